From an optimization exercise on the open Yosys and OpenROAD flow, aimed at small area, a short achievable clock period and few clock cycles per item; shortcuts taken in it are not production practice.
In this exercise RTL edits were held to simulation tests only and were not proved equivalent to the original.
Runs are listed by start time; runs that overlapped did not see each other's results, and the first one shown may already differ from the original design.
Not every run is shown, and edits may drop behaviour that the tests do not exercise.

`config.mk`:
```
export PLATFORM = sky130hd
export DESIGN_NAME = pix_cond
export DESIGN_NICKNAME = pix_cond
export VERILOG_FILES = /design/flow/design.v
export SDC_FILE = /design/flow/constraint.sdc
export NUM_CORES = 4
export LEC_CHECK = 0
export CAP_MARGIN = 20
export CORE_MARGIN = 2
export CORE_UTILIZATION = 40
export SLEW_MARGIN = 20
```
`constraint.sdc`:
```
create_clock -name core_clock -period 12.0 [get_ports {clk}]
set_input_delay 2.4000 -clock core_clock [delete_from_list [all_inputs] [get_ports {clk}]]
set_output_delay 2.4000 -clock core_clock [all_outputs]
set_load 0.01 [all_outputs]
```
`design.v`:
```
module pix_cond (
    input  wire         clk,
    input  wire         rst,
    input  wire         in_valid,
    output wire         in_ready,
    input  wire [1:0]   in_fmt,      
    input  wire [47:0]  in_rgb,      
    input  wire [143:0] in_m,        
    input  wire [15:0]  in_e,        
    output wire [29:0]  g_addr,      
    input  wire [47:0]  g_lo,        
    input  wire [47:0]  g_hi,        
    output reg          out_valid,
    input  wire         out_ready,
    output reg  [47:0]  out_o
);
    wire adv = !out_valid || out_ready;
    assign in_ready = adv;
    function [15:0] expand;
        input [1:0]  fmt;
        input [15:0] raw;
        begin
            case (fmt)
                2'd0:    expand = {raw[9:0], raw[9:4]};
                2'd1:    expand = {raw[11:0], raw[11:8]};
                default: expand = raw;
            endcase
        end
    endfunction
    wire [15:0] ex0 = expand(in_fmt, in_rgb[15:0]);
    wire [15:0] ex1 = (in_fmt == 2'd3) ? in_rgb[15:0] : expand(in_fmt, in_rgb[31:16]);
    wire [15:0] ex2 = (in_fmt == 2'd3) ? in_rgb[15:0] : expand(in_fmt, in_rgb[47:32]);
    reg         va;
    reg [47:0]  xa;
    reg [143:0] ma;
    reg [15:0]  ea;
    always @(posedge clk) begin
        if (rst) begin
            va <= 1'b0;
        end else if (adv) begin
            va <= in_valid;
            xa <= {ex2, ex1, ex0};
            ma <= in_m;
            ea <= in_e;
        end
    end
    assign g_addr = adv ? {ex2[15:6], ex1[15:6], ex0[15:6]}
                        : {xa[47:38], xa[31:22], xa[15:6]};
    function [15:0] gamma;
        input [15:0] x;
        input [15:0] lo;
        input [15:0] hi;
        reg signed [16:0] d;
        reg signed [23:0] p;
        reg signed [17:0] s;
        begin
            d = $signed({1'b0, hi}) - $signed({1'b0, lo});
            p = d * $signed({1'b0, x[5:0]}) + 24'sd32;
            s = $signed({2'b00, lo}) + (p >>> 6);
            gamma = (x == 16'hFFFF) ? hi : s[15:0];
        end
    endfunction
    wire [15:0] y0 = gamma(xa[15:0],  g_lo[15:0],  g_hi[15:0]);
    wire [15:0] y1 = gamma(xa[31:16], g_lo[31:16], g_hi[31:16]);
    wire [15:0] y2 = gamma(xa[47:32], g_lo[47:32], g_hi[47:32]);
    reg         vb;
    reg [47:0]  yb;
    reg [143:0] mb;
    reg [15:0]  eb;
    always @(posedge clk) begin
        if (rst) begin
            vb <= 1'b0;
        end else if (adv) begin
            vb <= va;
            yb <= {y2, y1, y0};
            mb <= ma;
            eb <= ea;
        end
    end
    function [15:0] calib;
        input [47:0] m;    
        input [47:0] y;
        reg signed [34:0] acc;
        reg signed [20:0] q;
        begin
            acc = $signed(m[15:0])  * $signed({1'b0, y[15:0]})
                + $signed(m[31:16]) * $signed({1'b0, y[31:16]})
                + $signed(m[47:32]) * $signed({1'b0, y[47:32]})
                + 35'sd8192;
            q = acc >>> 14;
            if (q < 0)
                calib = 16'd0;
            else if (q > 21'sd65535)
                calib = 16'hFFFF;
            else
                calib = q[15:0];
        end
    endfunction
    wire [15:0] c0 = calib(mb[47:0],   yb);
    wire [15:0] c1 = calib(mb[95:48],  yb);
    wire [15:0] c2 = calib(mb[143:96], yb);
    reg         vc;
    reg [47:0]  cc;
    reg [15:0]  ec;
    always @(posedge clk) begin
        if (rst) begin
            vc <= 1'b0;
        end else if (adv) begin
            vc <= vb;
            cc <= {c2, c1, c0};
            ec <= eb;
        end
    end
    function [15:0] level;
        input [15:0] c;
        input [15:0] e;
        reg [31:0] p;
        reg [32:0] q;
        begin
            p = c * e + 32'd32767;
            q = {1'b0, p} + {17'd0, p[31:16]} + 33'd1;
            level = q[31:16];
        end
    endfunction
    always @(posedge clk) begin
        if (rst) begin
            out_valid <= 1'b0;
        end else if (adv) begin
            out_valid <= vc;
            out_o     <= {level(cc[47:32], ec), level(cc[31:16], ec), level(cc[15:0], ec)};
        end
    end
endmodule
```
`run.sh`:
```
#!/bin/bash
# synth_recipe.tcl (not shown) runs the flow's synth.tcl, then flattens the netlist and writes it again
# the make line also repeats each setting of config.mk as NAME=value (left out here)
make -C /OpenROAD-flow-scripts/flow DESIGN_CONFIG=/design/flow/config.mk WORK_HOME=/design/flow/orfs CLKGATE_MAP_FILE= SYNTH_SCRIPT=/design/flow/synth_recipe.tcl finish
```
==> results.sh, run 1 <==
export IMPL_status="timing/DRC/antenna clean"
export IMPL_syn_to_final_growth_pct=8.416
export IMPL_rows=218
export IMPL_grt_pass1_wl_um=616300
export IMPL_netlist_area_um2=141100
export IMPL_synth_compound_area_share_pct=3.499
export IMPL_wl_per_cell_um=19.86
export IMPL_worst_pin_slew_ns=1.209
export IMPL_setup_viol=0
export IMPL_drive_gt1_share_pct=2.643
export IMPL_root_buffer="clkbuf_16"
export IMPL_tns_ns=0
export IMPL_r2r_slack_ns=1.70
export IMPL_timing_rr_start="yb[34]"
export IMPL_start_util_pct=40.09
export IMPL_seq_area_frac_synth_pct=11.30
export IMPL_cts_sinks=532
export IMPL_dp_hpwl_um=323000
export IMPL_critPathMaxStageDelay_ns=1.11
export IMPL_hold_end="mb[82]"
export IMPL_synth_comb_area_leader="adder cells"
export IMPL_synthMuxAreaShare_pct=0.7255
export IMPL_cts_hold_buffers=0
export IMPL_cts_max_level=3
export IMPL_cp_end_kind="flip-flop"
export IMPL_synth_cells=14790
export IMPL_drt_first_pass_iters=5
export IMPL_antenna_found_initial=33
export IMPL_cts_max_path_buffers=4
export IMPL_ys_seq_elements=532
export IMPL_portBuffers=389
export IMPL_drv_slew=0
export IMPL_worstSkewPairLatency_ns=0.85
export IMPL_min_period_ns=10.30
export IMPL_io_pins=390
export IMPL_arrival_ns=10.78
export IMPL_multiInputGateArea_um2=108700
export IMPL_dieArea_um2=357400
export IMPL_wirelength_um=388000
export IMPL_fp_dieW_um=597.9
export IMPL_relSlewSlack_pct=19.39
export IMPL_hold_path_class="flip-flop to flip-flop"
export IMPL_crit_top_cell="fa_1"
export IMPL_path_clk_slew_ns=0.07
export IMPL_hold_viol=0
export IMPL_die_height_um=597.9
export IMPL_synth_edf_count=528
export IMPL_vias=97360
export IMPL_min_path_cells=0
export IMPL_crit_slowest_cell="edfxtp_1"
export IMPL_fmax_mhz=97.12
export IMPL_ant_nets=0
export IMPL_synth_xor_area_share_pct=1.968
export IMPL_rsz0062_at_grt="no"
export IMPL_avgSynthCellArea_um2=9.536
export IMPL_n_fill_cell=34430
export IMPL_cts_resized=0
export IMPL_finalCritPeriodShare_pct=85.80
export IMPL_crit_family="adder cells"
export IMPL_cp_start_kind="flip-flop"
export IMPL_yosys_area_share_simple_pct=15.06
export IMPL_grt_max_degree=125
export IMPL_worstRegToRegCells=28
export IMPL_yosys_warnings=1
export IMPL_max_cap_violations=0
export IMPL_fin_cells=19540
export IMPL_seq_area_um2=15940
export IMPL_avgViaCountPerCell=4.983
export IMPL_async_reset_ff_share_pct=0
export IMPL_setup_worst_path_start="yb[34]"
export IMPL_cp_required_ns=12.48
export IMPL_synthAdderAreaFrac_pct=55.74
export IMPL_critical_path_class="flip-flop to flip-flop"
export IMPL_nNetsFinal=19660
export IMPL_place_congestion=0.8850
export IMPL_yosys_cell_types_count=96
export IMPL_core_area_um2=351900
export IMPL_grt_pass1_vias=106300
export IMPL_drt_initial_drc_count=4883
export IMPL_tritoncts="built"
export IMPL_r2r_end="cc[18]"
export IMPL_final_setup_skew_ns=0.1017
export IMPL_synth_nets=19610
export IMPL_drc_errors=0
export IMPL_cts_setup_buffers=0
export IMPL_min_from="ma[82]"
export IMPL_placed_cells=19380
export IMPL_grt_usage_pct=22.44
export IMPL_numCtsBuffers=82
export IMPL_grt_overflow=0
export IMPL_synthFlopType="edfxtp_1"
export IMPL_critical_path_buf_inv_count=6
export IMPL_crit_fanout=32
[state kept, by name (all words and copies together), names as in the netlist]
name       cells
out_valid      1
ma           144
ec            16
va             1
ea            16
eb            16
vb             1
cc            48
mb           144
yb            48
out_o         48
xa            48
vc             1
[Yosys cell counts, drive strengths merged, types with 32 or more instances]
cell,count,area (µm²)
nor2,341,1280
mux4,32,720.7
nor3,71,360.3
fa,2964,59340
nor2b,91,569.3
and2,1694,10600
nand2,1736,6516
nand4,46,300.3
nand2b,54,337.8
inv,3805,14280
ha,1542,19290
xor2,99,867.1
edfxtp,528,15860
clkbuf,568,2132
xnor2,218,1909
a211oi,32,240.2
o21ai,159,795.8
o21a,69,518.0
nand3,79,407.9
a21o,83,623.1
a21oi,215,1080
[stage by stage]
stage	hold WS [ns]	utilization, %	setup WS, ns	area [µm²]
final	0.4079	43.47	1.703	152900
after global routing	0.4208	43.46	1.091	152900
after CTS	0.4089	43.46	1.703	152900
after detailed placement	0.4045	42.66	0.9162	150100
after global placement	0.4012	42.64	0.9073	150000
after floorplan	0.4003	-	0.8797	141100
[layout make-up]
class                           instances  area share [%]
Multi-Input combinational cell       9866           71.05
Clock inverter                         51          0.4581
Antenna cell                           13         0.02127
Tap cell                             4620           3.780
Clock buffer                           92           1.380
Sequential cell                       532           10.42
Inverter                             3809           9.348
Timing Repair Buffer                  557           3.547
[cells by family (layout without fill, tap and decap cells)]
| logic type | after synthesis | after routing |
|---|---|---|
| compound gates | 757 | 757 |
| xor+xnor | 317 | 317 |
| fa+ha+maj | 4506 | 4506 |
| buf+inv | 4396 | 4509 |
| flops | 532 | 532 |
| mux | 60 | 60 |
| other cells | 0 | 13 |
| simple gates | 4226 | 4226 |
[layer usage]
layer | share of wire [%] | track usage [%] | routed length (µm) | vias up
met5 | 0.029 | 0 | 114 | -
met4 | 3.5 | 6.969 | 13620 | 16
met3 | 4.9 | 2.590 | 18820 | 578
met2 | 51 | 40.33 | 198700 | 2308
met1 | 40 | 28.07 | 156700 | 50570
li1 | - | - | - | 43890
[cells in the final DEF (no fill, tap or decap), drive strengths merged, types with 69 or more instances in the layout]
cell type         n
nand2          1736
edfxtp          528
nor2b            91
a21o             83
nor2            341
o21a             69
and2           1694
inv            3815
clkdlybuf4s50   387
fa             2964
a21oi           215
xnor2           218
xor2             99
nor3             71
buf             170
nand3            79
ha             1542
o21ai           159
clkbuf           92
[how the worst max path moves through the flow]
stage | end | slack, ns | cells past startpoint
finish | cc[18] | 1.70 | 28
detailed placement | yb[15] | 0.92 | 36
global placement | yb[15] | 0.91 | 36
floorplan | cc[0] | 0.88 | 4
CTS | cc[18] | 1.70 | 28
global route | yb[15] | 1.09 | 35
Testbench counts, summed over its fixed seeds: cycles 12,032, pixels 12,000.
Power of run 1 is left out: the tool's default activity adds up to more than one toggle a clock period on the data nets, which glitch-free logic cannot reach.
==> run 2: too many edits to list; what changed since run 1 <==
design.v: 133 -> 12701 lines; modules unchanged: 0
  pix_cond: edited, 133 -> 12701 lines, shown in part
==> module pix_cond, changes in run 2, first 60 of 12783 lines <==
@@ -4,17 +4,38 @@
     input  wire         in_valid,
     output wire         in_ready,
-    input  wire [1:0]   in_fmt,      
-    input  wire [47:0]  in_rgb,      
-    input  wire [143:0] in_m,        
-    input  wire [15:0]  in_e,        
-    output wire [29:0]  g_addr,      
-    input  wire [47:0]  g_lo,        
-    input  wire [47:0]  g_hi,        
+    input  wire [1:0]   in_fmt,
+    input  wire [47:0]  in_rgb,
+    input  wire [143:0] in_m,
+    input  wire [15:0]  in_e,
+    output wire [29:0]  g_addr,
+    input  wire [47:0]  g_lo,
+    input  wire [47:0]  g_hi,
     output reg          out_valid,
     input  wire         out_ready,
     output reg  [47:0]  out_o
 );
-    wire adv = !out_valid || out_ready;
-    assign in_ready = adv;
+    reg rdy_s0;
+    wire en_s0 = rdy_s0;
+    reg rdy_s1;
+    wire en_s1 = rdy_s1;
+    reg rdy_s2;
+    wire en_s2 = rdy_s2;
+    reg rdy_s3;
+    wire en_s3 = rdy_s3;
+    reg rdy_s4;
+    wire en_s4 = rdy_s4;
+    reg rdy_s5;
+    wire en_s5 = rdy_s5;
+    reg rdy_s6;
+    wire en_s6 = rdy_s6;
+    reg rdy_ob;
+    wire en_ob = rdy_ob;
+    reg rdy_io;
+    wire en_io = rdy_io;
+    reg rdy_ga;
+    wire en_ga = rdy_ga;
+    reg         sv;          
+    reg  [47:0] sd;
+    assign in_ready = rdy_io;
     function [15:0] expand;
         input [1:0]  fmt;
@@ -31,103 +52,12650 @@
     wire [15:0] ex1 = (in_fmt == 2'd3) ? in_rgb[15:0] : expand(in_fmt, in_rgb[31:16]);
     wire [15:0] ex2 = (in_fmt == 2'd3) ? in_rgb[15:0] : expand(in_fmt, in_rgb[47:32]);
-    reg         va;
-    reg [47:0]  xa;
-    reg [143:0] ma;
-    reg [15:0]  ea;
+    reg         v0, v1, v2, v3, v4, v5, v6;
+    reg [29:0]  i0;
+    reg [17:0]  f0, f1, f2, f2b;
+    reg [2:0]   h0, h1, h2, h2b;
+    reg [143:0] m0, m1, m2;
--- a/config.mk
+++ b/config.mk
@@ -6,6 +6,6 @@
 export NUM_CORES = 4
 export LEC_CHECK = 0
-export CAP_MARGIN = 20
+export CAP_MARGIN = 50
 export CORE_MARGIN = 2
 export CORE_UTILIZATION = 40
-export SLEW_MARGIN = 20
+export SLEW_MARGIN = 60
==> run 2 against run 1 <==
Effect of this change:
- clock-buffer cell count is 150 higher
- routed wire length increased by 11%
- die area grew 5.2%
==> results.sh, run 2 <==
export IMPL_status="timing/DRC/antenna clean"
export IMPL_critical_path_buf_inv_count=0
export IMPL_grt_pass1_wl_um=653000
export IMPL_root_buffer="clkbuf_16"
export IMPL_hold_viol=0
export IMPL_ys_top_cells_by_count="inv_1, edfxtp_1, fa_1"
export IMPL_dp_hpwl_um=324300
export IMPL_synthFlopType="edfxtp_1"
export IMPL_io_pins=390
export IMPL_setup_viol=0
export IMPL_avgSynthCellArea_um2=11.72
export IMPL_hold_path_class="flip-flop to flip-flop"
export IMPL_rows=223
export IMPL_yosysTopAreaCell="edfxtp_1"
export IMPL_cp_end_kind="flip-flop"
export IMPL_grt_max_degree=76
export IMPL_fp_dieW_um=613.3
export IMPL_portBuffers=389
export IMPL_drc_errors=0
export IMPL_tritoncts="built"
export IMPL_synth_edf_count=1737
export IMPL_final_setup_skew_ns=0.1101
export IMPL_final_common_cell="inv_1"
export IMPL_worst_pin_slew_ns=0.6369
export IMPL_path_clk_slew_ns=0.06
export IMPL_min_period_ns=5.727
export IMPL_cts_max_level=4
export IMPL_wl_per_cell_um=23.96
export IMPL_min_path_cells=0
export IMPL_grt_overflow=0
export IMPL_drv_slew=0
export IMPL_critPathMaxStageDelay_ns=0.50
export IMPL_nNetsFinal=15550
export IMPL_min_from="e2[11]"
export IMPL_cts_resized=0
export IMPL_async_reset_ff_share_pct=0
export IMPL_worstSkewPairLatency_ns=0.94
export IMPL_cts_hold_buffers=0
export IMPL_hold_end="e3[11]"
export IMPL_yosysMostFrequentCell="inv_1"
export IMPL_cts_max_path_buffers=4
export IMPL_ant_nets=0
export IMPL_crit_family="compound AO/OA/AOI/OAI gates"
export IMPL_numCtsBuffers=207
export IMPL_critical_path_class="flip-flop to flip-flop"
export IMPL_cp_start_kind="flip-flop"
export IMPL_drt_first_pass_iters=6
export IMPL_wirelength_um=431700
export IMPL_avgViaCountPerCell=5.384
export IMPL_seq_area_frac_synth_pct=35.37
export IMPL_synth_top_area_share_pct=35.12
export IMPL_start_util_pct=40.23
export IMPL_yosys_warnings=1
export IMPL_crit_slowest_cell="o31ai_1"
export IMPL_vias=97030
export IMPL_dieArea_um2=376200
export IMPL_drt_initial_drc_count=9859
export IMPL_synthTopCellsByArea="edfxtp_1, fa_1, a22oi_1"
export IMPL_ys_seq_elements=1755
export IMPL_finalCritPeriodShare_pct=47.72
export IMPL_core_area_um2=369100
export IMPL_cts_sinks=1755
export IMPL_relSlewSlack_pct=57.54
export IMPL_timing_rr_start="t6k1_1_0"
export IMPL_rsz0062_at_grt="no"
export IMPL_die_height_um=613.3
export IMPL_r2r_end="out_o[30]"
export IMPL_fmax_mhz=174.6
export IMPL_r2r_slack_ns=6.27
export IMPL_synth_cells=12670
export IMPL_reg_largest_list="m0 x144, m1 x144, m2 x144"
export IMPL_arrival_ns=6.39
export IMPL_syn_to_final_growth_pct=12.70
export IMPL_antenna_found_initial=16
export IMPL_tns_ns=0
export IMPL_grt_pass1_vias=101700
export IMPL_worstPathCellList="ha_1 > a211oi_1 > o21ai_0 > a311oi_2 > o31ai_1 > a21o_1 > a21oi_1 > o21ai_0 > a31oi_1 > o21bai_1 > a221oi_1 > ha_1 > nand3_1 > nor3_1 > nand4b_1 > o32ai_1 > o31ai_1 > a211o_1 > o31ai_1 > a21oi_1 > xnor2_1 > mux2_2"
export IMPL_final_cell_mix="inv_1, edfxtp_1, fa_1"
export IMPL_crit_fanout=5
export IMPL_cts_setup_buffers=0
export IMPL_cp_required_ns=12.67
export IMPL_crit_top_cell="o31ai_1"
export IMPL_drive_gt1_share_pct=9.706
export IMPL_netlist_area_um2=148500
export IMPL_worstRegToRegCells=22
export IMPL_yosys_cell_types_count=83
export IMPL_place_congestion=0.9179
export IMPL_max_cap_violations=0
export IMPL_grt_usage_pct=22.92
export IMPL_synth_nets=15330
==> run 2: cell types whose count changed after synthesis, sizes merged, moves of 216 or more <==
cell    change
xor2      +878
a22oi    +1442
mux2i     +229
ha        -918
mux2      +216
and2     -1654
nor2      -219
inv      -1622
nand2    -1407
edfxtp   +1209
fa       -1239
xnor2     +640
==> run 2: worst max path at each step <==
stage	startpoint	slack [ns]	end	cells past startpoint
after floorplan	rdy_s4	2.13	a4k0_0_0	0
after global placement	t6k1_1_0	6.24	out_o[30]	22
after detailed placement	t6k1_1_0	6.30	out_o[30]	22
after CTS	t6k1_1_0	6.25	out_o[30]	22
after global routing	t6k1_1_0	5.69	out_o[31]	22
final	t6k1_1_0	6.27	out_o[30]	22
==> run 2: cell type report <==
| cell class | instances | area [µm²] |
|---|---|---|
| repair buffers | 983 | 9231 |
| clock inverters | 138 | 1458 |
| fillers | 33870 | 201800 |
| multi-input cells | 7751 | 84280 |
| inverters | 2195 | 8253 |
| diodes | 7 | 17.52 |
| well taps | 4950 | 6193 |
| clock buffers | 242 | 5375 |
| flip-flops and latches | 1755 | 52550 |
==> run 2: metal layers <==
layer / GRT usage [%] / share of wire (%)
met5: 0.09040 / 0.029
met4: 7.657 / 3.6
met3: 5.229 / 9.4
met2: 35.88 / 45
met1: 31.36 / 42
==> run 2: per-stage QoR <==
step	instances	setup WS, ns	hold WS, ns	utilization, %	cell area (µm²)
detailed placement	17620	6.305	0.4045	43.42	160300
floorplan	12670	2.133	0.4003	-	148500
CTS	18000	6.252	0.3647	45.27	167100
global route	18020	5.694	0.3723	45.34	167400
finish	18020	6.273	0.3637	45.34	167400
global placement	17240	6.236	0.4011	42.41	156500
==> run 2: logic make-up (layout without fill, tap and decap cells) <==
kind of cell	count (synthesis)	in the layout	synth area share [%]
AOI/OAI and AO/OA	2184	2184	10.45
and+or+nand+nor	878	878	2.972
other	0	7	0
buffers and inverters	3160	3558	8.008
xor gates and xnor gates	1835	1835	10.82
muxes	505	505	3.871
adders and majority gates	2349	2349	28.51
DFF	1755	1755	35.37
==> run 2: worst register-to-register path, stage by stage (launching register included) <==
cell      delay [ns]
edfxtp_1        0.43
ha_1            0.31
a211oi_1        0.23
o21ai_0         0.15
a311oi_2        0.47
o31ai_1         0.16
a21o_1          0.22
a21oi_1         0.10
o21ai_0         0.11
a31oi_1         0.20
o21bai_1        0.08
a221oi_1        0.33
ha_1            0.29
nand3_1         0.15
nor3_1          0.22
nand4b_1        0.14
o32ai_1         0.33
o31ai_1         0.14
a211o_1         0.34
o31ai_1         0.51
a21oi_1         0.16
xnor2_1         0.16
mux2_2          0.26
Testbench counts for the RTL of run 2, summed over its fixed seeds: cycles 12,064, pixels 12,000.
Power of run 2 is left out for the same reason.
--- run 3: outline of the changes from run 2 ---
design.v: 12701 -> 12326 lines; modules unchanged: 0
  pix_cond: edited, 12701 -> 12326 lines, shown in part
==> module pix_cond, changes in run 3, first 78 of 20486 lines <==
@@ -35,4 +35,36 @@
     reg rdy_ga;
     wire en_ga = rdy_ga;
+    reg rdy_s1b;
+    wire en_s1b = rdy_s1b;
+    reg rdy_s2k0;
+    wire en_s2k0 = rdy_s2k0;
+    reg rdy_s2k1;
+    wire en_s2k1 = rdy_s2k1;
+    reg rdy_s2k2;
+    wire en_s2k2 = rdy_s2k2;
+    reg rdy_s3y0;
+    wire en_s3y0 = rdy_s3y0;
+    reg rdy_s3y1;
+    wire en_s3y1 = rdy_s3y1;
+    reg rdy_s3y2;
+    wire en_s3y2 = rdy_s3y2;
+    reg rdy_s4k0;
+    wire en_s4k0 = rdy_s4k0;
+    reg rdy_s4k1;
+    wire en_s4k1 = rdy_s4k1;
+    reg rdy_s4k2;
+    wire en_s4k2 = rdy_s4k2;
+    reg rdy_s5e0;
+    wire en_s5e0 = rdy_s5e0;
+    reg rdy_s5e1;
+    wire en_s5e1 = rdy_s5e1;
+    reg rdy_s5e2;
+    wire en_s5e2 = rdy_s5e2;
+    reg rdy_s6k0;
+    wire en_s6k0 = rdy_s6k0;
+    reg rdy_s6k1;
+    wire en_s6k1 = rdy_s6k1;
+    reg rdy_s6k2;
+    wire en_s6k2 = rdy_s6k2;
     reg         sv;          
     reg  [47:0] sd;
@@ -54,9 +86,134 @@
     reg         v0, v1, v2, v3, v4, v5, v6;
     reg [29:0]  i0;
-    reg [17:0]  f0, f1, f2, f2b;
-    reg [2:0]   h0, h1, h2, h2b;
+    reg [17:0]  f0, f1, f1b;
+    reg [2:0]   h0, h1, h1b;
     reg [143:0] m0, m1, m2;
     reg [15:0]  e0, e1, e2;
-    reg [47:0]  lo2, hi2;
+    reg g2k0_0_0;
+    reg g2k0_0_1;
+    reg g2k0_1_0;
+    reg g2k0_1_1;
+    reg g2k0_2_0;
+    reg g2k0_2_1;
+    reg g2k0_3_0;
+    reg g2k0_3_1;
+    reg g2k0_4_0;
+    reg g2k0_4_1;
+    reg g2k0_5_0;
+    reg g2k0_5_1;
+    reg g2k0_6_0;
+    reg g2k0_6_1;
+    reg g2k0_7_0;
+    reg g2k0_7_1;
+    reg g2k0_8_0;
+    reg g2k0_8_1;
+    reg g2k0_9_0;
+    reg g2k0_9_1;
+    reg g2k0_10_0;
+    reg g2k0_10_1;
+    reg g2k0_11_0;
+    reg g2k0_11_1;
+    reg g2k0_12_0;
+    reg g2k0_12_1;
+    reg g2k0_13_0;
+    reg g2k0_13_1;
+    reg g2k0_14_0;
+    reg g2k0_14_1;
+    reg g2k0_15_0;
==> run 3 against run 2 <==
Effect of this change:
- via count shrank 0.98%
- clock skew is 0.024 ns higher
- core utilization is 0.27 points higher
- fmax rose by 20%
- non-clock buffer count rose by 111
- critical path depth down 11
- routed wire length is 2.9% lower
- sequential share of layout area increased by 0.36 points
- worst hold slack better by 0.0018 ns
- critical endpoint is now a4k0_17_2
==> results.sh, run 3 <==
export IMPL_drv_slew=0
export IMPL_drive_gt1_share_pct=10.38
export IMPL_yosys_cell_types_count=87
export IMPL_dieArea_um2=381900
export IMPL_io_pins=390
export IMPL_start_util_pct=40.15
export IMPL_status="timing/DRC/antenna clean"
export IMPL_place_congestion=0.9303
export IMPL_synth_xor_area_share_pct=8.172
export IMPL_cp_required_ns=12.59
export IMPL_grt_usage_pct=21.95
export IMPL_drt_initial_drc_count=9043
export IMPL_grt_pass1_vias=100800
export IMPL_numCtsBuffers=212
export IMPL_avgSynthCellArea_um2=12.00
export IMPL_ys_top_cells_by_count="inv_1, fa_1, edfxtp_1"
export IMPL_cts_sinks=1821
export IMPL_avgViaCountPerCell=5.290
export IMPL_wirelength_um=419400
export IMPL_worstSkewPairLatency_ns=0.98
export IMPL_cp_end_kind="flip-flop"
export IMPL_nNetsFinal=15780
export IMPL_synth_cells=12570
export IMPL_min_path_cells=0
export IMPL_wl_per_cell_um=23.09
export IMPL_rsz0062_at_grt="no"
export IMPL_final_common_cell="inv_1"
export IMPL_min_from="e2[6]"
export IMPL_grt_max_degree=74
export IMPL_hold_worst_slack_ns=0.3655
export IMPL_synth_top_area_share_pct=35.59
export IMPL_drt_first_pass_iters=6
export IMPL_vias=96080
export IMPL_relSlewSlack_pct=60.26
export IMPL_core_area_um2=375500
export IMPL_final_setup_skew_ns=0.1336
export IMPL_yosysMostFrequentCell="inv_1"
export IMPL_r2r_end="a4k0_17_2"
export IMPL_grt_met2_usage_pct=35.52
export IMPL_rows=225
export IMPL_yosys_warnings=1
export IMPL_yosysTopAreaCell="edfxtp_1"
export IMPL_synthMuxAreaShare_pct=3.726
export IMPL_drc_errors=0
export IMPL_antenna_found_initial=59
export IMPL_cts_setup_buffers=0
export IMPL_seq_area_frac_synth_pct=36.04
export IMPL_async_reset_ff_share_pct=0
export IMPL_top_usage_layer="met2"
export IMPL_syn_to_final_growth_pct=13.59
export IMPL_synth_compound_area_share_pct=8.700
export IMPL_synth_comb_area_leader="adder cells"
export IMPL_path_clk_slew_ns=0.06
export IMPL_worst_pin_slew_ns=0.5922
export IMPL_synthAdderAreaFrac_pct=30.65
export IMPL_cts_hold_buffers=0
export IMPL_synthFlopType="edfxtp_1"
export IMPL_cts_max_level=4
export IMPL_ys_seq_elements=1821
export IMPL_synthTopCellsByArea="edfxtp_1, fa_1, a22oi_1"
export IMPL_grt_overflow=0
export IMPL_grt_use_met3_pct=4.785
export IMPL_crit_fanout=15
export IMPL_timing_rr_start="mn3[2]"
export IMPL_min_period_ns=4.769
export IMPL_placed_cells=17750
export IMPL_synth_nets=15370
export IMPL_finalCritPeriodShare_pct=39.75
export IMPL_r2r_slack_ns=7.23
export IMPL_critical_path_class="flip-flop to flip-flop"
export IMPL_tns_ns=0
export IMPL_met1_usage_pct=29.68
export IMPL_dp_hpwl_um=334500
export IMPL_n_fill_cell=34290
export IMPL_hold_viol=0
export IMPL_root_buffer="clkbuf_16"
export IMPL_netlist_area_um2=150800
export IMPL_reg_largest_list="m0 x144, m1 x144, m2 x144"
export IMPL_cts_resized=0
export IMPL_crit_end="a4k0_17_2"
export IMPL_yosys_area_share_simple_pct=5.408
export IMPL_tritoncts="built"
export IMPL_ant_nets=0
export IMPL_hold_path_class="flip-flop to flip-flop"
export IMPL_synth_edf_count=1787
export IMPL_final_cell_mix="inv_1, fa_1, edfxtp_1"
export IMPL_worstRegToRegCells=11
export IMPL_portBuffers=389
export IMPL_fp_dieW_um=618.0
export IMPL_cts_max_path_buffers=4
export IMPL_grt_pass1_wl_um=639900
export IMPL_fmax_mhz=209.7
export IMPL_arrival_ns=5.36
export IMPL_max_cap_violations=0
export IMPL_fin_cells=18160
export IMPL_cp_start_kind="flip-flop"
export IMPL_die_height_um=618.0
export IMPL_setup_worst_path_start="mn3[2]"
export IMPL_final_util_pct=45.61
export IMPL_setup_viol=0
run 3: stage by stage:
stage	worst slack [ns]	instance area (µm²)
5_1_grt	7.150	171300
4_1_cts	7.297	171000
6_report	7.231	171300
3_5_place_dp	6.654	163800
3_3_place_gp	6.660	158600
2_1_floorplan	5.400	150800
run 3: how the worst min path moves through the flow:
stage,endpoint,slack [ns]
after floorplan,e1[0],0.40
after global placement,m2[111],0.40
after detailed placement,e3[4],0.40
after CTS,e3[6],0.36
after global routing,m1[34],0.39
final,e3[6],0.37
run 3: final cells by class:
cell class / count / area, µm² / area share, %
multi-input cells: 7813 / 85980 / 50.20
clock inverters: 147 / 1770 / 1.034
flip-flops and latches: 1821 / 54400 / 31.76
well taps: 4994 / 6248 / 3.648
diodes: 12 / 30.03 / 0.01753
inverters: 2038 / 7660 / 4.472
clock buffers: 243 / 5453 / 3.184
repair buffers: 1094 / 9734 / 5.683
run 3: metal layers:
layer	routed length [µm]	share of wire [%]	vias up
met2	193900	46	4198
met3	36610	8.7	791
met5	481	0.11	-
met1	175400	42	48680
li1	-	-	42340
met4	12920	3.1	76
run 3: logic make-up after synthesis:
group | after synthesis
fa+ha+maj | 2493
mux | 501
buf+inv | 2933
simple gates | 1563
flops | 1821
xor+xnor | 1407
compound gates | 1849
run 3: critical path, stage by stage, from the launching register on:
cell and delay [ns]:
edfxtp_1 0.68, inv_2 0.37, xnor2_1 0.30, fa_1 0.52
fa_1 0.44, fa_1 0.52, inv_1 0.05, fa_1 0.50
inv_1 0.06, fa_1 0.47, inv_1 0.05, fa_1 0.43
Testbench counts for the RTL of run 3, summed over its fixed seeds: cycles 12,064, pixels 12,000.
Power of run 3 is left out for the same reason.
--- run 4: outline of the changes from run 3 ---
design.v: 12326 -> 12394 lines; modules unchanged: 0
  pix_cond: edited, 12326 -> 12394 lines, shown in part
==> module pix_cond, changes in run 4, first 66 of 12207 lines <==
@@ -29,4 +29,6 @@
     reg rdy_s6;
     wire en_s6 = rdy_s6;
+    reg rdy_s7;
+    wire en_s7 = rdy_s7;
     reg rdy_ob;
     wire en_ob = rdy_ob;
@@ -43,4 +45,6 @@
     reg rdy_s2k2;
     wire en_s2k2 = rdy_s2k2;
+    reg rdy_s3n;
+    wire en_s3n = rdy_s3n;
     reg rdy_s3y0;
     wire en_s3y0 = rdy_s3y0;
@@ -84,5 +88,6 @@
     wire [15:0] ex1 = (in_fmt == 2'd3) ? in_rgb[15:0] : expand(in_fmt, in_rgb[31:16]);
     wire [15:0] ex2 = (in_fmt == 2'd3) ? in_rgb[15:0] : expand(in_fmt, in_rgb[47:32]);
-    reg         v0, v1, v2, v3, v4, v5, v6;
+    reg         v0, v1, v2, v3, v4, v5, v6, v7;
+    reg  [47:0] o7;
     reg [29:0]  i0;
     reg [17:0]  f0, f1, f1b;
@@ -222,4 +227,5 @@
     reg [71:0] mt3;
     reg [71:0] mn3;
+    reg [71:0] mn3b;
     reg [15:0] e3;
     reg a4k0_0_0;
@@ -515,5 +521,18 @@
     reg a4k2_32_0;
     reg [15:0] e4;
+    reg sg5k0;
+    reg ov5k0;
+    reg sg5k1;
+    reg ov5k1;
+    reg sg5k2;
+    reg ov5k2;
     reg [47:0] c5;
+    reg sg6k0;
+    reg ov6k0;
+    reg sg6k1;
+    reg ov6k1;
+    reg sg6k2;
+    reg ov6k2;
+    reg [15:0] e6;
     reg [15:0] e5k0;
     reg [15:0] e5k1;
@@ -705,8 +724,8 @@
         if (rst) begin
             v0 <= 1'b0; v1 <= 1'b0; v2 <= 1'b0; v3 <= 1'b0;
-            v4 <= 1'b0; v5 <= 1'b0; v6 <= 1'b0;
+            v4 <= 1'b0; v5 <= 1'b0; v6 <= 1'b0; v7 <= 1'b0;
         end else if (en_ob) begin
             v0 <= in_valid; v1 <= v0; v2 <= v1; v3 <= v2;
-            v4 <= v3; v5 <= v4; v6 <= v5;
+            v4 <= v3; v5 <= v4; v6 <= v5; v7 <= v6;
         end
     end
@@ -1095,4 +1114,80 @@
     end
     always @(posedge clk) begin
+        if (en_s3n) begin
+            mn3b[0] <= m2[1];
+            mn3b[1] <= m2[3];
+            mn3b[2] <= m2[5];
+            mn3b[3] <= m2[7];
--- a/config.mk
+++ b/config.mk
@@ -6,6 +6,6 @@
 export NUM_CORES = 4
 export LEC_CHECK = 0
-export CAP_MARGIN = 50
+export CAP_MARGIN = 20
 export CORE_MARGIN = 2
-export CORE_UTILIZATION = 40
-export SLEW_MARGIN = 60
+export CORE_UTILIZATION = 70
+export SLEW_MARGIN = 30
==> run 4 against run 3 <==
Effect of this change:
- die area is 41% lower
- sequential share of layout area increased by 3.7 points
- still clean on timing, DRC and antenna
- via count increased by 3.3%
- cell area decreased by 3.0%
- critical path depth unchanged
- global-route usage increased by 19 points
- setup slack worse by 0.16 ns
==> results.sh, run 4 <==
export IMPL_portBuffers=389
export IMPL_rsz0062_at_grt="no"
export IMPL_core_area_um2=219300
export IMPL_grt_pass1_vias=105200
export IMPL_crit_top_cell="fa_1"
export IMPL_ant_nets=0
export IMPL_max_cap_violations=0
export IMPL_wirelength_um=446300
export IMPL_cts_hold_buffers=0
export IMPL_critical_path_buf_inv_count=3
export IMPL_tritoncts="built"
export IMPL_cts_sinks=1973
export IMPL_yosys_cell_types_count=81
export IMPL_status="timing/DRC/antenna clean"
export IMPL_n_fill_cell=13650
export IMPL_worst_pin_slew_ns=1.153
export IMPL_grt_usage_pct=40.63
export IMPL_seq_area_um2=58920
export IMPL_cts_setup_buffers=0
export IMPL_numCtsBuffers=202
export IMPL_drv_slew=0
export IMPL_final_setup_skew_ns=0.09789
export IMPL_synthTopCellsByArea="edfxtp_1, fa_1, xor2_1"
export IMPL_dieArea_um2=223800
export IMPL_worstSkewPairLatency_ns=0.93
export IMPL_cts_max_level=4
export IMPL_synth_edf_count=1935
export IMPL_avgViaCountPerCell=6.454
export IMPL_seq_area_frac_synth_pct=38.21
export IMPL_finalCritPeriodShare_pct=41.07
export IMPL_synthFlopType="edfxtp_1"
export IMPL_setup_viol=0
export IMPL_die_height_um=473.1
export IMPL_arrival_ns=5.50
export IMPL_synth_top_area_share_pct=37.72
export IMPL_path_clk_slew_ns=0.07
export IMPL_drt_initial_drc_count=12530
export IMPL_grt_max_degree=145
export IMPL_fmax_mhz=202.9
export IMPL_cp_start_kind="flip-flop"
export IMPL_start_util_pct=70.25
export IMPL_grt_overflow=0
export IMPL_final_cell_mix="fa_1, inv_1, edfxtp_1"
export IMPL_drc_errors=0
export IMPL_tns_ns=0
export IMPL_yosysMostFrequentCell="fa_1"
export IMPL_crit_family="adder cells"
export IMPL_hold_viol=0
export IMPL_avgSynthCellArea_um2=12.31
export IMPL_dp_hpwl_um=335300
export IMPL_relSlewSlack_pct=22.85
export IMPL_cts_max_path_buffers=3
export IMPL_reg_largest_list="m0 x144, m1 x144, m2 x144"
export IMPL_crit_slowest_cell="edfxtp_1"
export IMPL_wl_per_cell_um=29.03
export IMPL_worstPathCellList="a22oi_1 > xor2_1 > fa_1 > fa_1 > fa_1 > inv_1 > fa_1 > inv_1 > fa_1 > inv_1 > fa_1"
export IMPL_cp_end_kind="flip-flop"
export IMPL_syn_to_final_growth_pct=7.814
export IMPL_cp_required_ns=12.58
export IMPL_io_pins=390
export IMPL_nNetsFinal=15110
export IMPL_root_buffer="clkbuf_16"
export IMPL_top_usage_layer="met2"
export IMPL_met1_usage_pct=51.54
export IMPL_drt_first_pass_iters=7
export IMPL_critPathMaxStageDelay_ns=1.00
export IMPL_cts_resized=0
export IMPL_grt_met2_usage_pct=62.11
export IMPL_final_common_cell="fa_1"
export IMPL_multiInputGateArea_um2=84550
export IMPL_grt_use_met3_pct=10.74
export IMPL_critical_path_class="flip-flop to flip-flop"
export IMPL_place_congestion=1.065
export IMPL_async_reset_ff_share_pct=0
export IMPL_yosysTopAreaCell="edfxtp_1"
export IMPL_hold_path_class="flip-flop to flip-flop"
export IMPL_min_period_ns=4.928
export IMPL_ys_top_cells_by_count="fa_1, inv_1, edfxtp_1"
export IMPL_ys_seq_elements=1973
export IMPL_fp_dieW_um=473.1
export IMPL_antenna_found_initial=52
export IMPL_synth_cells=12510
export IMPL_rows=172
export IMPL_crit_fanout=16
export IMPL_netlist_area_um2=154100
export IMPL_yosys_warnings=1
export IMPL_drive_gt1_share_pct=5.586
export IMPL_grt_pass1_wl_um=665800
export IMPL_vias=99220
export IMPL_synth_nets=15320
export IMPL_hold_worst_slack_ns=0.3627
## run 4: cell count changes after synthesis, sizes merged, moves of 24 or more
| cell | before | now |
|---|---|---|
| o21ai | 192 | 163 |
| a21oi | 183 | 154 |
| xor2 | 873 | 1008 |
| edfxtp | 1787 | 1935 |
| inv | 2036 | 1974 |
| nor2 | 127 | 171 |
| a21o | 102 | 76 |
| buf | 35 | 11 |
| xnor2 | 534 | 381 |
## run 4: per-stage QoR
stage	cell area, µm²	util, %	instances	setup slack, ns
6_report	166100	75.74	15370	7.072
5_1_grt	166000	75.72	15350	6.880
4_1_cts	165900	75.66	15340	7.170
3_5_place_dp	159000	72.52	14960	6.647
3_3_place_gp	158900	72.46	14960	6.668
2_1_floorplan	154100	-	12510	5.162
## run 4: final timing paths
kind	start	endpoint	slack, ns	depth (start not counted)
worst max-delay path	y3c1[29]	a4k1_17_2	7.07	11
worst min-delay path	m0[131]	m1[131]	0.36	0
worst max register to register	y3c1[29]	a4k1_17_2	7.07	11
worst min register to register	m0[131]	m1[131]	0.36	0
## run 4: cell families (layout without fill, tap and decap cells)
group                    Yosys count  after routing  share of synthesized area, %
buffers and inverters           2864           2829                         6.981
multiplexers                     522            522                         3.793
flip-flops                      1973           1973                         38.21
XOR/XNOR                        1389           1389                         7.897
AND/OR/NAND/NOR                 1574           1574                         5.277
adder cells (fa/ha/maj)         2493           2493                         30.00
other                              0             26                             0
AO/OA/AOI/OAI                   1697           1697                         7.843
## run 4: layer usage
metal / wire (µm) / part of all wire [%] / vias up
met5: 354 / 0.079 / -
met4: 36630 / 8.2 / 50
met3: 51250 / 11 / 1633
met2: 202400 / 45 / 6598
met1: 155600 / 35 / 49980
li1: - / - / 40960
## run 4: final cells by class
type / count / share of cell area [%]
multi-input combinational: 7675 / 50.90
sequential: 1973 / 35.47
inverter: 1974 / 4.461
clock buffer: 235 / 3.155
timing repair buffer: 476 / 2.806
tap: 2871 / 2.163
clock inverter: 144 / 0.9974
antenna: 26 / 0.03917
Testbench counts for the RTL of run 4, summed over its fixed seeds: cycles 12,072, pixels 12,000.
Power of run 4 is left out for the same reason.
==> inputs of run 5 (changes only) <==
--- a/config.mk
+++ b/config.mk
@@ -6,6 +6,6 @@
 export NUM_CORES = 4
 export LEC_CHECK = 0
-export CAP_MARGIN = 20
+export CAP_MARGIN = 50
 export CORE_MARGIN = 2
 export CORE_UTILIZATION = 70
-export SLEW_MARGIN = 30
+export SLEW_MARGIN = 60
==> run 5 against run 4 <==
Effect of this change:
- still clean on timing, DRC and antenna
- register-to-register slack improved by 0.12 ns
- clock-buffer cell count rose by 7
- routed wire length rose by 3.2%
- fmax rose by 2.5%
- sequential share of layout area fell by 1.1 points
- critical path depth fell by 1
- core utilization rose by 2.4 points
- first-iteration DRC count rose by 4.8%
- die area did not move
- cell area rose by 3.2%
- clock skew rose by 0.017 ns
- setup slack improved by 0.12 ns
- largest cell class unchanged
- highest routed layer unchanged
==> results.sh, run 5 <==
export IMPL_nNetsFinal=15650
export IMPL_drc_errors=0
export IMPL_grt_pass1_vias=108000
export IMPL_drt_initial_drc_count=13130
export IMPL_final_setup_skew_ns=0.1146
export IMPL_fin_cells=15920
export IMPL_crit_fanout=10
export IMPL_wl_per_cell_um=28.94
export IMPL_synth_xor_area_share_pct=7.897
export IMPL_yosys_area_share_simple_pct=5.277
export IMPL_portBuffers=389
export IMPL_ys_seq_elements=1973
export IMPL_start_util_pct=70.25
export IMPL_rows=172
export IMPL_synthTopCellsByArea="edfxtp_1, fa_1, xor2_1"
export IMPL_finalCritPeriodShare_pct=40.07
export IMPL_cts_sinks=1973
export IMPL_tritoncts="built"
export IMPL_grt_max_degree=78
export IMPL_cp_required_ns=12.64
export IMPL_wirelength_um=460800
export IMPL_synth_comb_area_leader="adder cells"
export IMPL_fp_dieW_um=473.1
export IMPL_ant_nets=0
export IMPL_cp_end_kind="flip-flop"
export IMPL_arrival_ns=5.45
export IMPL_seq_area_um2=58930
export IMPL_finalWorstSetupSlack_ns=7.191
export IMPL_final_util_pct=78.16
export IMPL_place_ws_ns=6.625
export IMPL_hold_viol=0
export IMPL_yosysTopAreaCell="edfxtp_1"
export IMPL_multiInputGateArea_um2=84900
export IMPL_synthAdderAreaFrac_pct=30.00
export IMPL_synth_compound_area_share_pct=7.843
export IMPL_placed_cells=15450
export IMPL_async_reset_ff_share_pct=0
export IMPL_final_common_cell="fa_1"
export IMPL_grt_pass1_wl_um=683700
export IMPL_dp_hpwl_um=356900
export IMPL_avgSynthCellArea_um2=12.31
export IMPL_yosys_cell_types_count=81
export IMPL_path_clk_slew_ns=0.07
export IMPL_avgViaCountPerCell=6.440
export IMPL_netlist_area_um2=154100
export IMPL_min_period_ns=4.809
export IMPL_vias=102500
export IMPL_relSlewSlack_pct=53.64
export IMPL_antenna_found_initial=62
export IMPL_root_buffer="clkbuf_16"
export IMPL_hold_path_class="flip-flop to flip-flop"
export IMPL_cts_hold_buffers=0
export IMPL_rsz0062_at_grt="no"
export IMPL_cp_start_kind="flip-flop"
export IMPL_tns_ns=0
export IMPL_place_congestion=1.065
export IMPL_synth_cells=12510
export IMPL_cts_setup_buffers=0
export IMPL_cts_max_path_buffers=3
export IMPL_drt_first_pass_iters=10
export IMPL_synthMuxAreaShare_pct=3.793
export IMPL_final_cell_mix="fa_1, inv_1, edfxtp_1"
export IMPL_fmax_mhz=207.9
export IMPL_max_cap_violations=0
export IMPL_core_area_um2=219300
export IMPL_seq_area_frac_synth_pct=38.21
export IMPL_cts_max_level=4
export IMPL_reg_largest_list="m0 x144, m1 x144, m2 x144"
export IMPL_die_height_um=473.1
export IMPL_grt_usage_pct=41.68
export IMPL_drive_gt1_share_pct=9.895
export IMPL_ys_top_cells_by_count="fa_1, inv_1, edfxtp_1"
export IMPL_dieArea_um2=223800
export IMPL_io_pins=390
export IMPL_synth_nets=15320
export IMPL_synth_edf_count=1935
export IMPL_critical_path_class="flip-flop to flip-flop"
export IMPL_drv_slew=0
export IMPL_worstSkewPairLatency_ns=0.93
export IMPL_yosys_warnings=1
export IMPL_cts_resized=0
export IMPL_yosysMostFrequentCell="fa_1"
export IMPL_synth_top_area_share_pct=37.72
export IMPL_syn_to_final_growth_pct=11.26
export IMPL_synthFlopType="edfxtp_1"
export IMPL_setup_viol=0
export IMPL_grt_overflow=0
export IMPL_numCtsBuffers=202
export IMPL_worst_pin_slew_ns=0.6931
export IMPL_n_fill_cell=13090
export IMPL_status="timing/DRC/antenna clean"
[run 5: cell count changes in the layout (fill, tap and decap cells not counted), moves of 9 or more]
| cell | delta |
|---|---|
| buf_4 | +415 |
| nor2_1 | -9 |
| clkbuf_8 | +11 |
| buf_12 | +9 |
| xnor2_1 | -17 |
| xnor2_2 | +16 |
| buf_6 | +95 |
[run 5: cells by family after synthesis]
kind of cell	after synthesis
and+or+nand+nor	1574
xor gates and xnor gates	1389
AOI/OAI and AO/OA	1697
adders and majority gates	2493
DFF	1973
buffers and inverters	2864
muxes	522
[run 5: critical path: stages, from the launching register on]
cell	delay, ns
edfxtp_1	0.53
buf_4	0.25
a22oi_1	0.26
xor2_1	0.13
fa_1	0.46
fa_1	0.89
inv_1	0.14
fa_1	0.45
fa_1	0.46
fa_1	0.52
fa_1	0.41
[run 5: final timing paths]
check	start	end	slack, ns	cells after the start
worst max register to register	y3c0[8]	a4k0_17_2	7.19	10
worst min register to register	m0[131]	m1[131]	0.39	0
worst min-delay path	m0[131]	m1[131]	0.39	0
worst max-delay path	y3c0[8]	a4k0_17_2	7.19	10
[run 5: area by class of cell]
type	count	share of cell area [%]
multi-input cells	7675	49.53
repair buffers	1016	5.496
diodes	33	0.04818
well taps	2871	2.096
clock buffers	242	3.096
clock inverters	137	1.029
flip-flops and latches	1973	34.38
inverters	1974	4.323
[run 5: stage by stage]
| step | cell area (µm²) | hold slack [ns] |
|---|---|---|
| 6_report | 171400 | 0.3896 |
| 5_1_grt | 171300 | 0.4042 |
| 4_1_cts | 170600 | 0.3910 |
| 3_3_place_gp | 158900 | 0.4005 |
| 2_1_floorplan | 154100 | 0.4003 |
| 3_5_place_dp | 163500 | 0.4045 |
[run 5: layer usage]
layer	vias up	wire length (µm)	GRT usage (%)
li1	42050	-	-
met1	51270	157600	52.40
met2	7292	210500	63.93
met3	1858	53710	11.13
met4	66	38590	28.17
met5	-	431	0
Power of run 5 is left out for the same reason.
==> inputs of run 6 (changes only) <==
--- a/config.mk
+++ b/config.mk
@@ -8,4 +8,6 @@
 export CAP_MARGIN = 50
 export CORE_MARGIN = 2
-export CORE_UTILIZATION = 70
+export CORE_UTILIZATION = 60
+export CTS_CLUSTER_DIAMETER = 60
+export CTS_CLUSTER_SIZE = 30
 export SLEW_MARGIN = 60
==> run 6 against run 5 <==
Effect of this change:
- still clean on timing, DRC and antenna
- via count down 3.7%
- first-iteration DRC count down 19%
- worst hold slack better by 0.016 ns
- core utilization down 11 points
- global-route usage down 7.1 points
- clock skew down 0.060 ns
- register-to-register slack better by 0.097 ns
- sequential share of layout area about the same
- critical path type unchanged
==> results.sh, run 6 <==
export IMPL_wl_per_cell_um=27.24
export IMPL_ant_nets=0
export IMPL_nNetsFinal=15680
export IMPL_portBuffers=389
export IMPL_critical_path_class="flip-flop to flip-flop"
export IMPL_hold_path_class="flip-flop to flip-flop"
export IMPL_status="timing/DRC/antenna clean"
export IMPL_grt_usage_pct=34.56
export IMPL_final_cell_mix="fa_1, inv_1, edfxtp_1"
export IMPL_path_clk_slew_ns=0.10
export IMPL_arrival_ns=5.32
export IMPL_root_buffer="clkbuf_16"
export IMPL_grt_pass1_vias=104400
export IMPL_top_usage_layer="met2"
export IMPL_min_path_cells=0
export IMPL_critical_path_buf_inv_count=4
export IMPL_crit_family="adder cells"
export IMPL_grt_pass1_wl_um=668300
export IMPL_worstSkewPairLatency_ns=0.88
export IMPL_worst_pin_slew_ns=0.6554
export IMPL_place_congestion=0.9940
export IMPL_hold_viol=0
export IMPL_drive_gt1_share_pct=10.25
export IMPL_max_cap_violations=0
export IMPL_antenna_found_initial=41
export IMPL_cp_required_ns=12.61
export IMPL_cts_max_path_buffers=4
export IMPL_ys_top_cells_by_count="fa_1, inv_1, edfxtp_1"
export IMPL_dp_hpwl_um=363200
export IMPL_netlist_area_um2=154100
export IMPL_tritoncts="built"
export IMPL_reg_largest_list="m0 x144, m1 x144, m2 x144"
export IMPL_rsz0062_at_grt="no"
export IMPL_cp_start_kind="flip-flop"
export IMPL_vias=98730
export IMPL_drt_initial_drc_count=10650
export IMPL_met1_usage_pct=45.01
export IMPL_avgSynthCellArea_um2=12.31
export IMPL_drt_first_pass_iters=7
export IMPL_cts_max_level=4
export IMPL_core_area_um2=256000
export IMPL_grt_met2_usage_pct=55.57
export IMPL_synthFlopType="edfxtp_1"
export IMPL_critPathMaxStageDelay_ns=0.59
export IMPL_async_reset_ff_share_pct=0
export IMPL_grt_max_degree=77
export IMPL_fmax_mhz=212.2
export IMPL_avgViaCountPerCell=6.020
export IMPL_synth_cells=12510
export IMPL_ys_seq_elements=1973
export IMPL_cts_resized=0
export IMPL_die_height_um=510.7
export IMPL_seq_area_frac_synth_pct=38.21
export IMPL_finalCritPeriodShare_pct=39.27
export IMPL_synthTopCellsByArea="edfxtp_1, fa_1, xor2_1"
export IMPL_wirelength_um=446700
export IMPL_seq_area_um2=58930
export IMPL_io_pins=390
export IMPL_yosys_warnings=1
export IMPL_fp_dieW_um=510.7
export IMPL_r2r_slack_ns=7.29
export IMPL_crit_slowest_cell="fa_1"
export IMPL_relSlewSlack_pct=56.09
export IMPL_synth_edf_count=1935
export IMPL_min_period_ns=4.712
export IMPL_cp_depth=12
export IMPL_grt_use_met3_pct=6.433
export IMPL_synth_nets=15320
export IMPL_worstRegToRegCells=12
export IMPL_drc_errors=0
export IMPL_cp_end_kind="flip-flop"
export IMPL_final_setup_skew_ns=0.05480
export IMPL_cts_setup_buffers=0
export IMPL_cts_hold_buffers=0
export IMPL_placed_cells=16040
export IMPL_yosysMostFrequentCell="fa_1"
export IMPL_numCtsBuffers=161
export IMPL_yosysTopAreaCell="edfxtp_1"
export IMPL_fin_cells=16400
export IMPL_worstPathCellList="buf_6 > a22oi_1 > xor2_1 > fa_1 > fa_1 > fa_1 > inv_1 > fa_1 > inv_1 > fa_1 > inv_1 > fa_1"
export IMPL_n_fill_cell=18790
export IMPL_cts_sinks=1973
export IMPL_yosys_cell_types_count=81
export IMPL_rows=186
export IMPL_syn_to_final_growth_pct=11.23
export IMPL_grt_overflow=0
export IMPL_dieArea_um2=260800
export IMPL_setup_viol=0
export IMPL_crit_top_cell="fa_1"
export IMPL_synth_top_area_share_pct=37.72
export IMPL_drv_slew=0
export IMPL_start_util_pct=60.18
export IMPL_multiInputGateArea_um2=85050
export IMPL_crit_fanout=9
export IMPL_tns_ns=0
export IMPL_final_common_cell="fa_1"
[run 6: cell counts after synthesis]
No cell type changed its count.
[run 6: layout make-up]
class / count / share of cell area (%)
clock inverter: 123 / 1.057
multi-input combinational: 7675 / 49.63
antenna: 17 / 0.02483
tap: 3384 / 2.471
clock buffer: 165 / 2.360
sequential: 1973 / 34.39
timing repair buffer: 1089 / 5.739
inverter: 1974 / 4.324
[run 6: cell families after synthesis]
logic type      share of synthesized area (%)
compound gates                          7.843
xor+xnor                                7.897
fa+ha+maj                               30.00
buf+inv                                 6.981
flops                                   38.21
mux                                     3.793
simple gates                            5.277
[run 6: worst register-to-register path: cells and delay by family, from the launching register on]
family,cells,cell delay (ns)
AOI/OAI and AO/OA,1,0.19
adders and majority gates,6,3.06
buffers and inverters,4,0.39
DFF,1,0.57
xor gates and xnor gates,1,0.23
[run 6: through the flow]
stage	cell area (µm²)	setup slack, ns	hold WS, ns	utilization [%]
2_1_floorplan	154100	5.162	0.4003	-
3_3_place_gp	159700	6.701	0.4007	62.37
3_5_place_dp	164900	6.679	0.4045	64.41
4_1_cts	170700	7.311	0.3947	66.70
5_1_grt	171300	7.202	0.3788	66.93
6_report	171300	7.288	0.4055	66.93
[run 6: path summary, 6_finish.rpt]
| check | from | to |
|---|---|---|
| setup / recovery | mt3[49] | a4k2_17_2 |
| setup reg to reg | mt3[49] | a4k2_17_2 |
| hold / removal | e0[4] | e1[4] |
| hold reg to reg | e0[4] | e1[4] |
[run 6: metal layers]
| layer | wire, µm | vias to the layer above |
|---|---|---|
| met5 | 109 | - |
| met4 | 27960 | 16 |
| met3 | 39190 | 1154 |
| met2 | 210800 | 5030 |
| met1 | 168600 | 50500 |
| li1 | - | 42030 |
Power of run 6 is left out for the same reason.
==> inputs of run 7 (changes only) <==
--- a/config.mk
+++ b/config.mk
@@ -8,5 +8,5 @@
 export CAP_MARGIN = 50
 export CORE_MARGIN = 2
-export CORE_UTILIZATION = 60
+export CORE_UTILIZATION = 40
 export CTS_CLUSTER_DIAMETER = 60
 export CTS_CLUSTER_SIZE = 30
==> run 7 against run 6 <==
Effect of this change:
- register-to-register slack got worse by 0.07 ns
- area after synthesis unchanged
- cell area increased by 2.0%
- still clean
- core utilization decreased by 21 points
- first-iteration DRC count decreased by 13%
- synthesized cell count unchanged
- highest routed layer unchanged
==> results.sh, run 7 <==
export IMPL_status="timing/DRC/antenna clean"
export IMPL_nNetsFinal=15720
export IMPL_async_reset_ff_share_pct=0
export IMPL_hold_viol=0
export IMPL_start_util_pct=40.24
export IMPL_rsz0062_at_grt="no"
export IMPL_fmax_mhz=208.9
export IMPL_antenna_found_initial=61
export IMPL_setup_worst_path_start="mo3[37]"
export IMPL_rows=227
export IMPL_arrival_ns=5.39
export IMPL_reg_largest_list="m0 x144, m1 x144, m2 x144"
export IMPL_cts_resized=0
export IMPL_ys_seq_elements=1973
export IMPL_cp_required_ns=12.61
export IMPL_syn_to_final_growth_pct=13.47
export IMPL_routed_top_layer="met5"
export IMPL_max_cap_violations=0
export IMPL_final_cell_mix="fa_1, inv_1, edfxtp_1"
export IMPL_crit_fanout=9
export IMPL_cp_start_kind="flip-flop"
export IMPL_netlist_area_um2=154100
export IMPL_wl_per_cell_um=23.97
export IMPL_synth_cells=12510
export IMPL_grt_pass1_wl_um=655000
export IMPL_finalWorstSetupSlack_ns=7.214
export IMPL_worst_pin_slew_ns=0.6250
export IMPL_ys_top_cells_by_count="fa_1, inv_1, edfxtp_1"
export IMPL_tritoncts="built"
export IMPL_grt_overflow=0
export IMPL_setup_viol=0
export IMPL_r2r_end="a4k1_17_2"
export IMPL_ant_nets=0
export IMPL_place_congestion=0.9561
export IMPL_grt_usage_pct=22.27
export IMPL_avgViaCountPerCell=5.306
export IMPL_io_pins=390
export IMPL_cts_max_level=4
export IMPL_synthTopCellsByArea="edfxtp_1, fa_1, xor2_1"
export IMPL_final_common_cell="fa_1"
export IMPL_finalCritPeriodShare_pct=39.89
export IMPL_grt_max_degree=70
export IMPL_core_area_um2=382900
export IMPL_wl_met3_um=37630
export IMPL_crit_end="a4k1_17_2"
export IMPL_min_period_ns=4.786
export IMPL_wl_met2_um=198900
export IMPL_drc_errors=0
export IMPL_vias=96370
export IMPL_timing_rr_start="mo3[37]"
export IMPL_yosysMostFrequentCell="fa_1"
export IMPL_tns_ns=0
export IMPL_wirelength_um=435400
export IMPL_numCtsBuffers=206
export IMPL_synth_nets=15320
export IMPL_critical_path_class="flip-flop to flip-flop"
export IMPL_drv_slew=0
export IMPL_met1_length_um=180500
export IMPL_avgSynthCellArea_um2=12.31
export IMPL_synthFlopType="edfxtp_1"
export IMPL_cts_sinks=1973
export IMPL_seq_area_frac_synth_pct=38.21
export IMPL_path_clk_slew_ns=0.07
export IMPL_hold_path_class="flip-flop to flip-flop"
export IMPL_r2r_slack_ns=7.21
export IMPL_fp_dieW_um=624.6
export IMPL_dieArea_um2=390100
export IMPL_cts_setup_buffers=0
export IMPL_grt_pass1_vias=100700
export IMPL_cp_end_kind="flip-flop"
export IMPL_dp_hpwl_um=350000
export IMPL_synth_edf_count=1935
export IMPL_yosysTopAreaCell="edfxtp_1"
export IMPL_drt_first_pass_iters=9
export IMPL_root_buffer="clkbuf_16"
export IMPL_drt_initial_drc_count=9270
export IMPL_worstRegToRegCells=12
export IMPL_synth_top_area_share_pct=37.72
export IMPL_die_height_um=624.6
export IMPL_yosys_warnings=1
export IMPL_relSlewSlack_pct=58.13
export IMPL_yosys_cell_types_count=81
export IMPL_worstSkewPairLatency_ns=0.97
export IMPL_place_ws_ns=6.580
export IMPL_final_setup_skew_ns=0.1073
export IMPL_cts_max_path_buffers=4
export IMPL_drive_gt1_share_pct=10.70
export IMPL_portBuffers=389
export IMPL_cts_hold_buffers=0
-- run 7: changes by cell type in the layout (fill, tap and decap cells not counted), sizes merged --
cell	delta
clkbuf	+47
inv	+37
clkinv	+14
diode	+9
buf	+3
bufinv	-3
-- run 7: cells by family (layout without fill, tap and decap cells) --
family                     Yosys count  after routing  synth area share, %
adders and majority gates         2493           2493                30.00
and+or+nand+nor                   1574           1574                5.277
DFF                               1973           1973                38.21
AOI/OAI and AO/OA                 1697           1697                7.843
other                                0             26                    0
buffers and inverters             2864           3449                6.981
muxes                              522            522                3.793
xor gates and xnor gates          1389           1389                7.897
-- run 7: worst min path at each step --
stage	from	endpoint	slack (ns)	cells past startpoint
6_report	m0[107]	m1[107]	0.41	0
5_1_grt	m0[107]	m1[107]	0.41	0
4_1_cts	m0[49]	m1[49]	0.41	0
3_5_place_dp	m0[120]	m1[120]	0.40	0
3_3_place_gp	m0[19]	m1[19]	0.40	0
2_1_floorplan	e0[0]	e1[0]	0.40	0
-- run 7: metrics by stage --
| step | cell area (µm²) | cells | hold slack, ns | util (%) |
|---|---|---|---|---|
| global placement | 161900 | 17160 | 0.4003 | 42.29 |
| floorplan | 154100 | 12510 | 0.4003 | - |
| finish | 174800 | 18160 | 0.4065 | 45.66 |
| CTS | 174400 | 18110 | 0.4119 | 45.55 |
| detailed placement | 166900 | 17730 | 0.4045 | 43.58 |
| global route | 174800 | 18140 | 0.4130 | 45.64 |
-- run 7: worst max-delay path, cell delays in order, from the launching register on --
cell and delay [ns]:
edfxtp_1 0.58, buf_4 0.27, a22oi_1 0.22, xor2_1 0.22, fa_1 0.56, fa_1 0.49, fa_1 0.59, inv_1 0.06
fa_1 0.47, inv_1 0.05, fa_1 0.47, inv_1 0.05, fa_1 0.43
-- run 7: cell type report --
| class | instances | area [µm²] |
|---|---|---|
| clock buffer | 213 | 5224 |
| sequential | 1973 | 58930 |
| multi-input combinational | 7675 | 84850 |
| antenna | 26 | 65.06 |
| inverter | 1974 | 7410 |
| clock inverter | 171 | 2313 |
| tap | 5038 | 6304 |
| fill | 34670 | 208000 |
| timing repair buffer | 1091 | 9722 |
-- run 7: metal layers --
layer / up-vias / track usage, %
met1: 49030 / 30.09
met4: 80 / 7.950
li1: 42210 / -
met5: - / 0
met2: 4195 / 35.42
met3: 862 / 4.801
Power of run 7 is left out for the same reason.
==> inputs of run 8 (changes only) <==
==> design.v: back to that of run 3 <==
--- a/config.mk
+++ b/config.mk
@@ -8,5 +8,5 @@
 export CAP_MARGIN = 50
 export CORE_MARGIN = 2
-export CORE_UTILIZATION = 40
+export CORE_UTILIZATION = 60
 export CTS_CLUSTER_DIAMETER = 60
 export CTS_CLUSTER_SIZE = 30
==> run 8 against run 7 <==
Effect of this change:
- routed wire length fell by 4.1%
- clock-buffer cell count decreased by 52
- global-route usage increased by 11 points
- synthesized cell count grew 0.44%
- critical path depth decreased by 3
- register-to-register slack gained 0.02 ns
- fmax rose by 0.48%
- critical endpoint is now a4k0_17_2
- largest cell class unchanged
==> results.sh, run 8 <==
export IMPL_status="timing/DRC/antenna clean"
export IMPL_antenna_found_initial=49
export IMPL_io_pins=390
export IMPL_synth_edf_count=1787
export IMPL_wirelength_um=417700
export IMPL_tns_ns=0
export IMPL_r2r_end="a4k0_17_2"
export IMPL_synthFlopType="edfxtp_1"
export IMPL_fmax_mhz=209.9
export IMPL_synth_xor_area_share_pct=8.172
export IMPL_worstSkewPairLatency_ns=0.86
export IMPL_synth_top_area_share_pct=35.59
export IMPL_start_util_pct=60.14
export IMPL_drc_errors=0
export IMPL_worstRegToRegCells=9
export IMPL_dp_hpwl_um=333800
export IMPL_r2r_slack_ns=7.24
export IMPL_n_fill_cell=18800
export IMPL_timing_rr_start="mn3[2]"
export IMPL_arrival_ns=5.31
export IMPL_relSlewSlack_pct=55.53
export IMPL_setup_viol=0
export IMPL_final_cell_mix="inv_1, fa_1, edfxtp_1"
export IMPL_worstPathCellList="inv_2 > xnor2_1 > fa_1 > fa_1 > fa_1 > fa_1 > fa_1 > inv_1 > fa_1"
export IMPL_core_area_um2=250700
export IMPL_grt_usage_pct=33.04
export IMPL_root_buffer="clkbuf_16"
export IMPL_drt_initial_drc_count=10910
export IMPL_fp_dieW_um=505.3
export IMPL_portBuffers=389
export IMPL_path_clk_slew_ns=0.09
export IMPL_cp_required_ns=12.54
export IMPL_synth_cells=12570
export IMPL_final_util_pct=66.84
export IMPL_hold_viol=0
export IMPL_top_usage_layer="met2"
export IMPL_ys_seq_elements=1821
export IMPL_synth_comb_area_leader="adder cells"
export IMPL_vias=98210
export IMPL_place_congestion=0.9587
export IMPL_rsz0062_at_grt="no"
export IMPL_hold_path_class="flip-flop to flip-flop"
export IMPL_yosys_cell_types_count=87
export IMPL_min_path_cells=0
export IMPL_drv_slew=0
export IMPL_cts_max_path_buffers=3
export IMPL_final_common_cell="inv_1"
export IMPL_nNetsFinal=15700
export IMPL_yosys_warnings=1
export IMPL_grt_pass1_vias=104500
export IMPL_seq_area_frac_synth_pct=36.04
export IMPL_grt_use_met3_pct=8.168
export IMPL_drt_first_pass_iters=9
export IMPL_ant_nets=0
export IMPL_min_period_ns=4.764
export IMPL_finalWorstSetupSlack_ns=7.236
export IMPL_cts_hold_buffers=0
export IMPL_crit_fanout=15
export IMPL_crit_top_cell="fa_1"
export IMPL_async_reset_ff_share_pct=0
export IMPL_cp_end_kind="flip-flop"
export IMPL_cts_sinks=1821
export IMPL_synthAdderAreaFrac_pct=30.65
export IMPL_ys_top_cells_by_count="inv_1, fa_1, edfxtp_1"
export IMPL_place_ws_ns=6.610
export IMPL_yosysTopAreaCell="edfxtp_1"
export IMPL_min_from="m1[75]"
export IMPL_critical_path_class="flip-flop to flip-flop"
export IMPL_cts_resized=0
export IMPL_yosys_area_share_simple_pct=5.408
export IMPL_max_cap_violations=0
export IMPL_finalCritPeriodShare_pct=39.70
export IMPL_numCtsBuffers=148
export IMPL_die_height_um=505.3
export IMPL_synthTopCellsByArea="edfxtp_1, fa_1, a22oi_1"
export IMPL_met1_usage_pct=44.19
export IMPL_grt_met2_usage_pct=52.49
export IMPL_grt_max_degree=76
export IMPL_drive_gt1_share_pct=9.836
export IMPL_avgViaCountPerCell=5.995
export IMPL_crit_slowest_cell="edfxtp_1"
export IMPL_wl_per_cell_um=25.50
export IMPL_final_setup_skew_ns=0.06364
export IMPL_grt_overflow=0
export IMPL_reg_largest_list="m0 x144, m1 x144, m2 x144"
export IMPL_hold_worst_slack_ns=0.4089
export IMPL_synthMuxAreaShare_pct=3.726
export IMPL_grt_pass1_wl_um=641200
export IMPL_netlist_area_um2=150800
export IMPL_hold_end="m2[75]"
export IMPL_synth_compound_area_share_pct=8.700
export IMPL_rows=184
export IMPL_cp_start_kind="flip-flop"
export IMPL_cts_setup_buffers=0
export IMPL_tritoncts="built"
export IMPL_yosysMostFrequentCell="inv_1"
export IMPL_avgSynthCellArea_um2=12.00
export IMPL_cts_max_level=4
export IMPL_syn_to_final_growth_pct=11.14
export IMPL_dieArea_um2=255300
export IMPL_critPathMaxStageDelay_ns=0.71
export IMPL_synth_nets=15370
export IMPL_worst_pin_slew_ns=0.6627
## run 8: changes by cell type after synthesis, moves of 20 or more
| cell | change |
|---|---|
| xor2_1 | -135 |
| inv_1 | +64 |
| a21oi_1 | +27 |
| nor2_1 | -44 |
| clkbuf_1 | -20 |
| edfxtp_1 | -148 |
| xnor2_1 | +153 |
| o21ai_0 | +29 |
| a21o_1 | +26 |
| buf_1 | +21 |
## run 8: cell families (layout without fill, tap and decap cells)
group	Yosys count	count (layout)
other	0	8
adders and majority gates	2493	2493
DFF	1821	1821
buffers and inverters	2933	3390
AOI/OAI and AO/OA	1849	1849
xor gates and xnor gates	1407	1407
and+or+nand+nor	1563	1563
muxes	501	501
## run 8: per-stage QoR
| step | cells | area, µm² |
|---|---|---|
| floorplan | 12570 | 150800 |
| global placement | 15520 | 156400 |
| detailed placement | 16080 | 161500 |
| CTS | 16350 | 167200 |
| global route | 16370 | 167600 |
| finish | 16380 | 167600 |
## run 8: routing by layer
layer	routed length [µm]	share of wire [%]
met1	162900	39
met2	193800	46
met3	41340	9.9
met4	19180	4.6
met5	376	0.090
## run 8: how the worst max path moves through the flow
stage	from	end	slack, ns	cells after the start
floorplan	out_ready	sd[0]	5.40	3
global placement	g_hi[20]	g2k1_6_1	6.71	7
detailed placement	g_lo[20]	g2k1_6_1	6.61	7
CTS	mn3[2]	a4k0_17_2	7.30	9
global route	mn3[2]	a4k0_17_2	7.15	11
finish	mn3[2]	a4k0_17_2	7.24	9
## run 8: area by class of cell
class / count / area [µm²] / area share (%)
Multi-Input combinational cell: 7813 / 86030 / 51.33
Clock inverter: 115 / 1926 / 1.149
Tap cell: 3348 / 4189 / 2.500
Inverter: 2038 / 7662 / 4.572
Clock buffer: 161 / 3795 / 2.264
Antenna cell: 8 / 20.02 / 0.01195
Sequential cell: 1821 / 54400 / 32.46
Timing Repair Buffer: 1076 / 9562 / 5.706
## run 8: critical path, delay by kind of cell, from the launching register on
family | cells | cell delay (ns)
flops | 1 | 0.71
buf+inv | 2 | 0.45
xor+xnor | 1 | 0.30
fa+ha+maj | 6 | 2.96
Testbench counts for the RTL of run 8, summed over its fixed seeds: cycles 12,064, pixels 12,000.
Power of run 8 is left out for the same reason.

-- static timing again, ports no longer ideal --
No port has a modelled driver above. Below, the same layouts with a new extraction and two added sets of constraints.
Step 1: set_driving_cell puts a clkbuf_16 on clk and a buf_2 on each other input, an assumption about the parent block.
Step 2 times the ports against the registers' clock, not the clock port: input delays grow and output delays shrink by t, the midpoint of the rising clock arrivals with the driver on.
Slacks: ideal ports / drivers / drivers and shift; pairs: ideal ports / drivers.
run | shift t [ns] | setup slack, ns | worst hold slack (ns) | clock arrival spread, ns
run 1 | 0.911 | 1.703 / 1.703 / 0.894 | 0.408 / 0.408 / 0.408 | 0.101 / 0.102
run 2 | 1.002 | 6.273 / 6.273 / 6.273 | 0.364 / 0.364 / 0.364 | 0.112 / 0.112
run 3 | 1.025 | 7.231 / 7.231 / 6.600 | 0.365 / 0.365 / 0.365 | 0.135 / 0.134
run 4 | 0.977 | 7.072 / 7.072 / 6.597 | 0.363 / 0.363 / 0.363 | 0.098 / 0.098
run 5 | 0.981 | 7.191 / 7.191 / 6.604 | 0.390 / 0.390 / 0.390 | 0.114 / 0.115
run 6 | 0.964 | 7.288 / 7.288 / 6.667 | 0.405 / 0.405 / 0.405 | 0.058 / 0.058
run 7 | 1.023 | 7.214 / 7.214 / 6.587 | 0.407 / 0.407 / 0.407 | 0.116 / 0.115
run 8 | 0.934 | 7.236 / 7.236 / 6.593 | 0.409 / 0.409 / 0.409 | 0.067 / 0.068
After both steps setup and hold are still met in every run listed. For run 1, which loses most, drivers alone change the setup slack by 0.000 ns; drivers and shift together by -0.809 ns.
